This is an optimization exercise on Yosys and OpenROAD, whose aim is small area, a short achievable clock period and few clock cycles per item, not a production implementation. Only simulation tests tie the RTL to the original design; equivalence was not proved. Runs are listed by start time; runs that overlapped did not see each other's results, and the first one shown may already differ from the original design. Some runs may be left out. An edit can pass the tests and still lose a function that they never use.

### design.v
module rs_cw_syndrome (
  input  wire [287:0] cw,
  output wire [31:0]  synd
);
  wire g0_0 = cw[0] ^ cw[8] ^ cw[16] ^ cw[24] ^ cw[32] ^ cw[40] ^ cw[48] ^ cw[56] ^ cw[64] ^ cw[72] ^ cw[80] ^ cw[88] ^ cw[96] ^ cw[104] ^ cw[112] ^ cw[120] ^ cw[128] ^ cw[136] ^ cw[144] ^ cw[152] ^ cw[160] ^ cw[168] ^ cw[176] ^ cw[184] ^ cw[192] ^ cw[200] ^ cw[208] ^ cw[216] ^ cw[224] ^ cw[232] ^ cw[240] ^ cw[248] ^ cw[256] ^ cw[264] ^ cw[272] ^ cw[280];
  wire g0_1 = cw[1] ^ cw[9] ^ cw[17] ^ cw[25] ^ cw[33] ^ cw[41] ^ cw[49] ^ cw[57] ^ cw[65] ^ cw[73] ^ cw[81] ^ cw[89] ^ cw[97] ^ cw[105] ^ cw[113] ^ cw[121] ^ cw[129] ^ cw[137] ^ cw[145] ^ cw[153] ^ cw[161] ^ cw[169] ^ cw[177] ^ cw[185] ^ cw[193] ^ cw[201] ^ cw[209] ^ cw[217] ^ cw[225] ^ cw[233] ^ cw[241] ^ cw[249] ^ cw[257] ^ cw[265] ^ cw[273] ^ cw[281];
  wire g0_2 = cw[2] ^ cw[10] ^ cw[18] ^ cw[26] ^ cw[34] ^ cw[42] ^ cw[50] ^ cw[58] ^ cw[66] ^ cw[74] ^ cw[82] ^ cw[90] ^ cw[98] ^ cw[106] ^ cw[114] ^ cw[122] ^ cw[130] ^ cw[138] ^ cw[146] ^ cw[154] ^ cw[162] ^ cw[170] ^ cw[178] ^ cw[186] ^ cw[194] ^ cw[202] ^ cw[210] ^ cw[218] ^ cw[226] ^ cw[234] ^ cw[242] ^ cw[250] ^ cw[258] ^ cw[266] ^ cw[274] ^ cw[282];
  wire g0_3 = cw[3] ^ cw[11] ^ cw[19] ^ cw[27] ^ cw[35] ^ cw[43] ^ cw[51] ^ cw[59] ^ cw[67] ^ cw[75] ^ cw[83] ^ cw[91] ^ cw[99] ^ cw[107] ^ cw[115] ^ cw[123] ^ cw[131] ^ cw[139] ^ cw[147] ^ cw[155] ^ cw[163] ^ cw[171] ^ cw[179] ^ cw[187] ^ cw[195] ^ cw[203] ^ cw[211] ^ cw[219] ^ cw[227] ^ cw[235] ^ cw[243] ^ cw[251] ^ cw[259] ^ cw[267] ^ cw[275] ^ cw[283];
  wire g0_4 = cw[4] ^ cw[12] ^ cw[20] ^ cw[28] ^ cw[36] ^ cw[44] ^ cw[52] ^ cw[60] ^ cw[68] ^ cw[76] ^ cw[84] ^ cw[92] ^ cw[100] ^ cw[108] ^ cw[116] ^ cw[124] ^ cw[132] ^ cw[140] ^ cw[148] ^ cw[156] ^ cw[164] ^ cw[172] ^ cw[180] ^ cw[188] ^ cw[196] ^ cw[204] ^ cw[212] ^ cw[220] ^ cw[228] ^ cw[236] ^ cw[244] ^ cw[252] ^ cw[260] ^ cw[268] ^ cw[276] ^ cw[284];
  wire g0_5 = cw[5] ^ cw[13] ^ cw[21] ^ cw[29] ^ cw[37] ^ cw[45] ^ cw[53] ^ cw[61] ^ cw[69] ^ cw[77] ^ cw[85] ^ cw[93] ^ cw[101] ^ cw[109] ^ cw[117] ^ cw[125] ^ cw[133] ^ cw[141] ^ cw[149] ^ cw[157] ^ cw[165] ^ cw[173] ^ cw[181] ^ cw[189] ^ cw[197] ^ cw[205] ^ cw[213] ^ cw[221] ^ cw[229] ^ cw[237] ^ cw[245] ^ cw[253] ^ cw[261] ^ cw[269] ^ cw[277] ^ cw[285];
  wire g0_6 = cw[6] ^ cw[14] ^ cw[22] ^ cw[30] ^ cw[38] ^ cw[46] ^ cw[54] ^ cw[62] ^ cw[70] ^ cw[78] ^ cw[86] ^ cw[94] ^ cw[102] ^ cw[110] ^ cw[118] ^ cw[126] ^ cw[134] ^ cw[142] ^ cw[150] ^ cw[158] ^ cw[166] ^ cw[174] ^ cw[182] ^ cw[190] ^ cw[198] ^ cw[206] ^ cw[214] ^ cw[222] ^ cw[230] ^ cw[238] ^ cw[246] ^ cw[254] ^ cw[262] ^ cw[270] ^ cw[278] ^ cw[286];
  wire g0_7 = cw[7] ^ cw[15] ^ cw[23] ^ cw[31] ^ cw[39] ^ cw[47] ^ cw[55] ^ cw[63] ^ cw[71] ^ cw[79] ^ cw[87] ^ cw[95] ^ cw[103] ^ cw[111] ^ cw[119] ^ cw[127] ^ cw[135] ^ cw[143] ^ cw[151] ^ cw[159] ^ cw[167] ^ cw[175] ^ cw[183] ^ cw[191] ^ cw[199] ^ cw[207] ^ cw[215] ^ cw[223] ^ cw[231] ^ cw[239] ^ cw[247] ^ cw[255] ^ cw[263] ^ cw[271] ^ cw[279] ^ cw[287];
  assign synd[0] = g0_0;
  assign synd[1] = g0_1;
  assign synd[2] = g0_2;
  assign synd[3] = g0_3;
  assign synd[4] = g0_4;
  assign synd[5] = g0_5;
  assign synd[6] = g0_6;
  assign synd[7] = g0_7;
  wire g1_0 = cw[280];
  wire g1_1 = cw[272] ^ cw[281];
  wire g1_2 = cw[264] ^ cw[273] ^ cw[282];
  wire g1_3 = cw[256] ^ cw[265] ^ cw[274] ^ cw[283];
  wire g1_4 = cw[248] ^ cw[257] ^ cw[266] ^ cw[275] ^ cw[284];
  wire g1_5 = cw[240] ^ cw[249] ^ cw[258] ^ cw[267] ^ cw[276] ^ cw[285];
  wire g1_6 = cw[232] ^ cw[241] ^ cw[250] ^ cw[259] ^ cw[268] ^ cw[277] ^ cw[286];
  wire g1_7 = cw[224] ^ cw[233] ^ cw[242] ^ cw[251] ^ cw[260] ^ cw[269] ^ cw[278] ^ cw[287];
  wire g1_8 = cw[216] ^ cw[225] ^ cw[234] ^ cw[243] ^ cw[252] ^ cw[261] ^ cw[270] ^ cw[279];
  wire g1_9 = cw[208] ^ cw[217] ^ cw[226] ^ cw[235] ^ cw[244] ^ cw[253] ^ cw[262] ^ cw[271];
  wire g1_10 = cw[200] ^ cw[209] ^ cw[218] ^ cw[227] ^ cw[236] ^ cw[245] ^ cw[254] ^ cw[263];
  wire g1_11 = cw[192] ^ cw[201] ^ cw[210] ^ cw[219] ^ cw[228] ^ cw[237] ^ cw[246] ^ cw[255];
  wire g1_12 = cw[184] ^ cw[193] ^ cw[202] ^ cw[211] ^ cw[220] ^ cw[229] ^ cw[238] ^ cw[247];
  wire g1_13 = cw[176] ^ cw[185] ^ cw[194] ^ cw[203] ^ cw[212] ^ cw[221] ^ cw[230] ^ cw[239];
  wire g1_14 = cw[168] ^ cw[177] ^ cw[186] ^ cw[195] ^ cw[204] ^ cw[213] ^ cw[222] ^ cw[231];
  wire g1_15 = cw[160] ^ cw[169] ^ cw[178] ^ cw[187] ^ cw[196] ^ cw[205] ^ cw[214] ^ cw[223];
  wire g1_16 = cw[152] ^ cw[161] ^ cw[170] ^ cw[179] ^ cw[188] ^ cw[197] ^ cw[206] ^ cw[215];
  wire g1_17 = cw[144] ^ cw[153] ^ cw[162] ^ cw[171] ^ cw[180] ^ cw[189] ^ cw[198] ^ cw[207];
  wire g1_18 = cw[136] ^ cw[145] ^ cw[154] ^ cw[163] ^ cw[172] ^ cw[181] ^ cw[190] ^ cw[199];
  wire g1_19 = cw[128] ^ cw[137] ^ cw[146] ^ cw[155] ^ cw[164] ^ cw[173] ^ cw[182] ^ cw[191];
  wire g1_20 = cw[120] ^ cw[129] ^ cw[138] ^ cw[147] ^ cw[156] ^ cw[165] ^ cw[174] ^ cw[183];
  wire g1_21 = cw[112] ^ cw[121] ^ cw[130] ^ cw[139] ^ cw[148] ^ cw[157] ^ cw[166] ^ cw[175];
  wire g1_22 = cw[104] ^ cw[113] ^ cw[122] ^ cw[131] ^ cw[140] ^ cw[149] ^ cw[158] ^ cw[167];
  wire g1_23 = cw[96] ^ cw[105] ^ cw[114] ^ cw[123] ^ cw[132] ^ cw[141] ^ cw[150] ^ cw[159];
  wire g1_24 = cw[88] ^ cw[97] ^ cw[106] ^ cw[115] ^ cw[124] ^ cw[133] ^ cw[142] ^ cw[151];
  wire g1_25 = cw[80] ^ cw[89] ^ cw[98] ^ cw[107] ^ cw[116] ^ cw[125] ^ cw[134] ^ cw[143];
  wire g1_26 = cw[72] ^ cw[81] ^ cw[90] ^ cw[99] ^ cw[108] ^ cw[117] ^ cw[126] ^ cw[135];
  wire g1_27 = cw[64] ^ cw[73] ^ cw[82] ^ cw[91] ^ cw[100] ^ cw[109] ^ cw[118] ^ cw[127];
  wire g1_28 = cw[56] ^ cw[65] ^ cw[74] ^ cw[83] ^ cw[92] ^ cw[101] ^ cw[110] ^ cw[119];
  wire g1_29 = cw[48] ^ cw[57] ^ cw[66] ^ cw[75] ^ cw[84] ^ cw[93] ^ cw[102] ^ cw[111];
  wire g1_30 = cw[40] ^ cw[49] ^ cw[58] ^ cw[67] ^ cw[76] ^ cw[85] ^ cw[94] ^ cw[103];
  wire g1_31 = cw[32] ^ cw[41] ^ cw[50] ^ cw[59] ^ cw[68] ^ cw[77] ^ cw[86] ^ cw[95];
  wire g1_32 = cw[24] ^ cw[33] ^ cw[42] ^ cw[51] ^ cw[60] ^ cw[69] ^ cw[78] ^ cw[87];
  wire g1_33 = cw[16] ^ cw[25] ^ cw[34] ^ cw[43] ^ cw[52] ^ cw[61] ^ cw[70] ^ cw[79];
  wire g1_34 = cw[8] ^ cw[17] ^ cw[26] ^ cw[35] ^ cw[44] ^ cw[53] ^ cw[62] ^ cw[71];
  wire g1_35 = cw[0] ^ cw[9] ^ cw[18] ^ cw[27] ^ cw[36] ^ cw[45] ^ cw[54] ^ cw[63];
  wire g1_36 = cw[1] ^ cw[10] ^ cw[19] ^ cw[28] ^ cw[37] ^ cw[46] ^ cw[55];
  wire g1_37 = cw[2] ^ cw[11] ^ cw[20] ^ cw[29] ^ cw[38] ^ cw[47];
  wire g1_38 = cw[3] ^ cw[12] ^ cw[21] ^ cw[30] ^ cw[39];
  wire g1_39 = cw[4] ^ cw[13] ^ cw[22] ^ cw[31];
  wire g1_40 = cw[5] ^ cw[14] ^ cw[23];
  wire g1_41 = cw[6] ^ cw[15];
  wire g1_42 = cw[7];
  wire g1_43 = g1_8 ^ g1_32;
  wire g1_44 = g1_12 ^ g1_23;
  wire g1_45 = g1_13 ^ g1_24;
  wire g1_46 = g1_21 ^ g1_39;
  wire g1_47 = g1_42 ^ g1_46;
  wire g1_48 = g1_22 ^ g1_40;
  wire g1_49 = g1_18 ^ g1_33;
  wire g1_50 = g1_36 ^ g1_47;
  wire g1_51 = g1_49 ^ g1_50;
  wire g1_52 = g1_9 ^ g1_19;
  wire g1_53 = g1_34 ^ g1_37;
  wire g1_54 = g1_48 ^ g1_53;
  wire g1_55 = g1_10 ^ g1_20;
  wire g1_56 = g1_35 ^ g1_38;
  wire g1_57 = g1_41 ^ g1_56;
  wire g1_58 = g1_11 ^ g1_44;
  wire g1_59 = g1_14 ^ g1_25;
  wire g1_60 = g1_43 ^ g1_45;
  wire g1_61 = g1_51 ^ g1_60;
  wire g1_62 = g1_15 ^ g1_26;
  wire g1_63 = g1_52 ^ g1_54;
  wire g1_64 = g1_16 ^ g1_27;
  wire g1_65 = g1_55 ^ g1_57;
  wire g1_66 = g1_17 ^ g1_28;
  wire g1_67 = g1_43 ^ g1_66;
  wire g1_68 = g1_31 ^ g1_58;
  assign synd[8] = g1_0 ^ g1_44 ^ g1_59 ^ g1_61;
  assign synd[9] = g1_1 ^ g1_33 ^ g1_45 ^ g1_59 ^ g1_62 ^ g1_63;
  assign synd[10] = g1_2 ^ g1_12 ^ g1_34 ^ g1_61 ^ g1_62 ^ g1_64 ^ g1_65;
  assign synd[11] = g1_3 ^ g1_18 ^ g1_24 ^ g1_35 ^ g1_58 ^ g1_63 ^ g1_64 ^ g1_67;
  assign synd[12] = g1_4 ^ g1_14 ^ g1_29 ^ g1_47 ^ g1_52 ^ g1_65 ^ g1_67;
  assign synd[13] = g1_5 ^ g1_9 ^ g1_11 ^ g1_15 ^ g1_29 ^ g1_30 ^ g1_48 ^ g1_51 ^ g1_55;
  assign synd[14] = g1_6 ^ g1_10 ^ g1_16 ^ g1_19 ^ g1_21 ^ g1_30 ^ g1_41 ^ g1_54 ^ g1_68;
  assign synd[15] = g1_7 ^ g1_17 ^ g1_20 ^ g1_22 ^ g1_32 ^ g1_42 ^ g1_45 ^ g1_57 ^ g1_68;
  wire g2_0 = cw[280];
  wire g2_1 = cw[281];
  wire g2_2 = cw[272] ^ cw[282];
  wire g2_3 = cw[273] ^ cw[283];
  wire g2_4 = cw[264] ^ cw[274] ^ cw[284];
  wire g2_5 = cw[265] ^ cw[275] ^ cw[285];
  wire g2_6 = cw[256] ^ cw[266] ^ cw[276] ^ cw[286];
  wire g2_7 = cw[257] ^ cw[267] ^ cw[277] ^ cw[287];
  wire g2_8 = cw[248] ^ cw[258] ^ cw[268] ^ cw[278];
  wire g2_9 = cw[249] ^ cw[259] ^ cw[269] ^ cw[279];
  wire g2_10 = cw[240] ^ cw[250] ^ cw[260] ^ cw[270];
  wire g2_11 = cw[241] ^ cw[251] ^ cw[261] ^ cw[271];
  wire g2_12 = cw[232] ^ cw[242] ^ cw[252] ^ cw[262];
  wire g2_13 = cw[233] ^ cw[243] ^ cw[253] ^ cw[263];
  wire g2_14 = cw[224] ^ cw[234] ^ cw[244] ^ cw[254];
  wire g2_15 = cw[225] ^ cw[235] ^ cw[245] ^ cw[255];
  wire g2_16 = cw[216] ^ cw[226] ^ cw[236] ^ cw[246];
  wire g2_17 = cw[217] ^ cw[227] ^ cw[237] ^ cw[247];
  wire g2_18 = cw[208] ^ cw[218] ^ cw[228] ^ cw[238];
  wire g2_19 = cw[209] ^ cw[219] ^ cw[229] ^ cw[239];
  wire g2_20 = cw[200] ^ cw[210] ^ cw[220] ^ cw[230];
  wire g2_21 = cw[201] ^ cw[211] ^ cw[221] ^ cw[231];
  wire g2_22 = cw[192] ^ cw[202] ^ cw[212] ^ cw[222];
  wire g2_23 = cw[193] ^ cw[203] ^ cw[213] ^ cw[223];
  wire g2_24 = cw[184] ^ cw[194] ^ cw[204] ^ cw[214];
  wire g2_25 = cw[185] ^ cw[195] ^ cw[205] ^ cw[215];
  wire g2_26 = cw[176] ^ cw[186] ^ cw[196] ^ cw[206];
  wire g2_27 = cw[177] ^ cw[187] ^ cw[197] ^ cw[207];
  wire g2_28 = cw[168] ^ cw[178] ^ cw[188] ^ cw[198];
  wire g2_29 = cw[169] ^ cw[179] ^ cw[189] ^ cw[199];
  wire g2_30 = cw[160] ^ cw[170] ^ cw[180] ^ cw[190];
  wire g2_31 = cw[161] ^ cw[171] ^ cw[181] ^ cw[191];
  wire g2_32 = cw[152] ^ cw[162] ^ cw[172] ^ cw[182];
  wire g2_33 = cw[153] ^ cw[163] ^ cw[173] ^ cw[183];
  wire g2_34 = cw[144] ^ cw[154] ^ cw[164] ^ cw[174];
  wire g2_35 = cw[145] ^ cw[155] ^ cw[165] ^ cw[175];
  wire g2_36 = cw[136] ^ cw[146] ^ cw[156] ^ cw[166];
  wire g2_37 = cw[137] ^ cw[147] ^ cw[157] ^ cw[167];
  wire g2_38 = cw[128] ^ cw[138] ^ cw[148] ^ cw[158];
  wire g2_39 = cw[129] ^ cw[139] ^ cw[149] ^ cw[159];
  wire g2_40 = cw[120] ^ cw[130] ^ cw[140] ^ cw[150];
  wire g2_41 = cw[121] ^ cw[131] ^ cw[141] ^ cw[151];
  wire g2_42 = cw[112] ^ cw[122] ^ cw[132] ^ cw[142];
  wire g2_43 = cw[113] ^ cw[123] ^ cw[133] ^ cw[143];
  wire g2_44 = cw[104] ^ cw[114] ^ cw[124] ^ cw[134];
  wire g2_45 = cw[105] ^ cw[115] ^ cw[125] ^ cw[135];
  wire g2_46 = cw[96] ^ cw[106] ^ cw[116] ^ cw[126];
  wire g2_47 = cw[97] ^ cw[107] ^ cw[117] ^ cw[127];
  wire g2_48 = cw[88] ^ cw[98] ^ cw[108] ^ cw[118];
  wire g2_49 = cw[89] ^ cw[99] ^ cw[109] ^ cw[119];
  wire g2_50 = cw[80] ^ cw[90] ^ cw[100] ^ cw[110];
  wire g2_51 = cw[81] ^ cw[91] ^ cw[101] ^ cw[111];
  wire g2_52 = cw[72] ^ cw[82] ^ cw[92] ^ cw[102];
  wire g2_53 = cw[73] ^ cw[83] ^ cw[93] ^ cw[103];
  wire g2_54 = cw[64] ^ cw[74] ^ cw[84] ^ cw[94];
  wire g2_55 = cw[65] ^ cw[75] ^ cw[85] ^ cw[95];
  wire g2_56 = cw[56] ^ cw[66] ^ cw[76] ^ cw[86];
  wire g2_57 = cw[57] ^ cw[67] ^ cw[77] ^ cw[87];
  wire g2_58 = cw[48] ^ cw[58] ^ cw[68] ^ cw[78];
  wire g2_59 = cw[49] ^ cw[59] ^ cw[69] ^ cw[79];
  wire g2_60 = cw[40] ^ cw[50] ^ cw[60] ^ cw[70];
  wire g2_61 = cw[41] ^ cw[51] ^ cw[61] ^ cw[71];
  wire g2_62 = cw[32] ^ cw[42] ^ cw[52] ^ cw[62];
  wire g2_63 = cw[33] ^ cw[43] ^ cw[53] ^ cw[63];
  wire g2_64 = cw[24] ^ cw[34] ^ cw[44] ^ cw[54];
  wire g2_65 = cw[25] ^ cw[35] ^ cw[45] ^ cw[55];
  wire g2_66 = cw[16] ^ cw[26] ^ cw[36] ^ cw[46];
  wire g2_67 = cw[17] ^ cw[27] ^ cw[37] ^ cw[47];
  wire g2_68 = cw[8] ^ cw[18] ^ cw[28] ^ cw[38];
  wire g2_69 = cw[9] ^ cw[19] ^ cw[29] ^ cw[39];
  wire g2_70 = cw[0] ^ cw[10] ^ cw[20] ^ cw[30];
  wire g2_71 = cw[1] ^ cw[11] ^ cw[21] ^ cw[31];
  wire g2_72 = cw[2] ^ cw[12] ^ cw[22];
  wire g2_73 = cw[3] ^ cw[13] ^ cw[23];
  wire g2_74 = cw[4] ^ cw[14];
  wire g2_75 = cw[5] ^ cw[15];
  wire g2_76 = cw[6];
  wire g2_77 = cw[7];
  wire g2_78 = g2_21 ^ g2_43;
  wire g2_79 = g2_24 ^ g2_46;
  wire g2_80 = g2_56 ^ g2_64;
  wire g2_81 = g2_61 ^ g2_69;
  wire g2_82 = g2_22 ^ g2_44;
  wire g2_83 = g2_57 ^ g2_65;
  wire g2_84 = g2_62 ^ g2_70;
  wire g2_85 = g2_8 ^ g2_32;
  wire g2_86 = g2_12 ^ g2_23;
  wire g2_87 = g2_13 ^ g2_79;
  wire g2_88 = g2_18 ^ g2_81;
  wire g2_89 = g2_39 ^ g2_42;
  wire g2_90 = g2_60 ^ g2_68;
  wire g2_91 = g2_72 ^ g2_78;
  wire g2_92 = g2_80 ^ g2_85;
  wire g2_93 = g2_9 ^ g2_83;
  wire g2_94 = g2_19 ^ g2_84;
  wire g2_95 = g2_40 ^ g2_82;
  wire g2_96 = g2_20 ^ g2_71;
  wire g2_97 = g2_33 ^ g2_36;
  wire g2_98 = g2_45 ^ g2_86;
  wire g2_99 = g2_58 ^ g2_66;
  wire g2_100 = g2_74 ^ g2_90;
  wire g2_101 = g2_75 ^ g2_87;
  wire g2_102 = g2_88 ^ g2_89;
  wire g2_103 = g2_91 ^ g2_97;
  wire g2_104 = g2_102 ^ g2_103;
  wire g2_105 = g2_34 ^ g2_37;
  wire g2_106 = g2_59 ^ g2_67;
  wire g2_107 = g2_73 ^ g2_94;
  wire g2_108 = g2_76 ^ g2_93;
  wire g2_109 = g2_95 ^ g2_105;
  wire g2_110 = g2_107 ^ g2_109;
  wire g2_111 = g2_10 ^ g2_41;
  wire g2_112 = g2_35 ^ g2_38;
  wire g2_113 = g2_77 ^ g2_92;
  wire g2_114 = g2_96 ^ g2_112;
  wire g2_115 = g2_14 ^ g2_25;
  wire g2_116 = g2_47 ^ g2_63;
  wire g2_117 = g2_50 ^ g2_101;
  wire g2_118 = g2_98 ^ g2_99;
  wire g2_119 = g2_104 ^ g2_116;
  wire g2_120 = g2_15 ^ g2_26;
  wire g2_121 = g2_48 ^ g2_106;
  wire g2_122 = g2_51 ^ g2_108;
  wire g2_123 = g2_110 ^ g2_121;
  wire g2_124 = g2_16 ^ g2_27;
  wire g2_125 = g2_49 ^ g2_113;
  wire g2_126 = g2_52 ^ g2_111;
  wire g2_127 = g2_114 ^ g2_126;
  wire g2_128 = g2_124 ^ g2_125;
  wire g2_129 = g2_11 ^ g2_17;
  wire g2_130 = g2_100 ^ g2_129;
  wire g2_131 = g2_11 ^ g2_30;
  assign synd[16] = g2_0 ^ g2_92 ^ g2_100 ^ g2_115 ^ g2_117 ^ g2_118 ^ g2_119;
  assign synd[17] = g2_1 ^ g2_33 ^ g2_43 ^ g2_47 ^ g2_64 ^ g2_81 ^ g2_101 ^ g2_115 ^ g2_120 ^ g2_122 ^ g2_123;
  assign synd[18] = g2_2 ^ g2_12 ^ g2_34 ^ g2_44 ^ g2_48 ^ g2_65 ^ g2_76 ^ g2_84 ^ g2_104 ^ g2_117 ^ g2_120 ^ g2_127 ^ g2_128;
  assign synd[19] = g2_3 ^ g2_28 ^ g2_35 ^ g2_53 ^ g2_58 ^ g2_71 ^ g2_75 ^ g2_79 ^ g2_86 ^ g2_88 ^ g2_110 ^ g2_122 ^ g2_128 ^ g2_130;
  assign synd[20] = g2_4 ^ g2_14 ^ g2_17 ^ g2_28 ^ g2_29 ^ g2_46 ^ g2_54 ^ g2_59 ^ g2_78 ^ g2_89 ^ g2_90 ^ g2_94 ^ g2_108 ^ g2_113 ^ g2_127;
  assign synd[21] = g2_5 ^ g2_10 ^ g2_15 ^ g2_29 ^ g2_53 ^ g2_55 ^ g2_60 ^ g2_77 ^ g2_93 ^ g2_95 ^ g2_96 ^ g2_99 ^ g2_119 ^ g2_131;
  assign synd[22] = g2_6 ^ g2_16 ^ g2_31 ^ g2_54 ^ g2_61 ^ g2_80 ^ g2_91 ^ g2_111 ^ g2_118 ^ g2_123 ^ g2_131;
  assign synd[23] = g2_7 ^ g2_31 ^ g2_32 ^ g2_41 ^ g2_42 ^ g2_49 ^ g2_55 ^ g2_62 ^ g2_63 ^ g2_73 ^ g2_82 ^ g2_83 ^ g2_87 ^ g2_98 ^ g2_106 ^ g2_114 ^ g2_130;
  wire g3_0 = cw[280];
  wire g3_1 = cw[281];
  wire g3_2 = cw[282];
  wire g3_3 = cw[272] ^ cw[283];
  wire g3_4 = cw[273] ^ cw[284];
  wire g3_5 = cw[274] ^ cw[285];
  wire g3_6 = cw[264] ^ cw[275] ^ cw[286];
  wire g3_7 = cw[265] ^ cw[276] ^ cw[287];
  wire g3_8 = cw[266] ^ cw[277];
  wire g3_9 = cw[256] ^ cw[267] ^ cw[278];
  wire g3_10 = cw[257] ^ cw[268] ^ cw[279];
  wire g3_11 = cw[258] ^ cw[269];
  wire g3_12 = cw[248] ^ cw[259] ^ cw[270];
  wire g3_13 = cw[249] ^ cw[260] ^ cw[271];
  wire g3_14 = cw[250] ^ cw[261];
  wire g3_15 = cw[240] ^ cw[251] ^ cw[262];
  wire g3_16 = cw[241] ^ cw[252] ^ cw[263];
  wire g3_17 = cw[242] ^ cw[253];
  wire g3_18 = cw[232] ^ cw[243] ^ cw[254];
  wire g3_19 = cw[233] ^ cw[244] ^ cw[255];
  wire g3_20 = cw[234] ^ cw[245];
  wire g3_21 = cw[224] ^ cw[235] ^ cw[246];
  wire g3_22 = cw[225] ^ cw[236] ^ cw[247];
  wire g3_23 = cw[226] ^ cw[237];
  wire g3_24 = cw[216] ^ cw[227] ^ cw[238];
  wire g3_25 = cw[217] ^ cw[228] ^ cw[239];
  wire g3_26 = cw[218] ^ cw[229];
  wire g3_27 = cw[208] ^ cw[219] ^ cw[230];
  wire g3_28 = cw[209] ^ cw[220] ^ cw[231];
  wire g3_29 = cw[210] ^ cw[221];
  wire g3_30 = cw[200] ^ cw[211] ^ cw[222];
  wire g3_31 = cw[201] ^ cw[212] ^ cw[223];
  wire g3_32 = cw[202] ^ cw[213];
  wire g3_33 = cw[192] ^ cw[203] ^ cw[214];
  wire g3_34 = cw[193] ^ cw[204] ^ cw[215];
  wire g3_35 = cw[194] ^ cw[205];
  wire g3_36 = cw[184] ^ cw[195] ^ cw[206];
  wire g3_37 = cw[185] ^ cw[196] ^ cw[207];
  wire g3_38 = cw[186] ^ cw[197];
  wire g3_39 = cw[176] ^ cw[187] ^ cw[198];
  wire g3_40 = cw[177] ^ cw[188] ^ cw[199];
  wire g3_41 = cw[178] ^ cw[189];
  wire g3_42 = cw[168] ^ cw[179] ^ cw[190];
  wire g3_43 = cw[169] ^ cw[180] ^ cw[191];
  wire g3_44 = cw[170] ^ cw[181];
  wire g3_45 = cw[160] ^ cw[171] ^ cw[182];
  wire g3_46 = cw[161] ^ cw[172] ^ cw[183];
  wire g3_47 = cw[162] ^ cw[173];
  wire g3_48 = cw[152] ^ cw[163] ^ cw[174];
  wire g3_49 = cw[153] ^ cw[164] ^ cw[175];
  wire g3_50 = cw[154] ^ cw[165];
  wire g3_51 = cw[144] ^ cw[155] ^ cw[166];
  wire g3_52 = cw[145] ^ cw[156] ^ cw[167];
  wire g3_53 = cw[146] ^ cw[157];
  wire g3_54 = cw[136] ^ cw[147] ^ cw[158];
  wire g3_55 = cw[137] ^ cw[148] ^ cw[159];
  wire g3_56 = cw[138] ^ cw[149];
  wire g3_57 = cw[128] ^ cw[139] ^ cw[150];
  wire g3_58 = cw[129] ^ cw[140] ^ cw[151];
  wire g3_59 = cw[130] ^ cw[141];
  wire g3_60 = cw[120] ^ cw[131] ^ cw[142];
  wire g3_61 = cw[121] ^ cw[132] ^ cw[143];
  wire g3_62 = cw[122] ^ cw[133];
  wire g3_63 = cw[112] ^ cw[123] ^ cw[134];
  wire g3_64 = cw[113] ^ cw[124] ^ cw[135];
  wire g3_65 = cw[114] ^ cw[125];
  wire g3_66 = cw[104] ^ cw[115] ^ cw[126];
  wire g3_67 = cw[105] ^ cw[116] ^ cw[127];
  wire g3_68 = cw[106] ^ cw[117];
  wire g3_69 = cw[96] ^ cw[107] ^ cw[118];
  wire g3_70 = cw[97] ^ cw[108] ^ cw[119];
  wire g3_71 = cw[98] ^ cw[109];
  wire g3_72 = cw[88] ^ cw[99] ^ cw[110];
  wire g3_73 = cw[89] ^ cw[100] ^ cw[111];
  wire g3_74 = cw[90] ^ cw[101];
  wire g3_75 = cw[80] ^ cw[91] ^ cw[102];
  wire g3_76 = cw[81] ^ cw[92] ^ cw[103];
  wire g3_77 = cw[82] ^ cw[93];
  wire g3_78 = cw[72] ^ cw[83] ^ cw[94];
  wire g3_79 = cw[73] ^ cw[84] ^ cw[95];
  wire g3_80 = cw[74] ^ cw[85];
  wire g3_81 = cw[64] ^ cw[75] ^ cw[86];
  wire g3_82 = cw[65] ^ cw[76] ^ cw[87];
  wire g3_83 = cw[66] ^ cw[77];
  wire g3_84 = cw[56] ^ cw[67] ^ cw[78];
  wire g3_85 = cw[57] ^ cw[68] ^ cw[79];
  wire g3_86 = cw[58] ^ cw[69];
  wire g3_87 = cw[48] ^ cw[59] ^ cw[70];
  wire g3_88 = cw[49] ^ cw[60] ^ cw[71];
  wire g3_89 = cw[50] ^ cw[61];
  wire g3_90 = cw[40] ^ cw[51] ^ cw[62];
  wire g3_91 = cw[41] ^ cw[52] ^ cw[63];
  wire g3_92 = cw[42] ^ cw[53];
  wire g3_93 = cw[32] ^ cw[43] ^ cw[54];
  wire g3_94 = cw[33] ^ cw[44] ^ cw[55];
  wire g3_95 = cw[34] ^ cw[45];
  wire g3_96 = cw[24] ^ cw[35] ^ cw[46];
  wire g3_97 = cw[25] ^ cw[36] ^ cw[47];
  wire g3_98 = cw[26] ^ cw[37];
  wire g3_99 = cw[16] ^ cw[27] ^ cw[38];
  wire g3_100 = cw[17] ^ cw[28] ^ cw[39];
  wire g3_101 = cw[18] ^ cw[29];
  wire g3_102 = cw[8] ^ cw[19] ^ cw[30];
  wire g3_103 = cw[9] ^ cw[20] ^ cw[31];
  wire g3_104 = cw[10] ^ cw[21];
  wire g3_105 = cw[0] ^ cw[11] ^ cw[22];
  wire g3_106 = cw[1] ^ cw[12] ^ cw[23];
  wire g3_107 = cw[2] ^ cw[13];
  wire g3_108 = cw[3] ^ cw[14];
  wire g3_109 = cw[4] ^ cw[15];
  wire g3_110 = cw[5];
  wire g3_111 = cw[6];
  wire g3_112 = cw[7];
  wire g3_113 = g3_43 ^ g3_87;
  wire g3_114 = g3_46 ^ g3_90;
  wire g3_115 = g3_80 ^ g3_109;
  wire g3_116 = g3_44 ^ g3_88;
  wire g3_117 = g3_21 ^ g3_113;
  wire g3_118 = g3_24 ^ g3_97;
  wire g3_119 = g3_32 ^ g3_114;
  wire g3_120 = g3_42 ^ g3_115;
  wire g3_121 = g3_56 ^ g3_64;
  wire g3_122 = g3_60 ^ g3_83;
  wire g3_123 = g3_61 ^ g3_69;
  wire g3_124 = g3_81 ^ g3_110;
  wire g3_125 = g3_22 ^ g3_116;
  wire g3_126 = g3_57 ^ g3_65;
  wire g3_127 = g3_62 ^ g3_70;
  wire g3_128 = g3_8 ^ g3_119;
  wire g3_129 = g3_12 ^ g3_23;
  wire g3_130 = g3_13 ^ g3_118;
  wire g3_131 = g3_18 ^ g3_123;
  wire g3_132 = g3_33 ^ g3_124;
  wire g3_133 = g3_39 ^ g3_117;
  wire g3_134 = g3_58 ^ g3_84;
  wire g3_135 = g3_68 ^ g3_96;
  wire g3_136 = g3_82 ^ g3_92;
  wire g3_137 = g3_86 ^ g3_120;
  wire g3_138 = g3_121 ^ g3_128;
  wire g3_139 = g3_122 ^ g3_135;
  wire g3_140 = g3_9 ^ g3_126;
  wire g3_141 = g3_19 ^ g3_127;
  wire g3_142 = g3_34 ^ g3_111;
  wire g3_143 = g3_40 ^ g3_125;
  wire g3_144 = g3_59 ^ g3_85;
  wire g3_145 = g3_20 ^ g3_71;
  wire g3_146 = g3_93 ^ g3_145;
  wire g3_147 = g3_14 ^ g3_136;
  wire g3_148 = g3_36 ^ g3_72;
  wire g3_149 = g3_45 ^ g3_89;
  wire g3_150 = g3_47 ^ g3_91;
  wire g3_151 = g3_63 ^ g3_137;
  wire g3_152 = g3_66 ^ g3_94;
  wire g3_153 = g3_74 ^ g3_129;
  wire g3_154 = g3_75 ^ g3_104;
  wire g3_155 = g3_130 ^ g3_132;
  wire g3_156 = g3_131 ^ g3_133;
  wire g3_157 = g3_134 ^ g3_152;
  wire g3_158 = g3_138 ^ g3_139;
  wire g3_159 = g3_148 ^ g3_156;
  wire g3_160 = g3_37 ^ g3_73;
  wire g3_161 = g3_48 ^ g3_142;
  wire g3_162 = g3_67 ^ g3_95;
  wire g3_163 = g3_76 ^ g3_105;
  wire g3_164 = g3_140 ^ g3_141;
  wire g3_165 = g3_143 ^ g3_160;
  wire g3_166 = g3_144 ^ g3_162;
  wire g3_167 = g3_163 ^ g3_164;
  wire g3_168 = g3_10 ^ g3_41;
  wire g3_169 = g3_35 ^ g3_38;
  wire g3_170 = g3_77 ^ g3_106;
  wire g3_171 = g3_146 ^ g3_169;
  wire g3_172 = g3_11 ^ g3_78;
  wire g3_173 = g3_107 ^ g3_172;
  wire g3_174 = g3_79 ^ g3_108;
  wire g3_175 = g3_25 ^ g3_98;
  wire g3_176 = g3_50 ^ g3_154;
  wire g3_177 = g3_100 ^ g3_147;
  wire g3_178 = g3_112 ^ g3_149;
  wire g3_179 = g3_150 ^ g3_151;
  wire g3_180 = g3_153 ^ g3_158;
  wire g3_181 = g3_155 ^ g3_159;
  wire g3_182 = g3_157 ^ g3_179;
  wire g3_183 = g3_176 ^ g3_181;
  wire g3_184 = g3_15 ^ g3_26;
  wire g3_185 = g3_51 ^ g3_165;
  wire g3_186 = g3_99 ^ g3_161;
  wire g3_187 = g3_167 ^ g3_185;
  wire g3_188 = g3_184 ^ g3_186;
  wire g3_189 = g3_16 ^ g3_27;
  wire g3_190 = g3_49 ^ g3_171;
  wire g3_191 = g3_52 ^ g3_168;
  wire g3_192 = g3_170 ^ g3_191;
  wire g3_193 = g3_17 ^ g3_28;
  wire g3_194 = g3_53 ^ g3_173;
  wire g3_195 = g3_54 ^ g3_174;
  wire g3_196 = g3_31 ^ g3_166;
  assign synd[24] = g3_0 ^ g3_175 ^ g3_177 ^ g3_178 ^ g3_180 ^ g3_182 ^ g3_183;
  assign synd[25] = g3_1 ^ g3_64 ^ g3_75 ^ g3_83 ^ g3_84 ^ g3_93 ^ g3_101 ^ g3_113 ^ g3_114 ^ g3_123 ^ g3_147 ^ g3_150 ^ g3_155 ^ g3_166 ^ g3_175 ^ g3_187 ^ g3_188;
  assign synd[26] = g3_2 ^ g3_12 ^ g3_65 ^ g3_76 ^ g3_85 ^ g3_102 ^ g3_116 ^ g3_120 ^ g3_127 ^ g3_138 ^ g3_183 ^ g3_188 ^ g3_189 ^ g3_190 ^ g3_192;
  assign synd[27] = g3_3 ^ g3_35 ^ g3_49 ^ g3_71 ^ g3_77 ^ g3_87 ^ g3_92 ^ g3_103 ^ g3_115 ^ g3_118 ^ g3_131 ^ g3_134 ^ g3_142 ^ g3_154 ^ g3_180 ^ g3_187 ^ g3_189 ^ g3_193 ^ g3_194;
  assign synd[28] = g3_4 ^ g3_29 ^ g3_78 ^ g3_88 ^ g3_94 ^ g3_133 ^ g3_137 ^ g3_144 ^ g3_158 ^ g3_167 ^ g3_171 ^ g3_177 ^ g3_192 ^ g3_193 ^ g3_195;
  assign synd[29] = g3_5 ^ g3_10 ^ g3_15 ^ g3_29 ^ g3_30 ^ g3_55 ^ g3_79 ^ g3_89 ^ g3_95 ^ g3_97 ^ g3_101 ^ g3_122 ^ g3_132 ^ g3_140 ^ g3_143 ^ g3_146 ^ g3_159 ^ g3_170 ^ g3_182 ^ g3_194;
  assign synd[30] = g3_6 ^ g3_16 ^ g3_30 ^ g3_61 ^ g3_72 ^ g3_80 ^ g3_90 ^ g3_96 ^ g3_98 ^ g3_102 ^ g3_117 ^ g3_121 ^ g3_124 ^ g3_129 ^ g3_136 ^ g3_141 ^ g3_149 ^ g3_157 ^ g3_161 ^ g3_165 ^ g3_168 ^ g3_173 ^ g3_195 ^ g3_196;
  assign synd[31] = g3_7 ^ g3_11 ^ g3_17 ^ g3_41 ^ g3_55 ^ g3_62 ^ g3_73 ^ g3_81 ^ g3_82 ^ g3_91 ^ g3_99 ^ g3_103 ^ g3_111 ^ g3_119 ^ g3_125 ^ g3_126 ^ g3_130 ^ g3_139 ^ g3_151 ^ g3_153 ^ g3_174 ^ g3_178 ^ g3_190 ^ g3_196;
endmodule
module rs_cw_decode (
  input  wire [31:0] synd,       
  input  wire        mark_en,
  input  wire [7:0]  zm,         
  input  wire [7:0]  zm2,        
  input  wire [7:0]  zm3,        
  input  wire [17:0] mdev,       
  output wire        ok,         
  output wire [17:0] dsel,       
  output wire [7:0]  e1,         
  output wire [7:0]  e2,         
  output wire [35:0] fsel,       
  output wire [7:0]  fval,       
  output wire        fv,         
  output wire [4:0]  fdev,       
  output wire [4:0]  dev,        
  output wire [1:0]  nsym        
);
  function automatic [7:0] gf_mul(input [7:0] a, input [7:0] b);
    reg [7:0] p;
    reg [7:0] aa;
    integer i;
    begin
      p  = 8'h00;
      aa = a;
      for (i = 0; i < 8; i = i + 1) begin
        if (b[i]) p = p ^ aa;
        aa = aa[7] ? ({aa[6:0], 1'b0} ^ 8'h1D) : {aa[6:0], 1'b0};
      end
      gf_mul = p;
    end
  endfunction
  function automatic [3:0] g4_mul(input [3:0] a, input [3:0] b);
    reg [3:0] p;
    reg [3:0] aa;
    integer i;
    begin
      p  = 4'h0;
      aa = a;
      for (i = 0; i < 4; i = i + 1) begin
        if (b[i]) p = p ^ aa;
        aa = aa[3] ? ({aa[2:0], 1'b0} ^ 4'h3) : {aa[2:0], 1'b0};
      end
      g4_mul = p;
    end
  endfunction
  function automatic [3:0] g4_inv(input [3:0] a);
    begin
      case (a)
        4'd1: g4_inv = 4'd1;
        4'd2: g4_inv = 4'd9;
        4'd3: g4_inv = 4'd14;
        4'd4: g4_inv = 4'd13;
        4'd5: g4_inv = 4'd11;
        4'd6: g4_inv = 4'd7;
        4'd7: g4_inv = 4'd6;
        4'd8: g4_inv = 4'd15;
        4'd9: g4_inv = 4'd2;
        4'd10: g4_inv = 4'd12;
        4'd11: g4_inv = 4'd5;
        4'd12: g4_inv = 4'd10;
        4'd13: g4_inv = 4'd4;
        4'd14: g4_inv = 4'd3;
        4'd15: g4_inv = 4'd8;
        default: g4_inv = 4'h0;
      endcase
    end
  endfunction
  function automatic [7:0] gf_inv(input [7:0] a);
    reg [7:0] t;
    reg [3:0] d, di;
    begin
      t  = to_tw(a);
      d  = g4_lam_sq(t[7:4]) ^ g4_mul(t[7:4], t[3:0]) ^ g4_sq(t[3:0]);
      di = g4_inv(d);
      gf_inv = from_tw({g4_mul(t[7:4], di), g4_mul(t[7:4] ^ t[3:0], di)});
    end
  endfunction
  function automatic [7:0] to_tw(input [7:0] a);
    begin
      to_tw[0] = a[0] ^ a[1] ^ a[2] ^ a[3] ^ a[4] ^ a[6] ^ a[7];
      to_tw[1] = a[2] ^ a[3] ^ a[6] ^ a[7];
      to_tw[2] = a[2] ^ a[4] ^ a[6];
      to_tw[3] = a[3] ^ a[4] ^ a[5] ^ a[6];
      to_tw[4] = a[4] ^ a[7];
      to_tw[5] = a[1] ^ a[3] ^ a[4];
      to_tw[6] = a[2] ^ a[5] ^ a[6];
      to_tw[7] = a[5];
    end
  endfunction
  function automatic [7:0] from_tw(input [7:0] a);
    begin
      from_tw[0] = a[0] ^ a[2] ^ a[4] ^ a[5];
      from_tw[1] = a[1] ^ a[4] ^ a[5] ^ a[6] ^ a[7];
      from_tw[2] = a[1] ^ a[3] ^ a[4] ^ a[7];
      from_tw[3] = a[1] ^ a[2] ^ a[4];
      from_tw[4] = a[2] ^ a[6] ^ a[7];
      from_tw[5] = a[7];
      from_tw[6] = a[1] ^ a[3] ^ a[4] ^ a[6];
      from_tw[7] = a[2] ^ a[4] ^ a[6] ^ a[7];
    end
  endfunction
  function automatic [3:0] g4_sq(input [3:0] a);
    begin
      g4_sq[0] = a[0] ^ a[2];
      g4_sq[1] = a[2];
      g4_sq[2] = a[1] ^ a[3];
      g4_sq[3] = a[3];
    end
  endfunction
  function automatic [3:0] g4_lam_sq(input [3:0] a);
    begin
      g4_lam_sq[0] = a[2];
      g4_lam_sq[1] = a[1] ^ a[2] ^ a[3];
      g4_lam_sq[2] = a[1];
      g4_lam_sq[3] = a[0] ^ a[2] ^ a[3];
    end
  endfunction
  function automatic [7:0] gf_sq(input [7:0] a);
    begin
      gf_sq[0] = a[0] ^ a[4] ^ a[6] ^ a[7];
      gf_sq[1] = a[7];
      gf_sq[2] = a[1] ^ a[4] ^ a[5] ^ a[6];
      gf_sq[3] = a[4] ^ a[6];
      gf_sq[4] = a[2] ^ a[4] ^ a[5] ^ a[7];
      gf_sq[5] = a[5];
      gf_sq[6] = a[3] ^ a[5] ^ a[6];
      gf_sq[7] = a[6];
    end
  endfunction
  wire [7:0] s0 = synd[7:0];
  wire [7:0] s1 = synd[15:8];
  wire [7:0] s2 = synd[23:16];
  wire [7:0] s3 = synd[31:24];
  wire clean = (synd == 32'h0);
  wire [7:0] q;
  wire [7:0] m1 = gf_mul(s1, mark_en ? zm  : s2);
  wire [7:0] m2 = gf_mul(s2, mark_en ? zm2 : s0);
  wire [7:0] m3 = gf_mul(s3, mark_en ? zm3 : s1);
  wire [7:0] t0  = gf_mul(s0, 8'h02) ^ gf_mul(m1, 8'h03) ^ m2;
  wire [7:0] t1  = gf_mul(m1, 8'h02) ^ gf_mul(m2, 8'h03) ^ m3;
  wire [7:0] u1  = t1 ^ gf_mul(t0, 8'h02);
  wire [7:0] u2  = t1 ^ t0;
  wire [7:0] w   = gf_mul(gf_sq(t0), 8'hF4);
  wire [7:0] iu1 = gf_inv(u1);
  wire [7:0] iu2 = gf_inv(u2);
  wire [7:0] m4 = gf_mul(mark_en ? w : s0, mark_en ? iu1 : s3);
  wire [7:0] d  = gf_sq(s1) ^ m2;
  wire [7:0] n1 = m1 ^ m4;
  wire [7:0] n2 = gf_sq(s2) ^ m3;
  wire [7:0] m6 = gf_mul(mark_en ? t0 : n2, mark_en ? zm : d);
  wire       dz = (d == 8'h00);
  wire [7:0] den = mark_en ? t1 : (dz ? s1 : n1);
  wire [7:0] num = mark_en ? m6 : (dz ? s0 : d);
  assign q = gf_mul(num, gf_inv(den));
  wire [7:0] m5 = gf_mul(mark_en ? w : s1, mark_en ? iu2 : q);
  wire [35:0] ssel;
  wire [17:0] dsel2;
  assign ssel[0] = (q == 8'hAC);
  assign ssel[1] = (q == 8'h45);
  assign ssel[2] = (q == 8'h8A);
  assign ssel[3] = (q == 8'h09);
  assign ssel[4] = (q == 8'h12);
  assign ssel[5] = (q == 8'h24);
  assign ssel[6] = (q == 8'h48);
  assign ssel[7] = (q == 8'h90);
  assign ssel[8] = (q == 8'h3D);
  assign ssel[9] = (q == 8'h7A);
  assign ssel[10] = (q == 8'hF4);
  assign ssel[11] = (q == 8'hF5);
  assign ssel[12] = (q == 8'hF7);
  assign ssel[13] = (q == 8'hF3);
  assign ssel[14] = (q == 8'hFB);
  assign ssel[15] = (q == 8'hEB);
  assign ssel[16] = (q == 8'hCB);
  assign ssel[17] = (q == 8'h8B);
  assign ssel[18] = (q == 8'h0B);
  assign ssel[19] = (q == 8'h16);
  assign ssel[20] = (q == 8'h2C);
  assign ssel[21] = (q == 8'h58);
  assign ssel[22] = (q == 8'hB0);
  assign ssel[23] = (q == 8'h7D);
  assign ssel[24] = (q == 8'hFA);
  assign ssel[25] = (q == 8'hE9);
  assign ssel[26] = (q == 8'hCF);
  assign ssel[27] = (q == 8'h83);
  assign ssel[28] = (q == 8'h1B);
  assign ssel[29] = (q == 8'h36);
  assign ssel[30] = (q == 8'h6C);
  assign ssel[31] = (q == 8'hD8);
  assign ssel[32] = (q == 8'hAD);
  assign ssel[33] = (q == 8'h47);
  assign ssel[34] = (q == 8'h8E);
  assign ssel[35] = (q == 8'h01);
  assign dsel2[0] = (q == 8'hC8);
  assign dsel2[1] = (q == 8'h07);
  assign dsel2[2] = (q == 8'h1C);
  assign dsel2[3] = (q == 8'h70);
  assign dsel2[4] = (q == 8'hDD);
  assign dsel2[5] = (q == 8'h53);
  assign dsel2[6] = (q == 8'h51);
  assign dsel2[7] = (q == 8'h59);
  assign dsel2[8] = (q == 8'h79);
  assign dsel2[9] = (q == 8'hF9);
  assign dsel2[10] = (q == 8'hC3);
  assign dsel2[11] = (q == 8'h2B);
  assign dsel2[12] = (q == 8'hAC);
  assign dsel2[13] = (q == 8'h8A);
  assign dsel2[14] = (q == 8'h12);
  assign dsel2[15] = (q == 8'h48);
  assign dsel2[16] = (q == 8'h3D);
  assign dsel2[17] = (q == 8'hF4);
  wire       check2 = (gf_mul(gf_sq(n1), 8'h02) == gf_mul(m6, 8'h05));
  wire       n1z    = (n1 == 8'h00);
  wire [7:0] e1n2   = m5 ^ gf_mul(s0, 8'hF4);
  wire [7:0] e2n2   = s0 ^ e1n2;
  wire       s_even = |(ssel & 36'h555555555);
  wire       s_odd  = |(ssel & 36'hAAAAAAAAA);
  wire [17:0] dsel1;
  genvar k;
  generate
    for (k = 0; k < 18; k = k + 1) begin : g_d1
      assign dsel1[k] = ssel[2 * k] | ssel[2 * k + 1];
    end
  endgenerate
  wire        ok_n   = clean | (!dz && (|dsel2) && check2) | (dz && (|ssel) && n1z);
  wire [17:0] dsel_n = dz ? dsel1 : dsel2;
  wire [7:0]  e1n    = dz ? (s_even ? s0 : 8'h00) : e1n2;
  wire [7:0]  e2n    = dz ? (s_odd  ? s0 : 8'h00) : e2n2;
  wire [1:0]  nsym_n = (ok_n && !clean) ? (dz ? 2'd1 : 2'd2) : 2'd0;
  wire [7:0]  ea0 = gf_mul(m1 ^ s0, 8'hF4);
  wire [7:0]  e1m = ea0 ^ m4;
  wire [7:0]  e2m = s0 ^ ea0 ^ m5;
  wire        t0nz = (t0 != 8'h00);
  wire        t1nz = (t1 != 8'h00);
  wire [35:0] fselm;
  generate
    for (k = 0; k < 36; k = k + 1) begin : g_fm
      assign fselm[k] = ssel[k] & !mdev[k / 2];
    end
  endgenerate
  wire        fvalid = t0nz && t1nz && (|fselm);
  wire        ok_m   = (!t0nz && !t1nz) || fvalid;
  wire [1:0]  nsym_m = {1'b0, e1m != 8'h00} + {1'b0, e2m != 8'h00} + {1'b0, fvalid};
  assign ok   = mark_en ? ok_m : ok_n;
  assign dsel = mark_en ? mdev : dsel_n;
  assign e1   = mark_en ? e1m : e1n;
  assign e2   = mark_en ? e2m : e2n;
  assign fsel = (mark_en && t0nz && t1nz) ? fselm : 36'h0;
  assign fval = s0 ^ e1m ^ e2m;
  assign fv   = mark_en && fvalid;
  assign nsym = mark_en ? nsym_m : nsym_n;
  assign dev[0] = dsel_n[1] | dsel_n[3] | dsel_n[5] | dsel_n[7] | dsel_n[9] | dsel_n[11] | dsel_n[13] | dsel_n[15] | dsel_n[17];
  assign dev[1] = dsel_n[2] | dsel_n[3] | dsel_n[6] | dsel_n[7] | dsel_n[10] | dsel_n[11] | dsel_n[14] | dsel_n[15];
  assign dev[2] = dsel_n[4] | dsel_n[5] | dsel_n[6] | dsel_n[7] | dsel_n[12] | dsel_n[13] | dsel_n[14] | dsel_n[15];
  assign dev[3] = dsel_n[8] | dsel_n[9] | dsel_n[10] | dsel_n[11] | dsel_n[12] | dsel_n[13] | dsel_n[14] | dsel_n[15];
  assign dev[4] = dsel_n[16] | dsel_n[17];
  assign fdev[0] = fselm[2] | fselm[3] | fselm[6] | fselm[7] | fselm[10] | fselm[11] | fselm[14] | fselm[15] | fselm[18] | fselm[19] | fselm[22] | fselm[23] | fselm[26] | fselm[27] | fselm[30] | fselm[31] | fselm[34] | fselm[35];
  assign fdev[1] = fselm[4] | fselm[5] | fselm[6] | fselm[7] | fselm[12] | fselm[13] | fselm[14] | fselm[15] | fselm[20] | fselm[21] | fselm[22] | fselm[23] | fselm[28] | fselm[29] | fselm[30] | fselm[31];
  assign fdev[2] = fselm[8] | fselm[9] | fselm[10] | fselm[11] | fselm[12] | fselm[13] | fselm[14] | fselm[15] | fselm[24] | fselm[25] | fselm[26] | fselm[27] | fselm[28] | fselm[29] | fselm[30] | fselm[31];
  assign fdev[3] = fselm[16] | fselm[17] | fselm[18] | fselm[19] | fselm[20] | fselm[21] | fselm[22] | fselm[23] | fselm[24] | fselm[25] | fselm[26] | fselm[27] | fselm[28] | fselm[29] | fselm[30] | fselm[31];
  assign fdev[4] = fselm[32] | fselm[33] | fselm[34] | fselm[35];
endmodule
module rs_line_decoder (
  input  wire         clk,
  input  wire         rst,
  input  wire         in_valid,
  output wire         in_ready,
  input  wire [575:0] in_beats,
  input  wire         in_mark_en,
  input  wire [4:0]   in_mark_pos,
  output reg          out_valid,
  output reg  [511:0] out_data,
  output reg          out_ce,
  output reg          out_ue,
  output reg          out_writeback,
  output reg          out_erasure,
  output reg          out_pos_valid,
  output reg  [4:0]   out_pos,
  output reg  [3:0]   out_symbols
);
  assign in_ready = 1'b1;
  reg         a_valid;
  reg [575:0] a_beats;
  reg         a_mark_en;
  reg [4:0]   a_mark_pos;
  always @(posedge clk) begin
    if (rst) begin
      a_valid <= 1'b0;
    end else begin
      a_valid <= in_valid;
    end
    a_beats    <= in_beats;
    a_mark_en  <= in_mark_en;
    a_mark_pos <= in_mark_pos;
  end
  reg [287:0] a_cw0, a_cw1;
  integer k;
  always @* begin
    for (k = 0; k < 18; k = k + 1) begin
      a_cw0[16 * k +: 8]     = {a_beats[72 * 1 + 4 * k +: 4], a_beats[72 * 0 + 4 * k +: 4]};
      a_cw0[16 * k + 8 +: 8] = {a_beats[72 * 3 + 4 * k +: 4], a_beats[72 * 2 + 4 * k +: 4]};
      a_cw1[16 * k +: 8]     = {a_beats[72 * 5 + 4 * k +: 4], a_beats[72 * 4 + 4 * k +: 4]};
      a_cw1[16 * k + 8 +: 8] = {a_beats[72 * 7 + 4 * k +: 4], a_beats[72 * 6 + 4 * k +: 4]};
    end
  end
  wire [31:0] synd0, synd1;
  rs_cw_syndrome u_synd0 (.cw(a_cw0), .synd(synd0));
  rs_cw_syndrome u_synd1 (.cw(a_cw1), .synd(synd1));
  reg  [7:0]  zm, zm2, zm3;
  reg  [17:0] mdev;
  always @* begin
    case (a_mark_pos)
      5'd0: zm = 8'h45;
      5'd1: zm = 8'h09;
      5'd2: zm = 8'h24;
      5'd3: zm = 8'h90;
      5'd4: zm = 8'h7A;
      5'd5: zm = 8'hF5;
      5'd6: zm = 8'hF3;
      5'd7: zm = 8'hEB;
      5'd8: zm = 8'h8B;
      5'd9: zm = 8'h16;
      5'd10: zm = 8'h58;
      5'd11: zm = 8'h7D;
      5'd12: zm = 8'hE9;
      5'd13: zm = 8'h83;
      5'd14: zm = 8'h36;
      5'd15: zm = 8'hD8;
      5'd16: zm = 8'h47;
      5'd17: zm = 8'h01;
      default: zm = 8'h00;
    endcase
  end
  always @* begin
    case (a_mark_pos)
      5'd0: zm2 = 8'hDC;
      5'd1: zm2 = 8'h41;
      5'd2: zm2 = 8'h64;
      5'd3: zm2 = 8'h0E;
      5'd4: zm2 = 8'hE0;
      5'd5: zm2 = 8'hA6;
      5'd6: zm2 = 8'hB2;
      5'd7: zm2 = 8'hEF;
      5'd8: zm2 = 8'h56;
      5'd9: zm2 = 8'h09;
      5'd10: zm2 = 8'h90;
      5'd11: zm2 = 8'hF5;
      5'd12: zm2 = 8'hEB;
      5'd13: zm2 = 8'h16;
      5'd14: zm2 = 8'h7D;
      5'd15: zm2 = 8'h83;
      5'd16: zm2 = 8'hD8;
      5'd17: zm2 = 8'h01;
      default: zm2 = 8'h00;
    endcase
  end
  always @* begin
    case (a_mark_pos)
      5'd0: zm3 = 8'h92;
      5'd1: zm3 = 8'h73;
      5'd2: zm3 = 8'h91;
      5'd3: zm3 = 8'hB3;
      5'd4: zm3 = 8'hDB;
      5'd5: zm3 = 8'hC4;
      5'd6: zm3 = 8'h57;
      5'd7: zm3 = 8'h64;
      5'd8: zm3 = 8'h38;
      5'd9: zm3 = 8'hA6;
      5'd10: zm3 = 8'hF2;
      5'd11: zm3 = 8'h56;
      5'd12: zm3 = 8'h24;
      5'd13: zm3 = 8'hF5;
      5'd14: zm3 = 8'h8B;
      5'd15: zm3 = 8'h7D;
      5'd16: zm3 = 8'h36;
      5'd17: zm3 = 8'h01;
      default: zm3 = 8'h00;
    endcase
  end
  always @* begin
    for (k = 0; k < 18; k = k + 1)
      mdev[k] = (a_mark_pos == k[4:0]);
  end
  wire         c0_ok, c1_ok, c0_fv, c1_fv;
  wire [17:0]  c0_dsel, c1_dsel;
  wire [7:0]   c0_e1, c0_e2, c1_e1, c1_e2, c0_fval, c1_fval;
  wire [35:0]  c0_fsel, c1_fsel;
  wire [4:0]   c0_fdev, c1_fdev, c0_dev, c1_dev;
  wire [1:0]   c0_nsym, c1_nsym;
  rs_cw_decode u_dec0 (
    .synd(synd0), .mark_en(a_mark_en), .zm(zm), .zm2(zm2), .zm3(zm3), .mdev(mdev),
    .ok(c0_ok), .dsel(c0_dsel), .e1(c0_e1), .e2(c0_e2), .fsel(c0_fsel), .fval(c0_fval),
    .fv(c0_fv), .fdev(c0_fdev), .dev(c0_dev), .nsym(c0_nsym)
  );
  rs_cw_decode u_dec1 (
    .synd(synd1), .mark_en(a_mark_en), .zm(zm), .zm2(zm2), .zm3(zm3), .mdev(mdev),
    .ok(c1_ok), .dsel(c1_dsel), .e1(c1_e1), .e2(c1_e2), .fsel(c1_fsel), .fval(c1_fval),
    .fv(c1_fv), .fdev(c1_fdev), .dev(c1_dev), .nsym(c1_nsym)
  );
  reg         v_ue, v_ce, v_wb;
  reg [4:0]   v_pos;
  reg [3:0]   v_sym;
  reg [511:0] v_data;
  reg [7:0]   v_err0, v_err1;
  always @* begin
    if (a_mark_en)
      v_ue = !c0_ok || !c1_ok;
    else
      v_ue = !c0_ok || !c1_ok ||
             (c0_nsym != 2'd0 && c1_nsym != 2'd0 && (c0_dsel & c1_dsel) == 18'h0);
    v_sym = {2'b0, c0_nsym} + {2'b0, c1_nsym};
    v_ce  = !v_ue && v_sym != 4'd0;
    if (!v_ce) begin
      v_sym = 4'd0;
      v_pos = 5'd0;
      v_wb  = 1'b0;
    end else if (a_mark_en) begin
      v_pos = c0_fv ? c0_fdev : (c1_fv ? c1_fdev : a_mark_pos);
      v_wb  = c0_fv || c1_fv;
    end else begin
      v_pos = (c0_nsym != 2'd0) ? c0_dev : c1_dev;
      v_wb  = 1'b1;
    end
    for (k = 0; k < 32; k = k + 1) begin
      v_err0 = ({8{c0_dsel[k / 2] & !v_ue}} & ((k % 2) ? c0_e2 : c0_e1)) |
               ({8{c0_fsel[k] & !v_ue}} & c0_fval);
      v_err1 = ({8{c1_dsel[k / 2] & !v_ue}} & ((k % 2) ? c1_e2 : c1_e1)) |
               ({8{c1_fsel[k] & !v_ue}} & c1_fval);
      v_data[8 * k +: 8]       = a_cw0[8 * k +: 8] ^ v_err0;
      v_data[256 + 8 * k +: 8] = a_cw1[8 * k +: 8] ^ v_err1;
    end
  end
  always @(posedge clk) begin
    if (rst) begin
      out_valid <= 1'b0;
    end else begin
      out_valid <= a_valid;
    end
    out_data      <= v_data;
    out_ce        <= v_ce;
    out_ue        <= v_ue;
    out_writeback <= v_wb;
    out_erasure   <= a_mark_en;
    out_pos_valid <= v_ce;
    out_pos       <= v_pos;
    out_symbols   <= v_sym;
  end
endmodule
### run.sh
#!/bin/bash
# synth_recipe.tcl (not shown) runs the flow's synth.tcl, then flattens the netlist and writes it again
# the make line also repeats each setting of config.mk as NAME=value (left out here)
make -C /OpenROAD-flow-scripts/flow DESIGN_CONFIG=/design/flow/config.mk WORK_HOME=/design/flow/orfs CLKGATE_MAP_FILE= SYNTH_SCRIPT=/design/flow/synth_recipe.tcl finish
### config.mk
export PLATFORM = sky130hd
export DESIGN_NAME = rs_line_decoder
export DESIGN_NICKNAME = rs_line_decoder
export VERILOG_FILES = /design/flow/design.v
export SDC_FILE = /design/flow/constraint.sdc
export NUM_CORES = 4
export LEC_CHECK = 0
export CAP_MARGIN = 20
export CORE_MARGIN = 2
export CORE_UTILIZATION = 20
export PLACE_DENSITY = 0.32
export SLEW_MARGIN = 20
### constraint.sdc
create_clock -name core_clock -period 55.0 [get_ports {clk}]
set_input_delay 11.0000 -clock core_clock [delete_from_list [all_inputs] [get_ports {clk}]]
set_output_delay 11.0000 -clock core_clock [all_outputs]
set_load 0.01 [all_outputs]
==> results.yml, run 1 <==
worst_setup_path:
  slowest_delay_ps: 1160
  worstPathRequired_ps: 55670
  crit_top_cell: "xnor2_1"
  cp_max_fo: 70
  crit_type: "flip-flop to flip-flop"
  reg2reg_to: "out_data[249]$_DFF_P_"
  worstRegToRegCells: 70
  crit_slowest_cell: "xnor2_1"
  r2r_slack_ps: 24790
  crit_arrival_ps: 30880
  crit_path_start_kind: "flip-flop"
  regToRegStartpoint: "a_beats[219]$_DFF_P_"
  cp-end-kind: "flip-flop"
sta:
  setup_slack_ps: 24790
  slew_violations: 0
  tns_ps: 0
  rsz0062_at_grt: "false"
  whs_ps: 440
  finClkSkew_ps: 72.8
  worstMarginPinSlew_ps: 1290
  slew_headroom_pct: 13.4
  fin_crit_ps: 30210
  period_share_pct: 54.9
  fmax_mhz: 33.1
  setup_viol: 0
  hold_viol_final: 0
placement:
  io_buffers: 1110
  gp_congestion: 1.02
  post-place-ws_ps: 25190
  placed_cell_area_um2: 130000
  dp_hpwl_um: 623000
grt:
  antenna_found_initial: 88
  grt_use_total_pct: 26.4
  grt_start_max_net_pins: 170
  overflow: 0
  grt_pass1_wl_um: 995000
  grt_pass1_vias: 97600
cts:
  clock-sinks: 1129
  cts_resized: 0
  h-tree-depth: 4
  cts_root_buf: "clkbuf_16"
  clock_path_buffers: 4
  cts_tree: "built"
  clk_latency_ps: 890
  postCtsSetupBuffers: 0
  cts.clk_slew.worst_paths_ps: 60
  ctsHoldBuffers: 0
  numCtsBuffers: 139
hold_path:
  hp-class: "flip-flop to flip-flop"
  holdPathEnd: "out_valid$_SDFF_PP0_"
  whs_path_depth: 1
  min_from: "a_valid$_SDFF_PP0_"
yosys:
  yosysSeqAreaShare_pct: 20.5
  ys_types: 142
  synth_seq_cells: 1129
  synth_top_area_cell: "xnor2_1"
  synthArstFlopShare_pct: 0
  synth-main-ff-cell: "dfxtp_1"
  synth_warnings: 2
  synth_fp_nets: 13100
  synth_edf_count: 0
  synth_top_area_share_pct: 22.3
  synth_area_um2: 110000
  netlist_instances: 12500
  avgSynthCellArea_um2: 8.82
  synth.area.top_cells: "xnor2_1 (22%), dfxtp_1 (21%), xnor3_1 (10%)"
die:
  initial_core_util_pct: 20.1
  core_area_um2: 548000
  die_w_um: 746
  rows: 272
  dieArea_um2: 556000
  die_h_um: 746
  ioPinCount: 1113
drt:
  vias: 101000
  drt_iter0_markers: 11100
  post_drt_wl_per_cell_um: 37.5
  drc: 0
  first_pass_iters: 7
  viasPerCell: 4.90
  routed_wl_um: 769000
  ant_nets: 0
job:
  max-cap-violations: 0
final_layout:
  layout-area-overhead-vs-synth_pct: 22.4
  drive_gt1_share_pct: 8.40
  layout_commonest_cell: "xnor2_1"
  n_fill_cell: 59600
  final_cell_mix: "xnor2_1 (2755), nor2_1 (1228), dfxtp_1 (1128)"
  final_nets: 13800
  final_area_um2: 135000
outcome:
  outcome: "complete, no violations"
==> worst max-delay path, delay by kind of cell (launching register included) <==
family / cells / cell delay, ps
buffers and inverters: 5 / 2570
adder cells (fa/ha/maj): 5 / 1600
flip-flops: 1 / 600
AND/OR/NAND/NOR: 8 / 1590
XOR/XNOR: 39 / 17230
AO/OA/AOI/OAI: 8 / 4190
multiplexers: 5 / 1950
==> how the worst max path moves through the flow <==
stage	start	end	slack, ps
6_report	a_beats[219]$_DFF_P_	out_data[249]$_DFF_P_	24790
5_1_grt	a_beats[219]$_DFF_P_	out_data[249]$_DFF_P_	23490
3_3_place_gp	a_beats[219]$_DFF_P_	out_data[249]$_DFF_P_	25330
3_5_place_dp	a_beats[74]$_DFF_P_	out_data[249]$_DFF_P_	25190
4_1_cts	a_beats[219]$_DFF_P_	out_data[249]$_DFF_P_	25070
2_1_floorplan	a_beats[414]$_DFF_P_	out_pos[3]$_SDFF_PN0_	34820
==> layer usage <==
layer,vias up,wire length (um),GRT usage [%]
li1,43500,-,-
met1,50700,322000,33.9
met2,5044,345000,42.4
met3,1275,53100,4.62
met4,42,48300,13.7
met5,-,299,0
==> sequential cells by signal, indices dropped and copies added (netlist names) <==
register and flops:
a_mark_en 1, u_dec0.zm2 6, a_valid 1, u_dec0.zm3 8, out_ue 1, out_symbols 3
out_data 512, a_beats 576, out_pos_valid 1, out_writeback 1, out_erasure 1, out_valid 1
a_mark_pos 5, out_pos 5, u_dec0.zm 7
==> through the flow <==
| step | util [%] | std cells |
|---|---|---|
| floorplan | - | 12500 |
| global placement | 23.7 | 20200 |
| detailed placement | 23.7 | 20200 |
| CTS | 24.5 | 20500 |
| global route | 24.5 | 20500 |
| finish | 24.5 | 20500 |
==> kinds of logic after synthesis <==
logic type | after synthesis | synth area share, %
compound gates | 2242 | 14.1
xor+xnor | 4627 | 45.3
fa+ha+maj | 63 | 0.730
buf+inv | 1278 | 4.96
flops | 1129 | 20.5
mux | 235 | 2.34
other cells | 2 | 0.00683
simple gates | 2898 | 12.1
==> Yosys cell counts, types with 189 or more instances <==
library cell	n
o21ai_0	329
nand2_1	661
xnor2_1	2796
buf_2	308
o22ai_1	202
nor3_1	200
nor2_1	1234
clkbuf_1	652
a21oi_1	497
a22oi_1	189
xnor3_1	505
xor2_1	1141
dfxtp_1	1129
==> cell type report <==
cell class              count  area (um2)  area share [%]
clock inverters            43         469           0.349
repair buffers           1579       14700            10.9
diodes                     43         108          0.0799
well taps                7261        9080            6.75
clock buffers             191        4050            3.01
multi-input cells       10100       82800            61.5
inverters                 201         762           0.566
flip-flops and latches   1129       22600            16.8
Testbench counts, summed over its fixed seeds: cycles 2,416, items 2,400.
Power of run 1 is left out: the tool's default activity adds up to more than one toggle a clock period on the data nets, which glitch-free logic cannot reach.
==> inputs of run 2 (changes only) <==
--- a/design.v
+++ b/design.v
@@ -442,12 +442,14 @@
   assign synd[31] = g3_7 ^ g3_11 ^ g3_17 ^ g3_41 ^ g3_55 ^ g3_62 ^ g3_73 ^ g3_81 ^ g3_82 ^ g3_91 ^ g3_99 ^ g3_103 ^ g3_111 ^ g3_119 ^ g3_125 ^ g3_126 ^ g3_130 ^ g3_139 ^ g3_151 ^ g3_153 ^ g3_174 ^ g3_178 ^ g3_190 ^ g3_196;
 endmodule
 module rs_cw_decode (
+  input  wire        clk,
   input  wire [31:0] synd,       
   input  wire        mark_en,
   input  wire [7:0]  zm,         
   input  wire [7:0]  zm2,        
   input  wire [7:0]  zm3,        
-  input  wire [17:0] mdev,       
+  input  wire        c_mark_en,
+  input  wire [17:0] c_mdev,     
   output wire        ok,         
   output wire [17:0] dsel,       
   output wire [7:0]  e1,         
@@ -575,8 +577,6 @@
   wire [7:0] s1 = synd[15:8];
   wire [7:0] s2 = synd[23:16];
   wire [7:0] s3 = synd[31:24];
-  wire clean = (synd == 32'h0);
-  wire [7:0] q;
   wire [7:0] m1 = gf_mul(s1, mark_en ? zm  : s2);
   wire [7:0] m2 = gf_mul(s2, mark_en ? zm2 : s0);
   wire [7:0] m3 = gf_mul(s3, mark_en ? zm3 : s1);
@@ -585,18 +585,34 @@
   wire [7:0] u1  = t1 ^ gf_mul(t0, 8'h02);
   wire [7:0] u2  = t1 ^ t0;
   wire [7:0] w   = gf_mul(gf_sq(t0), 8'hF4);
-  wire [7:0] iu1 = gf_inv(u1);
-  wire [7:0] iu2 = gf_inv(u2);
-  wire [7:0] m4 = gf_mul(mark_en ? w : s0, mark_en ? iu1 : s3);
-  wire [7:0] d  = gf_sq(s1) ^ m2;
-  wire [7:0] n1 = m1 ^ m4;
-  wire [7:0] n2 = gf_sq(s2) ^ m3;
-  wire [7:0] m6 = gf_mul(mark_en ? t0 : n2, mark_en ? zm : d);
-  wire       dz = (d == 8'h00);
+  wire [7:0] p03 = gf_mul(s0, s3);
+  wire [7:0] d   = gf_sq(s1) ^ m2;
+  wire [7:0] n1  = m1 ^ p03;
+  wire [7:0] n2  = gf_sq(s2) ^ m3;
+  wire [7:0] m6  = gf_mul(mark_en ? t0 : n2, mark_en ? zm : d);
+  wire       dz  = (d == 8'h00);
   wire [7:0] den = mark_en ? t1 : (dz ? s1 : n1);
   wire [7:0] num = mark_en ? m6 : (dz ? s0 : d);
-  assign q = gf_mul(num, gf_inv(den));
-  wire [7:0] m5 = gf_mul(mark_en ? w : s1, mark_en ? iu2 : q);
+  reg [7:0] b_num, b_iden, b_iu1, b_iu2, b_x, b_s0, b_ea0;
+  reg       b_clean, b_dz, b_n1z, b_check2, b_t0nz, b_t1nz;
+  always @(posedge clk) begin
+    b_num    <= num;
+    b_iden   <= gf_inv(den);
+    b_iu1    <= gf_inv(u1);
+    b_iu2    <= gf_inv(u2);
+    b_x      <= mark_en ? w : s1;
+    b_s0     <= s0;
+    b_ea0    <= gf_mul(m1 ^ s0, 8'hF4);
+    b_clean  <= (synd == 32'h0);
+    b_dz     <= dz;
+    b_n1z    <= (n1 == 8'h00);
+    b_check2 <= (gf_mul(gf_sq(n1), 8'h02) == gf_mul(m6, 8'h05));
+    b_t0nz   <= (t0 != 8'h00);
+    b_t1nz   <= (t1 != 8'h00);
+  end
+  wire [7:0] q  = gf_mul(b_num, b_iden);
+  wire [7:0] m4 = gf_mul(b_x, b_iu1);
+  wire [7:0] m5 = gf_mul(b_x, c_mark_en ? b_iu2 : q);
   wire [35:0] ssel;
   wire [17:0] dsel2;
   assign ssel[0] = (q == 8'hAC);
@@ -653,10 +669,8 @@
   assign dsel2[15] = (q == 8'h48);
   assign dsel2[16] = (q == 8'h3D);
   assign dsel2[17] = (q == 8'hF4);
-  wire       check2 = (gf_mul(gf_sq(n1), 8'h02) == gf_mul(m6, 8'h05));
-  wire       n1z    = (n1 == 8'h00);
-  wire [7:0] e1n2   = m5 ^ gf_mul(s0, 8'hF4);
-  wire [7:0] e2n2   = s0 ^ e1n2;
+  wire [7:0] e1n2   = m5 ^ gf_mul(b_s0, 8'hF4);
+  wire [7:0] e2n2   = b_s0 ^ e1n2;
   wire       s_even = |(ssel & 36'h555555555);
   wire       s_odd  = |(ssel & 36'hAAAAAAAAA);
   wire [17:0] dsel1;
@@ -666,33 +680,30 @@
       assign dsel1[k] = ssel[2 * k] | ssel[2 * k + 1];
     end
   endgenerate
-  wire        ok_n   = clean | (!dz && (|dsel2) && check2) | (dz && (|ssel) && n1z);
-  wire [17:0] dsel_n = dz ? dsel1 : dsel2;
-  wire [7:0]  e1n    = dz ? (s_even ? s0 : 8'h00) : e1n2;
-  wire [7:0]  e2n    = dz ? (s_odd  ? s0 : 8'h00) : e2n2;
-  wire [1:0]  nsym_n = (ok_n && !clean) ? (dz ? 2'd1 : 2'd2) : 2'd0;
-  wire [7:0]  ea0 = gf_mul(m1 ^ s0, 8'hF4);
-  wire [7:0]  e1m = ea0 ^ m4;
-  wire [7:0]  e2m = s0 ^ ea0 ^ m5;
-  wire        t0nz = (t0 != 8'h00);
-  wire        t1nz = (t1 != 8'h00);
+  wire        ok_n   = b_clean | (!b_dz && (|dsel2) && b_check2) | (b_dz && (|ssel) && b_n1z);
+  wire [17:0] dsel_n = b_dz ? dsel1 : dsel2;
+  wire [7:0]  e1n    = b_dz ? (s_even ? b_s0 : 8'h00) : e1n2;
+  wire [7:0]  e2n    = b_dz ? (s_odd  ? b_s0 : 8'h00) : e2n2;
+  wire [1:0]  nsym_n = (ok_n && !b_clean) ? (b_dz ? 2'd1 : 2'd2) : 2'd0;
+  wire [7:0]  e1m = b_ea0 ^ m4;
+  wire [7:0]  e2m = b_s0 ^ b_ea0 ^ m5;
   wire [35:0] fselm;
   generate
     for (k = 0; k < 36; k = k + 1) begin : g_fm
-      assign fselm[k] = ssel[k] & !mdev[k / 2];
+      assign fselm[k] = ssel[k] & !c_mdev[k / 2];
     end
   endgenerate
-  wire        fvalid = t0nz && t1nz && (|fselm);
-  wire        ok_m   = (!t0nz && !t1nz) || fvalid;
+  wire        fvalid = b_t0nz && b_t1nz && (|fselm);
+  wire        ok_m   = (!b_t0nz && !b_t1nz) || fvalid;
   wire [1:0]  nsym_m = {1'b0, e1m != 8'h00} + {1'b0, e2m != 8'h00} + {1'b0, fvalid};
-  assign ok   = mark_en ? ok_m : ok_n;
-  assign dsel = mark_en ? mdev : dsel_n;
-  assign e1   = mark_en ? e1m : e1n;
-  assign e2   = mark_en ? e2m : e2n;
-  assign fsel = (mark_en && t0nz && t1nz) ? fselm : 36'h0;
-  assign fval = s0 ^ e1m ^ e2m;
-  assign fv   = mark_en && fvalid;
-  assign nsym = mark_en ? nsym_m : nsym_n;
+  assign ok   = c_mark_en ? ok_m : ok_n;
+  assign dsel = c_mark_en ? c_mdev : dsel_n;
+  assign e1   = c_mark_en ? e1m : e1n;
+  assign e2   = c_mark_en ? e2m : e2n;
+  assign fsel = (c_mark_en && b_t0nz && b_t1nz) ? fselm : 36'h0;
+  assign fval = b_s0 ^ e1m ^ e2m;
+  assign fv   = c_mark_en && fvalid;
+  assign nsym = c_mark_en ? nsym_m : nsym_n;
   assign dev[0] = dsel_n[1] | dsel_n[3] | dsel_n[5] | dsel_n[7] | dsel_n[9] | dsel_n[11] | dsel_n[13] | dsel_n[15] | dsel_n[17];
   assign dev[1] = dsel_n[2] | dsel_n[3] | dsel_n[6] | dsel_n[7] | dsel_n[10] | dsel_n[11] | dsel_n[14] | dsel_n[15];
   assign dev[2] = dsel_n[4] | dsel_n[5] | dsel_n[6] | dsel_n[7] | dsel_n[12] | dsel_n[13] | dsel_n[14] | dsel_n[15];
@@ -747,13 +758,29 @@
       a_cw1[16 * k + 8 +: 8] = {a_beats[72 * 7 + 4 * k +: 4], a_beats[72 * 6 + 4 * k +: 4]};
     end
   end
-  wire [31:0] synd0, synd1;
-  rs_cw_syndrome u_synd0 (.cw(a_cw0), .synd(synd0));
-  rs_cw_syndrome u_synd1 (.cw(a_cw1), .synd(synd1));
+  wire [31:0] a_synd0, a_synd1;
+  rs_cw_syndrome u_synd0 (.cw(a_cw0), .synd(a_synd0));
+  rs_cw_syndrome u_synd1 (.cw(a_cw1), .synd(a_synd1));
+  reg         b_valid;
+  reg [511:0] b_data;
+  reg [31:0]  b_synd0, b_synd1;
+  reg         b_mark_en;
+  reg [4:0]   b_mark_pos;
+  always @(posedge clk) begin
+    if (rst) begin
+      b_valid <= 1'b0;
+    end else begin
+      b_valid <= a_valid;
+    end
+    b_data     <= {a_cw1[255:0], a_cw0[255:0]};
+    b_synd0    <= a_synd0;
+    b_synd1    <= a_synd1;
+    b_mark_en  <= a_mark_en;
+    b_mark_pos <= a_mark_pos;
+  end
   reg  [7:0]  zm, zm2, zm3;
-  reg  [17:0] mdev;
   always @* begin
-    case (a_mark_pos)
+    case (b_mark_pos)
       5'd0: zm = 8'h45;
       5'd1: zm = 8'h09;
       5'd2: zm = 8'h24;
@@ -776,7 +803,7 @@
     endcase
   end
   always @* begin
-    case (a_mark_pos)
+    case (b_mark_pos)
       5'd0: zm2 = 8'hDC;
       5'd1: zm2 = 8'h41;
       5'd2: zm2 = 8'h64;
@@ -799,7 +826,7 @@
     endcase
   end
   always @* begin
-    case (a_mark_pos)
+    case (b_mark_pos)
       5'd0: zm3 = 8'h92;
       5'd1: zm3 = 8'h73;
       5'd2: zm3 = 8'h91;
@@ -821,9 +848,24 @@
       default: zm3 = 8'h00;
     endcase
   end
+  reg         c_valid;
+  reg [511:0] c_data;
+  reg         c_mark_en;
+  reg [4:0]   c_mark_pos;
+  always @(posedge clk) begin
+    if (rst) begin
+      c_valid <= 1'b0;
+    end else begin
+      c_valid <= b_valid;
+    end
+    c_data     <= b_data;
+    c_mark_en  <= b_mark_en;
+    c_mark_pos <= b_mark_pos;
+  end
+  reg  [17:0] c_mdev;
   always @* begin
     for (k = 0; k < 18; k = k + 1)
-      mdev[k] = (a_mark_pos == k[4:0]);
+      c_mdev[k] = (c_mark_pos == k[4:0]);
   end
   wire         c0_ok, c1_ok, c0_fv, c1_fv;
   wire [17:0]  c0_dsel, c1_dsel;
@@ -832,12 +874,14 @@
   wire [4:0]   c0_fdev, c1_fdev, c0_dev, c1_dev;
   wire [1:0]   c0_nsym, c1_nsym;
   rs_cw_decode u_dec0 (
-    .synd(synd0), .mark_en(a_mark_en), .zm(zm), .zm2(zm2), .zm3(zm3), .mdev(mdev),
+    .clk(clk), .synd(b_synd0), .mark_en(b_mark_en), .zm(zm), .zm2(zm2), .zm3(zm3),
+    .c_mark_en(c_mark_en), .c_mdev(c_mdev),
     .ok(c0_ok), .dsel(c0_dsel), .e1(c0_e1), .e2(c0_e2), .fsel(c0_fsel), .fval(c0_fval),
     .fv(c0_fv), .fdev(c0_fdev), .dev(c0_dev), .nsym(c0_nsym)
   );
   rs_cw_decode u_dec1 (
-    .synd(synd1), .mark_en(a_mark_en), .zm(zm), .zm2(zm2), .zm3(zm3), .mdev(mdev),
+    .clk(clk), .synd(b_synd1), .mark_en(b_mark_en), .zm(zm), .zm2(zm2), .zm3(zm3),
+    .c_mark_en(c_mark_en), .c_mdev(c_mdev),
     .ok(c1_ok), .dsel(c1_dsel), .e1(c1_e1), .e2(c1_e2), .fsel(c1_fsel), .fval(c1_fval),
     .fv(c1_fv), .fdev(c1_fdev), .dev(c1_dev), .nsym(c1_nsym)
   );
@@ -847,7 +891,7 @@
   reg [511:0] v_data;
   reg [7:0]   v_err0, v_err1;
   always @* begin
-    if (a_mark_en)
+    if (c_mark_en)
       v_ue = !c0_ok || !c1_ok;
     else
       v_ue = !c0_ok || !c1_ok ||
@@ -858,8 +902,8 @@
       v_sym = 4'd0;
       v_pos = 5'd0;
       v_wb  = 1'b0;
-    end else if (a_mark_en) begin
-      v_pos = c0_fv ? c0_fdev : (c1_fv ? c1_fdev : a_mark_pos);
+    end else if (c_mark_en) begin
+      v_pos = c0_fv ? c0_fdev : (c1_fv ? c1_fdev : c_mark_pos);
       v_wb  = c0_fv || c1_fv;
     end else begin
       v_pos = (c0_nsym != 2'd0) ? c0_dev : c1_dev;
@@ -870,21 +914,21 @@
                ({8{c0_fsel[k] & !v_ue}} & c0_fval);
       v_err1 = ({8{c1_dsel[k / 2] & !v_ue}} & ((k % 2) ? c1_e2 : c1_e1)) |
                ({8{c1_fsel[k] & !v_ue}} & c1_fval);
-      v_data[8 * k +: 8]       = a_cw0[8 * k +: 8] ^ v_err0;
-      v_data[256 + 8 * k +: 8] = a_cw1[8 * k +: 8] ^ v_err1;
+      v_data[8 * k +: 8]       = c_data[8 * k +: 8] ^ v_err0;
+      v_data[256 + 8 * k +: 8] = c_data[256 + 8 * k +: 8] ^ v_err1;
     end
   end
   always @(posedge clk) begin
     if (rst) begin
       out_valid <= 1'b0;
     end else begin
-      out_valid <= a_valid;
+      out_valid <= c_valid;
     end
     out_data      <= v_data;
     out_ce        <= v_ce;
     out_ue        <= v_ue;
     out_writeback <= v_wb;
-    out_erasure   <= a_mark_en;
+    out_erasure   <= c_mark_en;
     out_pos_valid <= v_ce;
     out_pos       <= v_pos;
     out_symbols   <= v_sym;
--- a/config.mk
+++ b/config.mk
@@ -7,6 +7,6 @@
 export LEC_CHECK = 0
 export CAP_MARGIN = 20
 export CORE_MARGIN = 2
-export CORE_UTILIZATION = 20
-export PLACE_DENSITY = 0.32
+export CORE_UTILIZATION = 40
+export PLACE_DENSITY = 0.5
 export SLEW_MARGIN = 20
==> run 2 against run 1 <==
Net effect:
- global-route usage increased by 13 points
- first-iteration DRC count increased by 21%
- still clean on timing, DRC and antenna
- worst hold slack lost 170 ps
- register-to-register slack better by 19000 ps
- maximum frequency is 140% higher
- final area increased by 10%
==> results.yml, run 2 <==
outcome:
  outcome: "complete, no violations"
final_layout:
  largest_reg_flops: 576
  drive_gt1_share_pct: 7.84
  regMostFlops: "a_beats"
  final_nets: 14200
  layout-area-overhead-vs-synth_pct: 21.1
  final_cell_mix: "xnor2_1 (3659), dfxtp_1 (2352), clkdlybuf4s50_1 (1110)"
  layout_commonest_cell: "xnor2_1"
worst_setup_path:
  critPathTopFamily: "buffers and inverters"
  cp_max_fo: 1
  path_buf_inv: 1
  crit_slowest_cell: "clkdlybuf4s50_1"
  worstPathRequired_ps: 44000
  crit_path_start_kind: "flip-flop"
  crit_type: "flip-flop to output pin"
  cp_cell_sequence: "clkdlybuf4s50_1"
  cp-end-kind: "output pin"
  slowest_delay_ps: 560
  crit_arrival_ps: 1790
drt:
  drt_iter0_markers: 13400
  vias: 100000
  ant_nets: 0
  routed_wl_um: 633000
  post_drt_wl_per_cell_um: 35.3
  viasPerCell: 5.58
  first_pass_iters: 6
  drc: 0
sta:
  slew_violations: 0
  hold_viol_final: 0
  rsz0062_at_grt: "false"
  whs_ps: 275
  worstMarginPinSlew_ps: 1280
  period_share_pct: 23.3
  tns_ps: 0
  finClkSkew_ps: 66.6
  fmax_mhz: 78.2
  fin_crit_ps: 12790
  setup_viol: 0
  slew_headroom_pct: 14.3
grt:
  met3_usage_pct: 9.00
  top_usage_layer: "met2"
  grt_use_total_pct: 39.3
  grt_pass1_vias: 95500
  grt_use_met1_pct: 50.8
  antenna_found_initial: 162
  grt_use_met2_pct: 60.5
  grt_pass1_wl_um: 833000
  grt_start_max_net_pins: 64
  overflow: 0
cts:
  numCtsBuffers: 263
  cts_tree: "built"
  cts_root_buf: "clkbuf_16"
  clk_latency_ps: 900
  h-tree-depth: 5
  ctsHoldBuffers: 0
  clock_path_buffers: 4
  clock-sinks: 2355
  postCtsSetupBuffers: 0
  cts_resized: 0
  cts.clk_slew.worst_paths_ps: 70
yosys:
  synth_fp_nets: 13200
  synth.area.top_cells: "dfxtp_1 (39%), xnor2_1 (26%), xor2_1 (7.4%)"
  synth-main-ff-cell: "dfxtp_1"
  synthArstFlopShare_pct: 0
  yosysSeqAreaShare_pct: 38.5
  ys_types: 123
  synth_top_area_cell: "dfxtp_1"
  avgSynthCellArea_um2: 9.75
  synth_commonest_cells: "xnor2_1 (3674), dfxtp_1 (2355), xor2_1 (1040), nand2_1 (907), nor2_1 (850)"
  synth_area_um2: 122000
  synth_top_area_share_pct: 38.5
  synth_seq_cells: 2355
  synth_edf_count: 0
  synth_warnings: 2
  yosysMostFrequentCell: "xnor2_1"
  netlist_instances: 12600
die:
  rows: 203
  dieArea_um2: 310000
  die_h_um: 557
  die_w_um: 557
  ioPinCount: 1113
  initial_core_util_pct: 40.1
  core_area_um2: 305000
placement:
  io_buffers: 1110
  gp_congestion: 1.10
  dp_hpwl_um: 503000
job:
  max-cap-violations: 0
hold_path:
  hp-class: "flip-flop to flip-flop"
run 2: cell count changes after synthesis, sizes merged, moves of 175 or more:
| cell | previous run | this run |
|---|---|---|
| a22oi | 189 | 364 |
| xnor3 | 532 | 182 |
| a21oi | 505 | 312 |
| xnor2 | 2858 | 3708 |
| nand2 | 663 | 907 |
| dfxtp | 1129 | 2355 |
| nor2 | 1240 | 851 |
| buf | 423 | 137 |
run 2: worst paths after layout:
| check | startpoint | to | slack, ps | cells past startpoint |
|---|---|---|---|---|
| max | out_data[420]$_DFF_P_ | out_data[420] | 42210 | 1 |
| min | b_data[334]$_DFF_P_ | c_data[334]$_DFF_P_ | 270 | 0 |
| max reg2reg | b_mark_en$_DFF_P_ | u_dec1.b_iden[1]$_DFF_P_ | 43900 | 25 |
| min reg2reg | b_data[334]$_DFF_P_ | c_data[334]$_DFF_P_ | 270 | 0 |
run 2: layout make-up:
class,instances,area (um2)
clock buffers,362,7560
inverters,172,646
multi-input cells,9296,72200
clock inverters,108,1510
repair buffers,1457,13700
diodes,100,250
flip-flops and latches,2355,47200
well taps,4100,5130
fillers,28400,157000
run 2: logic make-up after synthesis:
| group | count (synthesis) | synth area share (%) |
|---|---|---|
| multiplexers | 220 | 2.05 |
| adder cells (fa/ha/maj) | 52 | 0.544 |
| AND/OR/NAND/NOR | 2475 | 8.86 |
| other | 2 | 0.00614 |
| XOR/XNOR | 4987 | 38.6 |
| flip-flops | 2355 | 38.5 |
| buffers and inverters | 903 | 2.93 |
| AO/OA/AOI/OAI | 1560 | 8.50 |
run 2: metrics by stage:
stage / std cells / util [%] / worst slack, ps / area, um2
3_3_place_gp: 17400 / 45.5 / 43140 / 139000
4_1_cts: 17800 / 48.5 / 42160 / 148000
2_1_floorplan: 12600 / - / 43510 / 122000
3_5_place_dp: 17400 / 45.5 / 43120 / 139000
5_1_grt: 17900 / 48.6 / 42160 / 148000
6_report: 18000 / 48.6 / 42210 / 148000
run 2: metal layers:
metal | wire, um | vias to the layer above | share of wire (%)
met1 | 256000 | 49300 | 40
met3 | 60200 | 1407 | 9.5
met4 | 39000 | 56 | 6.2
li1 | - | 43100 | -
met2 | 277000 | 6250 | 44
met5 | 390 | - | 0.062
Testbench counts for the RTL of run 2, summed over its fixed seeds: cycles 2,432, items 2,400.
Power of run 2 is left out for the same reason.
==> inputs of run 3 (changes only) <==
==> flow/run.sh (new file) <==
#!/bin/bash
# Layout flow: the standard ORFS flow (standard.sh) with two changes:
#  - synthesis maps the logic with flow/abc_map.script (ABC &dch/&nf mapping,
#    then buffering and sizing) in place of ORFS's abc_speed.script;
#  - the port buffers are sky130_fd_sc_hd__buf_1.
# Everything else (floorplan, power grid, tap cells, placement, CTS, routing)
# is the standard flow, run with ORFS's own scripts.
set -euo pipefail
W=$(pwd)
rm -rf "$W/orfs_scripts"
cp -r "$FLOW_HOME/scripts" "$W/orfs_scripts"
cp "$W/flow/abc_map.script" "$W/orfs_scripts/abc_speed.script"
sed -e "s|^make -C |make SCRIPTS_DIR=$W/orfs_scripts 'BUFFER_PORTS_ARGS=-buffer_cell sky130_fd_sc_hd__buf_1' -C |" \
  "$W/standard.sh" > "$W/flow_std.sh"
grep -q "SCRIPTS_DIR=$W/orfs_scripts" "$W/flow_std.sh"
bash "$W/flow_std.sh" > "$W/flow_std.log" 2>&1
==> flow/abc_map.script (new file) <==
strash
&get -n
&st
&dch
&nf
&put
buffer -c
topo
stime -c
upsize -c
dnsize -c
==> standard.sh (new file) <==
#!/bin/bash
# synth_recipe.tcl (not shown) runs the flow's synth.tcl, then flattens the netlist and writes it again
# the make line also repeats each setting of config.mk as NAME=value (left out here)
make -C /OpenROAD-flow-scripts/flow DESIGN_CONFIG=/design/flow/config.mk WORK_HOME=/design/flow/orfs CLKGATE_MAP_FILE= SYNTH_SCRIPT=/design/flow/synth_recipe.tcl "${@:-finish}"
removed: run.sh
==> run 3 against run 2 <==
Net effect:
- area after synthesis fell by 4.1%
- first-iteration DRC count fell by 23%
- register-to-register slack worse by 160 ps
- critical path depth did not move
- setup slack improved by 320 ps
- via count is 9.8% lower
- global-route usage decreased by 3.4 points
- clock skew rose by 69 ps
- maximum frequency increased by 2.6%
- die area is 4.0% lower
- cell count down 4.9%
- clock-buffer cell count is 42 lower
==> results.yml, run 3 <==
outcome:
  outcome: "complete, no violations"
cts:
  cts_tree: "built"
  cts.clk_slew.worst_paths_ps: 70
  cts_resized: 0
  clock-sinks: 2355
  clk_latency_ps: 980
  clock_path_buffers: 4
  ctsHoldBuffers: 0
  numCtsBuffers: 239
  cts_root_buf: "clkbuf_16"
  h-tree-depth: 4
  postCtsSetupBuffers: 0
sta:
  worstMarginPinSlew_ps: 1280
  finClkSkew_ps: 136
  hold_viol_final: 0
  fmax_mhz: 80.2
  rsz0062_at_grt: "false"
  slew_headroom_pct: 14.5
  fin_crit_ps: 12470
  tns_ps: 0
  setup_viol: 0
  period_share_pct: 22.7
  slew_violations: 0
worst_setup_path:
  path_depth: 1
  cp-end-kind: "output pin"
  crit_path_start_kind: "flip-flop"
  crit_arrival_ps: 1470
  critPathTopFamily: "flip-flops"
  crit_slowest_cell: "dfxtp_1"
  worstPathRequired_ps: 44000
  cp_cell_sequence: "buf_1"
  cp_max_fo: 1
  worstRegToRegCells: 28
  slowest_delay_ps: 350
  path_buf_inv: 1
  crit_type: "flip-flop to output pin"
yosys:
  synth_seq_cells: 2355
  synthArstFlopShare_pct: 0
  synth_warnings: 2
  netlist_instances: 11700
  synth_fp_nets: 12400
  ys_types: 106
  avgSynthCellArea_um2: 10.0
  yosysSeqAreaShare_pct: 40.2
  yosysMostFrequentCell: "xnor2_1"
  synth_top_area_cell: "dfxtp_1"
  synth.area.top_cells: "dfxtp_1 (40%), xnor2_1 (25%), xor2_1 (13%)"
  synth_edf_count: 0
  synth_commonest_cells: "xnor2_1 (3358), dfxtp_1 (2355), xor2_1 (1678), nand2_1 (933), nor2_1 (814)"
  synth_area_um2: 117000
  synth_top_area_share_pct: 40.2
  synth-main-ff-cell: "dfxtp_1"
grt:
  overflow: 0
  grt_start_max_net_pins: 112
  grt_use_total_pct: 35.9
  grt_pass1_wl_um: 743000
  grt_pass1_vias: 88100
  antenna_found_initial: 130
drt:
  drt_iter0_markers: 10400
  wl_met3_um: 42700
  wl_met1_um: 236000
  drc: 0
  viasPerCell: 5.29
  route.met2.wl_um: 249000
  routed_wl_um: 556000
  first_pass_iters: 6
  ant_nets: 0
  post_drt_wl_per_cell_um: 32.6
  top_layer: "met5"
  vias: 90200
hold_path:
  hp-class: "flip-flop to flip-flop"
  whs_path_depth: 0
die:
  initial_core_util_pct: 40.3
  core_area_um2: 292000
  ioPinCount: 1113
  die_h_um: 546
  dieArea_um2: 298000
  rows: 198
  die_w_um: 546
final_layout:
  final_nets: 13500
  final_cell_mix: "xnor2_1 (3338), dfxtp_1 (2351), xor2_1 (1668)"
  regMostFlops: "a_beats"
  drive_gt1_share_pct: 6.70
  layout_commonest_cell: "xnor2_1"
  largest_reg_flops: 576
  layout-area-overhead-vs-synth_pct: 15.8
job:
  max-cap-violations: 0
placement:
  dp_hpwl_um: 447000
  gp_congestion: 1.04
  io_buffers: 1110
==> run 3: cell types whose count changed in the layout (fill, tap and decap cells not counted), moves of 58 or more <==
cell | previous run | this run
clkdlybuf4s50_1 | 1110 | 0
nand3_1 | 160 | 102
o22ai_1 | 223 | 395
mux2i_1 | 105 | 45
buf_1 | 0 | 1110
buf_4 | 346 | 221
a22oi_1 | 363 | 14
o21ai_0 | 205 | 115
inv_1 | 165 | 70
xnor2_1 | 3659 | 3338
xor2_1 | 1031 | 1668
==> run 3: cells by family after synthesis <==
family / count (synthesis) / share of synthesized area [%]
XOR/XNOR: 5284 / 42.2
AND/OR/NAND/NOR: 2375 / 8.86
flip-flops: 2355 / 40.2
AO/OA/AOI/OAI: 1089 / 5.80
buffers and inverters: 484 / 1.67
multiplexers: 85 / 0.785
adder cells (fa/ha/maj): 49 / 0.541
other: 2 / 0.00640
==> run 3: routing by layer <==
layer,track usage [%],up-vias
li1,-,40200
met1,48.1,44200
met2,56.4,4658
met3,5.85,1095
met4,16.2,46
met5,0,-
==> run 3: final cells by class <==
class                           count  area, um2
Fill cell                       28000     156000
Multi-Input combinational cell   8884      68900
Sequential cell                  2355      47200
Clock buffer                      320       6820
Timing Repair Buffer             1332       5850
Tap cell                         3900       4880
Clock inverter                    127       1900
Inverter                           77        289
Antenna cell                       73        183
==> run 3: path summary, 6_finish.rpt <==
kind | from | end | slack, ps
worst max-delay path | out_data[38]$_DFF_P_ | out_data[38] | 42530
worst min-delay path | b_data[104]$_DFF_P_ | c_data[104]$_DFF_P_ | 240
worst max register to register | b_mark_en$_DFF_P_ | u_dec0.b_iden[1]$_DFF_P_ | 43740
worst min register to register | b_data[104]$_DFF_P_ | c_data[104]$_DFF_P_ | 240
==> run 3: worst register-to-register path: cells and delay by family, from the launching register on <==
| family | cells | cell delay [ps] |
|---|---|---|
| buffers and inverters | 4 | 1740 |
| AOI/OAI and AO/OA | 2 | 740 |
| adders and majority gates | 2 | 580 |
| xor gates and xnor gates | 12 | 4290 |
| muxes | 3 | 1200 |
| DFF | 1 | 690 |
| and+or+nand+nor | 5 | 1900 |
==> run 3: stage by stage <==
stage | util [%] | area, um2 | setup WS (ps) | hold WS, ps | instances
global placement | 43.6 | 127000 | 43540 | 310 | 16500
detailed placement | 43.6 | 127000 | 43510 | 312 | 16500
finish | 46.6 | 136000 | 42530 | 238 | 17100
CTS | 46.6 | 136000 | 42470 | 230 | 17000
floorplan | - | 117000 | 43510 | 310 | 11700
global route | 46.6 | 136000 | 42490 | 251 | 17000
Power of run 3 is left out for the same reason.
==> inputs of run 4 (changes only) <==
==> flow/run.sh (replaced) <==
#!/bin/bash
# Layout flow: the standard ORFS flow (standard.sh) with these changes:
#  - synthesis maps the logic with flow/abc_map.script (ABC &dch/&nf mapping,
#    then buffering and sizing) in place of ORFS's abc_speed.script;
#  - the port buffers are sky130_fd_sc_hd__buf_1;
#  - clock tree synthesis uses clkbuf_8 buffers and inserts no dummy loads.
# Everything else (floorplan, power grid, tap cells, placement, CTS, routing)
# is the standard flow, run with ORFS's own scripts.
set -euo pipefail
W=$(pwd)
rm -rf "$W/orfs_scripts"
cp -r "$FLOW_HOME/scripts" "$W/orfs_scripts"
cp "$W/flow/abc_map.script" "$W/orfs_scripts/abc_speed.script"
sed -e "s|^make -C |make SCRIPTS_DIR=$W/orfs_scripts 'BUFFER_PORTS_ARGS=-buffer_cell sky130_fd_sc_hd__buf_1' 'CTS_ARGS=-sink_clustering_enable -repair_clock_nets -dont_use_dummy_load -buf_list sky130_fd_sc_hd__clkbuf_8' -C |" \
  "$W/standard.sh" > "$W/flow_std.sh"
grep -q "SCRIPTS_DIR=$W/orfs_scripts" "$W/flow_std.sh"
bash "$W/flow_std.sh" > "$W/flow_std.log" 2>&1
==> run 4 against run 3 <==
Net effect:
- still clean
- first-iteration DRC count grew 0.14%
- final area shrank 2.5%
- cell count shrank 0.34%
- clock-buffer cell count grew 60
- non-clock buffer count grew 1
- worst hold slack gained 8.8 ps
- synthesized cell count is the same
- setup slack lost 130 ps
- global-route usage grew 0.055 points
- sequential cell count is the same
- critical path depth is the same
- critical endpoint unchanged
- largest cell class unchanged
- highest routed layer unchanged
==> results.yml, run 4 <==
outcome:
  outcome: "complete, no violations"
worst_setup_path:
  crit_slowest_cell: "dfxtp_1"
  worstRegToRegCells: 28
  slowest_delay_ps: 350
  reg2reg_to: "u_dec0.b_iden[1]$_DFF_P_"
  crit_path_start_kind: "flip-flop"
  crit_type: "flip-flop to output pin"
  cp_max_fo: 1
  worstPathRequired_ps: 44000
  crit_arrival_ps: 1610
  cp-end-kind: "output pin"
  path_buf_inv: 1
  regToRegStartpoint: "b_mark_en$_DFF_P_"
  critPathTopFamily: "flip-flops"
  r2r_slack_ps: 43730
  path_depth: 1
  cp_cell_sequence: "buf_1"
placement:
  io_buffers: 1110
  post-place-ws_ps: 43510
  dp_hpwl_um: 447000
  gp_congestion: 1.04
  dp_cells: 16500
grt:
  antenna_found_initial: 134
  grt_use_met2_pct: 56.9
  grt_use_met1_pct: 48.3
  grt_pass1_vias: 88600
  grt_start_max_net_pins: 112
  met3_usage_pct: 5.90
  grt_use_total_pct: 35.9
  grt_pass1_wl_um: 745000
  top_usage_layer: "met2"
  overflow: 0
yosys:
  synth-compound-area-share_pct: 5.80
  synth_comb_area_leader: "XOR/XNOR gates"
  synth_commonest_cells: "xnor2_1 (3358), dfxtp_1 (2355), xor2_1 (1678), nand2_1 (933), nor2_1 (814)"
  ys_types: 106
  synth_edf_count: 0
  synth_top_area_cell: "dfxtp_1"
  synth_fp_nets: 12400
  synth_top_area_share_pct: 40.2
  synthXorXnorAreaFrac_pct: 42.2
  synth_seq_cells: 2355
  synth_warnings: 2
  synth_area_um2: 117000
  synthMuxAreaShare_pct: 0.785
  synthArstFlopShare_pct: 0
  synthAdderAreaFrac_pct: 0.541
  avgSynthCellArea_um2: 10.0
  synth.area.top_cells: "dfxtp_1 (40%), xnor2_1 (25%), xor2_1 (13%)"
  netlist_instances: 11700
  yosysMostFrequentCell: "xnor2_1"
  synth-main-ff-cell: "dfxtp_1"
  yosysSeqAreaShare_pct: 40.2
  synth-simple-area-share_pct: 8.86
final_layout:
  multiInputGateArea_um2: 68900
  instances_no_fill: 17000
  layout_commonest_cell: "xnor2_1"
  largest_reg_flops: 576
  final_nets: 13700
  layout.area.seq_um2: 47200
  regMostFlops: "a_beats"
  final_cell_mix: "xnor2_1 (3338), dfxtp_1 (2351), xor2_1 (1668)"
  layout-area-overhead-vs-synth_pct: 12.9
  drive_gt1_share_pct: 6.44
  n_fill_cell: 28300
hold_path:
  hp-class: "flip-flop to flip-flop"
  min_from: "b_data[277]$_DFF_P_"
  holdPathEnd: "c_data[277]$_DFF_P_"
  whs_path_depth: 0
cts:
  clk_latency_ps: 1100
  clock-sinks: 2355
  cts_tree: "built"
  h-tree-depth: 5
  clock_path_buffers: 4
  cts_resized: 0
  cts_root_buf: "clkbuf_8"
  cts.clk_slew.worst_paths_ps: 70
  postCtsSetupBuffers: 0
  numCtsBuffers: 380
  ctsHoldBuffers: 0
drt:
  ant_nets: 0
  viasPerCell: 5.34
  post_drt_wl_per_cell_um: 32.7
  drc: 0
  first_pass_iters: 6
  vias: 90800
  drt_iter0_markers: 10400
  routed_wl_um: 557000
sta:
  setup_slack_ps: 42390
  tns_ps: 0
  finClkSkew_ps: 182
  hold_viol_final: 0
  fin_crit_ps: 12610
  period_share_pct: 22.9
  fmax_mhz: 79.3
  worstMarginPinSlew_ps: 1310
  slew_headroom_pct: 12.0
  setup_viol: 0
  rsz0062_at_grt: "false"
  slew_violations: 0
die:
  die_h_um: 546
  die_w_um: 546
  ioPinCount: 1113
  dieArea_um2: 298000
  initial_core_util_pct: 40.3
  core_area_um2: 292000
  rows: 198
job:
  max-cap-violations: 0
==> run 4: cell types whose count changed in the layout (fill, tap and decap cells not counted), moves of 8 or more <==
| cell | change |
|---|---|
| clkbuf_8 | +327 |
| clkbuf_16 | -239 |
| clkinv_2 | -31 |
| bufinv_16 | -30 |
| clkbuf_1 | -28 |
| clkinvlp_4 | -21 |
| inv_6 | -12 |
| clkinv_16 | -11 |
| clkinv_4 | -10 |
| diode_2 | +8 |
==> run 4: worst max path at each step <==
stage	to	from	slack, ps
after global placement	out_ce	out_pos_valid$_DFF_P_	43540
after detailed placement	out_data[8]	out_data[8]$_DFF_P_	43510
final	out_data[38]	out_data[38]$_DFF_P_	42390
after floorplan	out_pos_valid	out_pos_valid$_DFF_P_	43510
after global routing	out_data[15]	out_data[15]$_DFF_P_	42340
after CTS	out_data[38]	out_data[38]$_DFF_P_	42320
==> run 4: cells by family (layout without fill, tap and decap cells) <==
group,after synthesis,count (layout)
AOI/OAI and AO/OA,1089,1089
xor gates and xnor gates,5284,5284
adders and majority gates,49,49
buffers and inverters,484,1790
DFF,2355,2355
muxes,85,85
other,2,83
and+or+nand+nor,2375,2375
==> run 4: through the flow <==
step | hold WS [ps] | instance area [um2] | util (%)
after floorplan | 310 | 117000 | -
after global placement | 310 | 127000 | 43.6
after detailed placement | 312 | 127000 | 43.6
after CTS | 236 | 132000 | 45.4
after global routing | 248 | 132000 | 45.4
final | 247 | 133000 | 45.4
==> run 4: final cells by class <==
class / instances / share of cell area, %
multi-input cells: 8884 / 52.0
flip-flops and latches: 2355 / 35.6
repair buffers: 1333 / 4.42
clock buffers: 380 / 3.95
well taps: 3900 / 3.68
inverters: 77 / 0.218
diodes: 81 / 0.153
==> run 4: per-layer routing <==
layer | up-vias | wire length [um]
met5 | - | 271
met3 | 1064 | 42900
met1 | 44700 | 237000
met4 | 42 | 25100
li1 | 40300 | -
met2 | 4798 | 252000
Power of run 4 is left out for the same reason.
==> inputs of run 5 (changes only) <==
--- a/design.v
+++ b/design.v
@@ -511,6 +511,20 @@
       endcase
     end
   endfunction
+  function automatic [11:0] gf_inv_a(input [7:0] a);
+    reg [7:0] t;
+    begin
+      t = to_tw(a);
+      gf_inv_a = {t, g4_lam_sq(t[7:4]) ^ g4_mul(t[7:4], t[3:0]) ^ g4_sq(t[3:0])};
+    end
+  endfunction
+  function automatic [7:0] gf_inv_b(input [11:0] x);
+    reg [3:0] di;
+    begin
+      di = g4_inv(x[3:0]);
+      gf_inv_b = from_tw({g4_mul(x[11:8], di), g4_mul(x[11:8] ^ x[7:4], di)});
+    end
+  endfunction
   function automatic [7:0] gf_inv(input [7:0] a);
     reg [7:0] t;
     reg [3:0] d, di;
@@ -593,13 +607,14 @@
   wire       dz  = (d == 8'h00);
   wire [7:0] den = mark_en ? t1 : (dz ? s1 : n1);
   wire [7:0] num = mark_en ? m6 : (dz ? s0 : d);
-  reg [7:0] b_num, b_iden, b_iu1, b_iu2, b_x, b_s0, b_ea0;
+  reg [7:0]  b_num, b_x, b_s0, b_ea0;
+  reg [11:0] b_den, b_u1, b_u2;
   reg       b_clean, b_dz, b_n1z, b_check2, b_t0nz, b_t1nz;
   always @(posedge clk) begin
     b_num    <= num;
-    b_iden   <= gf_inv(den);
-    b_iu1    <= gf_inv(u1);
-    b_iu2    <= gf_inv(u2);
+    b_den    <= gf_inv_a(den);
+    b_u1     <= gf_inv_a(u1);
+    b_u2     <= gf_inv_a(u2);
     b_x      <= mark_en ? w : s1;
     b_s0     <= s0;
     b_ea0    <= gf_mul(m1 ^ s0, 8'hF4);
@@ -610,6 +625,9 @@
     b_t0nz   <= (t0 != 8'h00);
     b_t1nz   <= (t1 != 8'h00);
   end
+  wire [7:0] b_iden = gf_inv_b(b_den);
+  wire [7:0] b_iu1  = gf_inv_b(b_u1);
+  wire [7:0] b_iu2  = gf_inv_b(b_u2);
   wire [7:0] q  = gf_mul(b_num, b_iden);
   wire [7:0] m4 = gf_mul(b_x, b_iu1);
   wire [7:0] m5 = gf_mul(b_x, c_mark_en ? b_iu2 : q);
@@ -761,93 +779,38 @@
   wire [31:0] a_synd0, a_synd1;
   rs_cw_syndrome u_synd0 (.cw(a_cw0), .synd(a_synd0));
   rs_cw_syndrome u_synd1 (.cw(a_cw1), .synd(a_synd1));
-  reg         b_valid;
-  reg [511:0] b_data;
-  reg [31:0]  b_synd0, b_synd1;
-  reg         b_mark_en;
-  reg [4:0]   b_mark_pos;
-  always @(posedge clk) begin
-    if (rst) begin
-      b_valid <= 1'b0;
-    end else begin
-      b_valid <= a_valid;
-    end
-    b_data     <= {a_cw1[255:0], a_cw0[255:0]};
-    b_synd0    <= a_synd0;
-    b_synd1    <= a_synd1;
-    b_mark_en  <= a_mark_en;
-    b_mark_pos <= a_mark_pos;
-  end
   reg  [7:0]  zm, zm2, zm3;
-  always @* begin
-    case (b_mark_pos)
-      5'd0: zm = 8'h45;
-      5'd1: zm = 8'h09;
-      5'd2: zm = 8'h24;
-      5'd3: zm = 8'h90;
-      5'd4: zm = 8'h7A;
-      5'd5: zm = 8'hF5;
-      5'd6: zm = 8'hF3;
-      5'd7: zm = 8'hEB;
-      5'd8: zm = 8'h8B;
-      5'd9: zm = 8'h16;
-      5'd10: zm = 8'h58;
-      5'd11: zm = 8'h7D;
-      5'd12: zm = 8'hE9;
-      5'd13: zm = 8'h83;
-      5'd14: zm = 8'h36;
-      5'd15: zm = 8'hD8;
-      5'd16: zm = 8'h47;
-      5'd17: zm = 8'h01;
-      default: zm = 8'h00;
-    endcase
-  end
-  always @* begin
-    case (b_mark_pos)
-      5'd0: zm2 = 8'hDC;
-      5'd1: zm2 = 8'h41;
-      5'd2: zm2 = 8'h64;
-      5'd3: zm2 = 8'h0E;
-      5'd4: zm2 = 8'hE0;
-      5'd5: zm2 = 8'hA6;
-      5'd6: zm2 = 8'hB2;
-      5'd7: zm2 = 8'hEF;
-      5'd8: zm2 = 8'h56;
-      5'd9: zm2 = 8'h09;
-      5'd10: zm2 = 8'h90;
-      5'd11: zm2 = 8'hF5;
-      5'd12: zm2 = 8'hEB;
-      5'd13: zm2 = 8'h16;
-      5'd14: zm2 = 8'h7D;
-      5'd15: zm2 = 8'h83;
-      5'd16: zm2 = 8'hD8;
-      5'd17: zm2 = 8'h01;
-      default: zm2 = 8'h00;
-    endcase
-  end
-  always @* begin
-    case (b_mark_pos)
-      5'd0: zm3 = 8'h92;
-      5'd1: zm3 = 8'h73;
-      5'd2: zm3 = 8'h91;
-      5'd3: zm3 = 8'hB3;
-      5'd4: zm3 = 8'hDB;
-      5'd5: zm3 = 8'hC4;
-      5'd6: zm3 = 8'h57;
-      5'd7: zm3 = 8'h64;
-      5'd8: zm3 = 8'h38;
-      5'd9: zm3 = 8'hA6;
-      5'd10: zm3 = 8'hF2;
-      5'd11: zm3 = 8'h56;
-      5'd12: zm3 = 8'h24;
-      5'd13: zm3 = 8'hF5;
-      5'd14: zm3 = 8'h8B;
-      5'd15: zm3 = 8'h7D;
-      5'd16: zm3 = 8'h36;
-      5'd17: zm3 = 8'h01;
-      default: zm3 = 8'h00;
-    endcase
-  end
+  wire [17:0] a_mdev;
+  genvar gm;
+  generate
+    for (gm = 0; gm < 18; gm = gm + 1) begin : g_am
+      assign a_mdev[gm] = (a_mark_pos == gm);
+    end
+  endgenerate
+  always @* zm[0] = |(a_mdev & 18'h339E3);
+  always @* zm[1] = |(a_mdev & 18'h163D0);
+  always @* zm[2] = |(a_mdev & 18'h14A25);
+  always @* zm[3] = |(a_mdev & 18'h09D92);
+  always @* zm[4] = |(a_mdev & 18'h0CE78);
+  always @* zm[5] = |(a_mdev & 18'h058F4);
+  always @* zm[6] = |(a_mdev & 18'h19CF1);
+  always @* zm[7] = |(a_mdev & 18'h0B1E8);
+  always @* zm2[0] = |(a_mdev & 18'h2DA82);
+  always @* zm2[1] = |(a_mdev & 18'h0B1E8);
+  always @* zm2[2] = |(a_mdev & 18'h069AD);
+  always @* zm2[3] = |(a_mdev & 18'h15289);
+  always @* zm2[4] = |(a_mdev & 18'h16D41);
+  always @* zm2[5] = |(a_mdev & 18'h058F4);
+  always @* zm2[6] = |(a_mdev & 18'h15997);
+  always @* zm2[7] = |(a_mdev & 18'h19CF1);
+  always @* zm3[0] = |(a_mdev & 18'h2E05E);
+  always @* zm3[1] = |(a_mdev & 18'h14E5B);
+  always @* zm3[2] = |(a_mdev & 18'h1BAE0);
+  always @* zm3[3] = |(a_mdev & 18'h0C110);
+  always @* zm3[4] = |(a_mdev & 18'h1AD5F);
+  always @* zm3[5] = |(a_mdev & 18'h1B78A);
+  always @* zm3[6] = |(a_mdev & 18'h0ACF2);
+  always @* zm3[7] = |(a_mdev & 18'h0663D);
   reg         c_valid;
   reg [511:0] c_data;
   reg         c_mark_en;
@@ -856,11 +819,11 @@
     if (rst) begin
       c_valid <= 1'b0;
     end else begin
-      c_valid <= b_valid;
+      c_valid <= a_valid;
     end
-    c_data     <= b_data;
-    c_mark_en  <= b_mark_en;
-    c_mark_pos <= b_mark_pos;
+    c_data     <= {a_cw1[255:0], a_cw0[255:0]};
+    c_mark_en  <= a_mark_en;
+    c_mark_pos <= a_mark_pos;
   end
   reg  [17:0] c_mdev;
   always @* begin
@@ -874,13 +837,13 @@
   wire [4:0]   c0_fdev, c1_fdev, c0_dev, c1_dev;
   wire [1:0]   c0_nsym, c1_nsym;
   rs_cw_decode u_dec0 (
-    .clk(clk), .synd(b_synd0), .mark_en(b_mark_en), .zm(zm), .zm2(zm2), .zm3(zm3),
+    .clk(clk), .synd(a_synd0), .mark_en(a_mark_en), .zm(zm), .zm2(zm2), .zm3(zm3),
     .c_mark_en(c_mark_en), .c_mdev(c_mdev),
     .ok(c0_ok), .dsel(c0_dsel), .e1(c0_e1), .e2(c0_e2), .fsel(c0_fsel), .fval(c0_fval),
     .fv(c0_fv), .fdev(c0_fdev), .dev(c0_dev), .nsym(c0_nsym)
   );
   rs_cw_decode u_dec1 (
-    .clk(clk), .synd(b_synd1), .mark_en(b_mark_en), .zm(zm), .zm2(zm2), .zm3(zm3),
+    .clk(clk), .synd(a_synd1), .mark_en(a_mark_en), .zm(zm), .zm2(zm2), .zm3(zm3),
     .c_mark_en(c_mark_en), .c_mdev(c_mdev),
     .ok(c1_ok), .dsel(c1_dsel), .e1(c1_e1), .e2(c1_e2), .fsel(c1_fsel), .fval(c1_fval),
     .fv(c1_fv), .fdev(c1_fdev), .dev(c1_dev), .nsym(c1_nsym)
==> flow/run.sh (replaced) <==
#!/bin/bash
# Layout flow: the standard ORFS flow (standard.sh, with its standard
# synthesis) with two changes:
#  - the port buffers are sky130_fd_sc_hd__buf_1;
#  - clock tree synthesis uses clkbuf_16 buffers with sink clusters of up to
#    30 registers and inserts no dummy loads.
# Everything else is the standard flow, run with ORFS's own scripts.
set -euo pipefail
W=$(pwd)
sed -e "s|^make -C |make 'BUFFER_PORTS_ARGS=-buffer_cell sky130_fd_sc_hd__buf_1' 'CTS_ARGS=-sink_clustering_enable -repair_clock_nets -dont_use_dummy_load -sink_clustering_size 30 -sink_clustering_max_diameter 100 -buf_list sky130_fd_sc_hd__clkbuf_16' -C |" \
  "$W/standard.sh" > "$W/flow_std.sh"
grep -q "BUFFER_PORTS_ARGS" "$W/flow_std.sh"
bash "$W/flow_std.sh" > "$W/flow_std.log" 2>&1
--- a/config.mk
+++ b/config.mk
@@ -7,6 +7,6 @@
 export LEC_CHECK = 0
 export CAP_MARGIN = 20
 export CORE_MARGIN = 2
-export CORE_UTILIZATION = 40
-export PLACE_DENSITY = 0.5
+export CORE_UTILIZATION = 50
+export PLACE_DENSITY = 0.6
 export SLEW_MARGIN = 20
removed: flow/abc_map.script
==> run 5 against run 4 <==
Net effect:
- area after synthesis is 2.1% lower
- core utilization rose by 9.6 points
- cell count shrank 5.1%
- first-iteration DRC count increased by 72%
- worst hold slack better by 130 ps
- non-clock buffer count up 167
- critical endpoint is now out_data[441]
- largest cell class unchanged
- global-route usage increased by 14 points
- still clean
- critical path depth did not move
==> results.yml, run 5 <==
outcome:
  outcome: "complete, no violations"
drt:
  routed_wl_um: 604000
  first_pass_iters: 9
  post_drt_wl_per_cell_um: 37.5
  ant_nets: 0
  vias: 103000
  viasPerCell: 6.36
  drt_iter0_markers: 17800
  drc: 0
placement:
  io_buffers: 1110
  dp_hpwl_um: 480000
  gp_congestion: 1.18
yosys:
  synth_top_area_share_pct: 30.9
  yosysMostFrequentCell: "xnor2_1"
  netlist_instances: 12200
  synth_warnings: 2
  synth-main-ff-cell: "dfxtp_1"
  synth_fp_nets: 12800
  synth_edf_count: 0
  avgSynthCellArea_um2: 9.43
  synth_commonest_cells: "xnor2_1 (3196), dfxtp_1 (1775), nand2_1 (1117), xor2_1 (961), nor2_1 (882)"
  yosysSeqAreaShare_pct: 30.9
  synth.area.top_cells: "dfxtp_1 (31%), xnor2_1 (24%), xnor3_1 (9.3%)"
  synthArstFlopShare_pct: 0
  ys_types: 116
  synth_seq_cells: 1775
  synth_area_um2: 115000
  synth_top_area_cell: "dfxtp_1"
cts:
  cts_root_buf: "clkbuf_16"
  h-tree-depth: 3
  clk_latency_ps: 840
  cts_tree: "built"
  numCtsBuffers: 85
  cts.clk_slew.worst_paths_ps: 110
  postCtsSetupBuffers: 0
  ctsHoldBuffers: 0
  clock-sinks: 1775
  clock_path_buffers: 3
  cts_resized: 0
die:
  dieArea_um2: 234000
  ioPinCount: 1113
  initial_core_util_pct: 50.2
  rows: 176
  die_h_um: 484
  die_w_um: 484
  core_area_um2: 229000
sta:
  fin_crit_ps: 12780
  worstMarginPinSlew_ps: 1340
  tns_ps: 0
  period_share_pct: 23.2
  setup_viol: 0
  rsz0062_at_grt: "false"
  finClkSkew_ps: 147
  fmax_mhz: 78.2
  hold_viol_final: 0
  slew_headroom_pct: 9.78
  slew_violations: 0
final_layout:
  drive_gt1_share_pct: 5.88
  layout_commonest_cell: "xnor2_1"
  largest_reg_flops: 576
  final_nets: 13700
  regMostFlops: "a_beats"
  final_cell_mix: "xnor2_1 (3165), dfxtp_1 (1773), nand2_1 (1117)"
  layout-area-overhead-vs-synth_pct: 9.76
worst_setup_path:
  critPathTopFamily: "flip-flops"
  cp-end-kind: "output pin"
  crit_type: "flip-flop to output pin"
  crit_path_start_kind: "flip-flop"
  cp_max_fo: 1
  cp_cell_sequence: "buf_1"
  crit_arrival_ps: 1780
  crit_slowest_cell: "dfxtp_1"
  worstPathRequired_ps: 44000
  slowest_delay_ps: 780
  path_buf_inv: 1
grt:
  overflow: 0
  grt_start_max_net_pins: 121
  grt_pass1_wl_um: 798000
  grt_use_total_pct: 49.4
  antenna_found_initial: 83
  grt_pass1_vias: 94500
hold_path:
  hp-class: "flip-flop to flip-flop"
job:
  max-cap-violations: 0
==> run 5: path summary, 6_finish.rpt <==
path / start / end / slack (ps) / depth (start not counted)
setup / recovery: out_data[441]$_DFF_P_ / out_data[441] / 42220 / 1
hold / removal: c_data[375]$_DFF_P_ / out_data[375]$_DFF_P_ / 380 / 1
setup reg to reg: flip-flop / out_data[368]$_DFF_P_ / 42830 / 31
hold reg to reg: c_data[375]$_DFF_P_ / out_data[375]$_DFF_P_ / 380 / 1
==> run 5: area by class of cell <==
class / instances / area [um2]
diodes: 61 / 153
clock buffers: 85 / 2130
fillers: 20500 / 103000
inverters: 151 / 576
multi-input cells: 9538 / 76900
flip-flops and latches: 1775 / 35500
well taps: 3026 / 3790
repair buffers: 1500 / 7140
==> run 5: metal layers <==
| metal | vias to the layer above | share of wire, % | GRT usage [%] |
|---|---|---|---|
| met4 | 38 | 8.6 | 33.6 |
| li1 | 42000 | - | - |
| met5 | - | 0.045 | 0.265 |
| met2 | 8843 | 39 | 68.4 |
| met1 | 49600 | 37 | 63.2 |
| met3 | 2050 | 15 | 18.9 |
==> run 5: cell families after synthesis <==
kind of cell / Yosys count / share of synthesized area [%]
other: 2 / 0.00653
XOR/XNOR: 4758 / 43.3
flip-flops: 1775 / 30.9
buffers and inverters: 880 / 2.93
AND/OR/NAND/NOR: 2728 / 10.3
multiplexers: 204 / 1.96
adder cells (fa/ha/maj): 35 / 0.398
AO/OA/AOI/OAI: 1811 / 10.2
==> run 5: through the flow <==
stage          utilization [%]  instances  hold WS [ps]  instance area [um2]  worst slack (ps)
6_report                  55.0      16100           381               126000             42220
5_1_grt                   55.0      16100           384               126000             42280
3_3_place_gp              54.0      16000           413               124000             43100
4_1_cts                   54.9      16100           373               126000             42270
2_1_floorplan                -      12200           326               115000             43510
3_5_place_dp              54.0      16000           415               124000             43100
Testbench counts for the RTL of run 5, summed over its fixed seeds: cycles 2,424, items 2,400.
Power of run 5 is left out for the same reason.
==> inputs of run 6 (changes only) <==
==> flow/run.sh (replaced) <==
#!/bin/bash
# Layout flow: the standard ORFS flow (standard.sh, with its standard
# synthesis) with two changes:
#  - the port buffers are sky130_fd_sc_hd__buf_1;
#  - clock tree synthesis uses clkbuf_16 buffers with sink clusters of up to
#    24 registers and inserts no dummy loads.
# Everything else is the standard flow, run with ORFS's own scripts.
set -euo pipefail
W=$(pwd)
sed -e "s|^make -C |make 'BUFFER_PORTS_ARGS=-buffer_cell sky130_fd_sc_hd__buf_1' 'CTS_ARGS=-sink_clustering_enable -repair_clock_nets -dont_use_dummy_load -sink_clustering_size 24 -sink_clustering_max_diameter 100 -buf_list sky130_fd_sc_hd__clkbuf_16' -C |" \
  "$W/standard.sh" > "$W/flow_std.sh"
grep -q "BUFFER_PORTS_ARGS" "$W/flow_std.sh"
bash "$W/flow_std.sh" > "$W/flow_std.log" 2>&1
==> run 6 against run 5 <==
Net effect:
- still clean on timing, DRC and antenna
- die area did not move
- non-clock buffer count fell by 1
- critical path depth did not move
==> results.yml, run 6 <==
final_layout:
  layout_commonest_cell: "xnor2_1"
  drive_gt1_share_pct: 5.96
  final_area_um2: 126000
  n_fill_cell: 20400
  layout-area-overhead-vs-synth_pct: 10.0
  largest_reg_flops: 576
  final_cell_mix: "xnor2_1 (3163), dfxtp_1 (1773), nand2_1 (1117)"
  multiInputGateArea_um2: 76900
  regMostFlops: "a_beats"
  final_nets: 13700
  layout.area.seq_um2: 35500
die:
  ioPinCount: 1113
  die_w_um: 484
  core_area_um2: 229000
  dieArea_um2: 234000
  initial_core_util_pct: 50.2
  die_h_um: 484
  rows: 176
drt:
  routed_wl_um: 605000
  ant_nets: 0
  vias: 103000
  viasPerCell: 6.37
  drt_iter0_markers: 18100
  first_pass_iters: 9
  post_drt_wl_per_cell_um: 37.5
  drc: 0
sta:
  worstMarginPinSlew_ps: 1280
  period_share_pct: 23.2
  hold_viol_final: 0
  tns_ps: 0
  slew_headroom_pct: 14.4
  finClkSkew_ps: 157
  rsz0062_at_grt: "false"
  setup_viol: 0
  fin_crit_ps: 12780
  fmax_mhz: 78.2
  slew_violations: 0
  setup_slack_ps: 42220
yosys:
  synthAdderAreaFrac_pct: 0.398
  synth_top_area_cell: "dfxtp_1"
  synth-simple-area-share_pct: 10.3
  synth_edf_count: 0
  netlist_instances: 12200
  yosysMostFrequentCell: "xnor2_1"
  synthXorXnorAreaFrac_pct: 43.3
  synth_commonest_cells: "xnor2_1 (3196), dfxtp_1 (1775), nand2_1 (1117), xor2_1 (961), nor2_1 (882)"
  synth_comb_area_leader: "XOR/XNOR gates"
  ys_types: 116
  synth-main-ff-cell: "dfxtp_1"
  synth_seq_cells: 1775
  synth_fp_nets: 12800
  synthMuxAreaShare_pct: 1.96
  synth_warnings: 2
  synth.area.top_cells: "dfxtp_1 (31%), xnor2_1 (24%), xnor3_1 (9.3%)"
  yosysSeqAreaShare_pct: 30.9
  synth_area_um2: 115000
  synthArstFlopShare_pct: 0
  synth-compound-area-share_pct: 10.2
  avgSynthCellArea_um2: 9.43
  synth_top_area_share_pct: 30.9
hold_path:
  whs_path_depth: 1
  holdPathEnd: "out_data[375]$_DFF_P_"
  hp-class: "flip-flop to flip-flop"
  min_from: "c_data[375]$_DFF_P_"
placement:
  post-place-ws_ps: 43100
  dp_hpwl_um: 480000
  placed_cell_area_um2: 124000
  gp_congestion: 1.18
  io_buffers: 1110
worst_setup_path:
  cp_cell_sequence: "buf_1"
  crit_path_start_kind: "flip-flop"
  worstPathRequired_ps: 44000
  slowest_delay_ps: 750
  r2r_slack_ps: 42820
  crit_slowest_cell: "dfxtp_1"
  critPathTopFamily: "flip-flops"
  worstRegToRegCells: 31
  path_buf_inv: 1
  cp_max_fo: 1
  cp-end-kind: "output pin"
  reg2reg_to: "out_data[368]$_DFF_P_"
  crit_arrival_ps: 1780
  crit_type: "flip-flop to output pin"
cts:
  postCtsSetupBuffers: 0
  ctsHoldBuffers: 0
  cts_resized: 0
  clock_path_buffers: 3
  clock-sinks: 1775
  cts.clk_slew.worst_paths_ps: 100
  numCtsBuffers: 97
  cts_tree: "built"
  cts_root_buf: "clkbuf_16"
  clk_latency_ps: 880
  h-tree-depth: 3
grt:
  grt_pass1_wl_um: 800000
  grt_start_max_net_pins: 121
  grt_use_total_pct: 49.5
  overflow: 0
  grt_pass1_vias: 94600
  antenna_found_initial: 91
job:
  max-cap-violations: 0
outcome:
  outcome: "complete, no violations"
[run 6: cells by family after synthesis]
| family | Yosys count |
|---|---|
| AO/OA/AOI/OAI | 1811 |
| buffers and inverters | 880 |
| flip-flops | 1775 |
| XOR/XNOR | 4758 |
| multiplexers | 204 |
| other | 2 |
| AND/OR/NAND/NOR | 2728 |
| adder cells (fa/ha/maj) | 35 |
[run 6: final cells by class]
class,count,area share (%)
multi-input combinational,9538,60.8
sequential,1775,28.1
timing repair buffer,1499,5.64
tap,3026,2.99
clock buffer,97,1.92
inverter,151,0.455
antenna,70,0.138
[run 6: worst max-delay path by stage]
stage / start / endpoint / slack [ps] / depth (start not counted)
after floorplan: out_ce$_DFF_P_ / out_pos_valid / 43510 / 1
after global placement: out_data[330]$_DFF_P_ / out_data[330] / 43100 / 1
after detailed placement: out_data[330]$_DFF_P_ / out_data[330] / 43100 / 1
after CTS: out_data[330]$_DFF_P_ / out_data[330] / 42230 / 1
after global routing: out_data[441]$_DFF_P_ / out_data[441] / 42250 / 1
final: out_data[441]$_DFF_P_ / out_data[441] / 42220 / 1
[run 6: per-layer routing]
layer	part of all wire [%]	track usage, %	vias up
met3	15	19.3	2113
met4	8.5	33.8	46
li1	-	-	42100
met5	0.049	0	-
met2	39	68.4	8882
met1	37	63.1	49700
[run 6: stage by stage]
step                      cells  hold WS [ps]  utilization (%)
after floorplan           12200           326                -
after global placement    16000           413             54.0
after detailed placement  16000           415             54.0
after CTS                 16100           356             55.0
after global routing      16100           361             55.1
final                     16200           326             55.2
Power of run 6 is left out for the same reason.

-- static timing again, ports no longer ideal --
The flow's constraints put no driver on any port. The routed layouts listed below were extracted and timed again, unchanged, in two steps.
Step 1 assumes that a clkbuf_16 drives the clock port and a buf_2 every other input.
Step 2 times the ports against the registers' clock, not the clock port: input delays grow and output delays shrink by t, the midpoint of the rising clock arrivals with the driver on.
Three values: no drivers, after step 1, after step 2; two values: the first two.
run | t, ns | setup WS [ns] | worst hold slack (ns) | latest minus earliest clock arrival (ns) | cell pins on the clock port's net
run 1 | 0.988 | 24.793 / 24.793 / 24.793 | 0.440 / 0.440 / 0.440 | 0.073 / 0.073 | 1
run 2 | 0.982 | 42.208 / 42.097 / 43.079 | 0.275 / 0.275 / 0.275 | 0.074 / 0.075 | 1
run 3 | 1.030 | 42.527 / 42.412 / 43.443 | 0.238 / 0.238 / 0.238 | 0.138 / 0.137 | 1
run 4 | 1.103 | 42.395 / 42.291 / 43.394 | 0.247 / 0.247 / 0.247 | 0.196 / 0.196 | 1
run 5 | 0.865 | 42.216 / 42.119 / 42.834 | 0.381 / 0.381 / 0.381 | 0.147 / 0.147 | 1
run 6 | 0.891 | 42.220 / 42.125 / 42.824 | 0.326 / 0.326 / 0.326 | 0.163 / 0.162 | 1
After both steps every run listed still meets setup and hold.
